Context: an optimization exercise on an open-source flow, tuned for small area and a short achievable clock period. The choices shown serve that exercise and are no tape-out recipe. RTL that was checked went through simulation tests only; none was proved equivalent to the original. Runs are listed by start time; runs that overlapped did not see each other's results, and the first one shown may already differ from the original design. Some runs may be left out. An edit can pass the tests and still lose a function that they never use. The RTL of run 2 was laid out without a check of its function. The clock cells of runs 6 to 12 come from the design's own scripts or RTL, not from TritonCTS. The clock input has no modelled driver; a real chip could not lean on it and would need a root buffer or a full tree. Power is estimated from default activity; no workload was simulated.

==> flow/design.v <==
module rank_select (
    input  wire [15*20-1:0] win,    
    input  wire [2:0]       hw,
    input  wire [3:0]       sel,
    output reg  [19:0]      q
);
    localparam N = 15;
    reg signed [19:0] e   [0:N-1];
    reg        [N-1:0] inwin;
    reg        [3:0]   rank [0:N-1];
    integer i, j;
    always @* begin
        for (i = 0; i < N; i = i + 1) begin
            e[i]     = win[20*i +: 20];
            inwin[i] = (i <= {hw, 1'b0});
        end
        for (i = 0; i < N; i = i + 1) begin
            rank[i] = 4'd0;
            for (j = 0; j < N; j = j + 1) begin
                if (j != i && inwin[j]) begin
                    if (e[j] < e[i] || (e[j] == e[i] && j < i))
                        rank[i] = rank[i] + 4'd1;
                end
            end
        end
        q = 20'd0;
        for (i = 0; i < N; i = i + 1)
            if (inwin[i] && rank[i] == sel)
                q = q | e[i];
    end
endmodule
module rank_filter (
    input  wire        clk,
    input  wire        rst,         
    input  wire        in_valid,
    input  wire [19:0] in_i,
    input  wire [19:0] in_q,
    input  wire [2:0]  rank_hw,     
    input  wire [3:0]  rank_sel,    
    input  wire [1:0]  rank_mode,   
    input  wire [19:0] imp_th,      
    output reg         out_valid,
    output reg  [19:0] out_i,
    output reg  [19:0] out_q,
    output reg         out_imp,
    output reg  [15:0] imp_cnt
);
    localparam N = 15;
    reg [19:0] win_i [0:N-1];
    reg [19:0] win_q [0:N-1];
    reg [2:0]  fill;                
    reg        v1;                  
    integer k;
    always @(posedge clk) begin
        if (rst) begin
            for (k = 0; k < N; k = k + 1) begin
                win_i[k] <= 20'd0;
                win_q[k] <= 20'd0;
            end
            fill <= 3'd0;
            v1   <= 1'b0;
        end else begin
            v1 <= in_valid && (fill >= rank_hw);
            if (in_valid) begin
                win_i[0] <= in_i;
                win_q[0] <= in_q;
                for (k = 1; k < N; k = k + 1) begin
                    win_i[k] <= win_i[k-1];
                    win_q[k] <= win_q[k-1];
                end
                if (fill != 3'd7)
                    fill <= fill + 3'd1;
            end
        end
    end
    wire [N*20-1:0] flat_i, flat_q;
    genvar g;
    generate
        for (g = 0; g < N; g = g + 1) begin : g_flat
            assign flat_i[20*g +: 20] = win_i[g];
            assign flat_q[20*g +: 20] = win_q[g];
        end
    endgenerate
    wire [19:0] q_i, q_q;
    rank_select u_sel_i (.win(flat_i), .hw(rank_hw), .sel(rank_sel), .q(q_i));
    rank_select u_sel_q (.win(flat_q), .hw(rank_hw), .sel(rank_sel), .q(q_q));
    reg        v2;
    reg [19:0] x2_i, x2_q, q2_i, q2_q;
    always @(posedge clk) begin
        if (rst) begin
            v2 <= 1'b0;
        end else begin
            v2 <= v1;
        end
        x2_i <= win_i[{1'b0, rank_hw}];
        x2_q <= win_q[{1'b0, rank_hw}];
        q2_i <= q_i;
        q2_q <= q_q;
    end
    wire signed [20:0] res_i = $signed({x2_i[19], x2_i}) - $signed({q2_i[19], q2_i});
    wire signed [20:0] res_q = $signed({x2_q[19], x2_q}) - $signed({q2_q[19], q2_q});
    wire        [20:0] mag_i = res_i[20] ? -res_i : res_i;
    wire        [20:0] mag_q = res_q[20] ? -res_q : res_q;
    wire               flag  = (mag_i > {1'b0, imp_th}) || (mag_q > {1'b0, imp_th});
    always @(posedge clk) begin
        if (rst) begin
            out_valid <= 1'b0;
            out_i     <= 20'd0;
            out_q     <= 20'd0;
            out_imp   <= 1'b0;
        end else begin
            out_valid <= v2;
            out_imp   <= flag;
            case (rank_mode)
                2'd1:    begin out_i <= q2_i; out_q <= q2_q; end
                2'd2:    begin out_i <= flag ? q2_i : x2_i; out_q <= flag ? q2_q : x2_q; end
                default: begin out_i <= x2_i; out_q <= x2_q; end
            endcase
        end
    end
    always @(posedge clk) begin
        if (rst)
            imp_cnt <= 16'd0;
        else if (out_valid && out_imp && imp_cnt != 16'hFFFF)
            imp_cnt <= imp_cnt + 16'd1;
    end
endmodule
==> flow/run.sh <==
#!/bin/bash
# synth_recipe.tcl (not shown) runs the flow's synth.tcl, then flattens the netlist and writes it again
# the make line also repeats each setting of config.mk as NAME=value (left out here)
make -C /OpenROAD-flow-scripts/flow DESIGN_CONFIG=/design/flow/config.mk WORK_HOME=/design/flow/orfs CLKGATE_MAP_FILE= SYNTH_SCRIPT=/design/flow/synth_recipe.tcl finish
==> flow/config.mk <==
export PLATFORM = sky130hd
export DESIGN_NAME = rank_filter
export DESIGN_NICKNAME = rank_filter
export VERILOG_FILES = /design/flow/design.v
export SDC_FILE = /design/flow/constraint.sdc
export NUM_CORES = 8
export LEC_CHECK = 0
export CAP_MARGIN = 20
export CORE_MARGIN = 2
export CORE_UTILIZATION = 25
export PLACE_DENSITY = 0.4
export SLEW_MARGIN = 20
==> flow/constraint.sdc <==
create_clock -name core_clock -period 16.0 [get_ports {clk}]
set_input_delay 3.2000 -clock core_clock [delete_from_list [all_inputs] [get_ports {clk}]]
set_output_delay 3.2000 -clock core_clock [all_outputs]
set_load 0.01 [all_outputs]
==> metrics.cfg, run 1 <==
[outcome]
status = no timing/DRC/antenna violations

[floorplan]
die_height_um = 827
die_x_um = 827
rows = 302
die_area_sq_mm = 0.683
coreArea_sq_mm = 0.675
start_util_pct = 25.0
ioPinCount = 130

[setup_path]
worst_ep_arrival_time_ns = 15.79
cpMaxStageDelayCell = dfxtp_1
crit_path_end_kind = register
required_ns = 16.85
path_max_fanout = 20
crit_top_cell = ha_1
slowest_delay_ns = 0.59
start_kind = register
crit_type = reg -> reg

[placement]
pre_cts_slack_ns = 0.966
dp_hpwl_um = 950000
dpl_cell_area_sq_mm = 0.190
place.gp.congestion = 1.08
portBuffers = 129

[yosys]
synthArstFlopShare_pct = 0
synth_seq_cells = 743
synth_fa_ha_area_share_pct = 34.6
synth_comb_area_leader = adder cells
netlist_area_sq_mm = 0.169
syn-instance-count = 20800
synth_top_flop_cell = dfxtp_1
synth-edff-count = 0
synthSimpleGateAreaFrac_pct = 19.5
syn_area_per_cell_sq_um = 8.14
synth-compound-area-share_pct = 19.7
synth_xor_area_share_pct = 7.56
syn_nets = 25500
yosysWarningCount = 6
synthDistinctLibCells = 123
synth-seq-area-share_pct = 8.79
muxShareOfSynthArea_pct = 6.06

[clocking]
numCtsBuffers = 117
htreeDepth = 3
clkLatencyLatePin_ns = 1.04
clkSlewWorstSetupHoldPaths_ns = 0.07
cts_resized = 0
tritoncts = built
cts_hold_buffers = 0
cts_root_buffer = clkbuf_16
clock_sinks = 743
clockBufferDepth = 4
cts_setup_buffers = 0

[finish]
nFillCells = 72600
drive_gt1_share_pct = 8.93
area_growth_syn_to_layout_pct = 14.9
fin_area_sq_mm = 0.194
post-route-util_pct = 28.8
final_nets = 26500

[sta]
finalHoldViolations = 0
fin_setup_tns_ns = 0
skew_ns = 0.119
drv_slew = 0
setup_ws_ns = 1.06
finalCritPeriodShare_pct = 93.4
setup_viol = 0
rsz0062_at_grt = false
fin_crit_ns = 14.94
max_slew.worst_pin.slew_ns = 1.41
slew_headroom_pct = 5.77
max_freq_mhz = 66.9

[route]
finalWirelength_um = 1260000
vias = 190000
detail_route.drc_violations = 0
first_iter_violations = 26200
vias_per_cell = 6.14
antenna_left = 0
wl_per_cell_um = 40.5
dr.pass1.iters = 12

[global_route]
antenna_found_initial = 235
grt_pass1_wl_um = 1620000
grt_overflow = 0
grt_start_max_net_pins = 141
grtUsageTotal_pct = 35.1
grt_pass1_vias = 171000

[pwr]
powerDensity_mw_per_mm2 = 106
total_leakage_power_nw = 91.9
peakVddDrop_mv = 0.185
p_total_w = 0.0206

[worst_hold_path]
hp-class = reg -> reg

[flow_run]
max-cap-violations = 0

-- sequential cells by signal, indices dropped and copies added, names as in the netlist, 16 cells and up --
| name | count |
|---|---|
| imp_cnt | 16 |
| x2_i | 20 |
| x2_q | 20 |
| win_q | 300 |
| out_i | 20 |
| q2_q | 20 |
| out_q | 20 |
| q2_i | 20 |
| win_i | 300 |
-- cell type report --
cell class	instances	area, sq um	area share, %
inverter	1175	4410	2.27
multi-input combinational	18400	149000	76.5
sequential	743	14900	7.68
antenna	157	393	0.202
clock buffer	144	3230	1.66
clock inverter	62	882	0.454
tap	8968	11200	5.77
timing repair buffer	1345	10600	5.48
-- routing by layer --
metal,track usage [%],up-vias,routed length [um]
li1,-,81300,-
met3,10.2,3939,133000
met1,41.8,92500,478000
met2,50.6,12400,504000
met4,32.7,78,141000
met5,0,-,564
-- critical path: cells and delay by family, from the launching register on --
kind	cells	cell delay, ns
AO/OA/AOI/OAI	23	5.35
XOR/XNOR	1	0.19
adder cells (fa/ha/maj)	12	3.97
buffers and inverters	11	1.29
flip-flops	1	0.59
multiplexers	4	0.96
AND/OR/NAND/NOR	13	2.37
-- worst paths after layout --
| check | start | endpoint | slack, ns | cells past startpoint |
|---|---|---|---|---|
| setup / recovery | win_i[1][7] | q2_i[2] | 1.06 | 64 |
| hold / removal | v1 | v2 | 0.45 | 1 |
| setup reg to reg | win_i[1][7] | q2_i[2] | 1.06 | 64 |
| hold reg to reg | v1 | v2 | 0.45 | 1 |
-- cell usage in the layout (no fill, tap or decap), types with 75 or more instances in the layout --
cell type / Yosys / routed
nand4_1: 846 / 846
nor3_1: 342 / 333
nand3_1: 587 / 587
mux2_2: 120 / 120
ha_1: 4680 / 4680
a221oi_1: 123 / 123
a211oi_1: 248 / 243
and2_1: 191 / 191
buf_4: 2 / 1202
mux2i_1: 842 / 810
nor4_1: 162 / 157
nand2_1: 1488 / 1485
inv_1: 1172 / 1164
and3_1: 202 / 202
o211ai_1: 330 / 330
dfxtp_1: 743 / 705
xor2_1: 298 / 297
nor2b_1: 305 / 301
o21ai_0: 824 / 809
a31oi_1: 129 / 124
a21o_1: 472 / 472
a21oi_1: 1464 / 1458
nand2b_1: 201 / 201
o22ai_1: 84 / 84
o31ai_1: 79 / 75
a211o_1: 75 / 75
o21a_1: 208 / 208
nor2_1: 1493 / 1481
and4_1: 167 / 167
clkbuf_16: 0 / 118
xnor3_1: 105 / 105
or3_1: 120 / 120
diode_2: 0 / 157
xnor2_1: 751 / 746
a22oi_1: 122 / 122
clkdlybuf4s50_1: 0 / 120
-- cells in the mapped netlist (all sizes together) (61+ instances only) --
library cell  instances  area [sq um]
and4                168          1470
dfxtp               743         14900
o211ai              331          2490
or3                 122           769
ha                 4680         58600
o21ai               847          4240
mux2i               843          8450
a2111oi              79           736
nor4                163          1030
o31ai                79           593
or2                  78           488
and3                202          1260
nand3               588          2950
a211o                75           657
xnor2               772          6950
a31oi               129           807
a221oi              123          1080
a22oi               122           916
xnor3               109          2460
a211oi              254          1940
clkbuf              329          1240
nand2b              201          1260
a21oi              1468          7360
nand2              1488          5590
o22ai                84           526
buf                 137           607
nand4               846          5290
and2                208          1300
nor3                345          1740
a21o                473          3550
mux2                120          1350
o21a                208          1560
nor2               1494          5610
nor2b               305          1910
a221o                61           611
xor2                305          2720
inv                1174          4410
-- through the flow --
step	cells	hold slack, ns
2_1_floorplan	20800	0.414
3_3_place_gp	30600	0.434
3_5_place_dp	30600	0.436
4_1_cts	30800	0.455
5_1_grt	30900	0.468
6_report	31000	0.448
-- power breakdown --
group	internal, W	switching [W]	total [W]	leakage (nW)
Combinational	0.00631	0.00913	0.0154	83.9
Clock	0.00171	0.00133	0.00304	2.00
Sequential	0.00191	0.000190	0.00210	6.03
Total	0.00993	0.0107	0.0206	91.9
-- logic make-up after synthesis --
kind of cell | Yosys count
compound gates | 5032
xor+xnor | 1213
fa+ha+maj | 4683
buf+inv | 1641
flops | 743
mux | 983
simple gates | 6485
==> run 2, diff against run 1 <==
==> flow/design.v (replaced) <==
module rank_select (
    input  wire        clk,
    input  wire        rst,
    input  wire        step,       
    input  wire [19:0] n,          
    input  wire [14:0] vld,        
    input  wire [2:0]  hw,
    input  wire [3:0]  sel,
    output reg  [19:0] q,          
    output wire [19:0] x           
);
    localparam N = 15;
    reg  [19:0] win [0:N-1];
    reg  [3:0]  pos [0:N-1];
    integer k;
    wire [13:0] le;
    genvar g;
    generate
        for (g = 0; g < 14; g = g + 1) begin : g_cmp
            wire c = vld[g] ? ($signed(win[g]) <= $signed(n)) : ~n[19];
            assign le[g] = c & (g < {hw, 1'b0});
        end
    endgenerate
    reg [3:0] ins;
    always @* begin
        ins = 4'd0;
        for (k = 0; k < 14; k = k + 1)
            ins = ins + {3'd0, le[k]};
    end
    wire [3:0] dpos = {hw, 1'b0};
    reg  [N-1:0] below_d;    
    reg          seen;
    always @* begin
        seen = 1'b0;
        for (k = 0; k < N; k = k + 1) begin
            seen = seen | ((k <= dpos) && (pos[k] == dpos));
            below_d[k] = ~seen;
        end
    end
    reg [3:0] nxt [0:N-1];
    always @* begin
        for (k = 0; k < N; k = k + 1) begin
            if (k < ins)
                nxt[k] = (below_d[k] ? pos[k] : pos[(k + 1) % N]) + 4'd1;
            else if (k == ins)
                nxt[k] = 4'd0;
            else
                nxt[k] = (below_d[(k + N - 1) % N] ? pos[(k + N - 1) % N] : pos[k]) + 4'd1;
        end
    end
    always @(posedge clk) begin
        if (step) begin
            win[0] <= n;
            for (k = 1; k < N; k = k + 1)
                win[k] <= win[k-1];
        end
        if (rst) begin
            for (k = 0; k < N; k = k + 1)
                pos[k] <= k[3:0];
        end else if (step) begin
            for (k = 0; k < N; k = k + 1)
                pos[k] <= nxt[k];
        end
    end
    wire [3:0] qp = pos[sel];
    always @* begin
        q = 20'd0;
        for (k = 0; k < N; k = k + 1)
            if (qp == k && vld[k])
                q = win[k];
    end
    assign x = win[hw];
endmodule
module rank_filter (
    input  wire        clk,
    input  wire        rst,         
    input  wire        in_valid,
    input  wire [19:0] in_i,
    input  wire [19:0] in_q,
    input  wire [2:0]  rank_hw,     
    input  wire [3:0]  rank_sel,    
    input  wire [1:0]  rank_mode,   
    input  wire [19:0] imp_th,      
    output reg         out_valid,
    output reg  [19:0] out_i,
    output reg  [19:0] out_q,
    output reg         out_imp,
    output reg  [15:0] imp_cnt
);
    reg [2:0]  hw;
    reg [3:0]  sel;
    reg [1:0]  mode;
    reg [19:0] th;
    always @(posedge clk) begin
        hw   <= rank_hw;
        sel  <= rank_sel;
        mode <= rank_mode;
        th   <= imp_th;
    end
    reg        pend;
    reg [19:0] n_i, n_q;
    always @(posedge clk) begin
        pend <= in_valid & ~rst;
        n_i  <= in_i;
        n_q  <= in_q;
    end
    reg [14:0] vld;
    reg        rdy;
    always @(posedge clk) begin
        if (rst) begin
            vld <= 15'd0;
            rdy <= 1'b0;
        end else begin
            rdy <= pend & vld[hw - 3'd1];
            if (pend)
                vld <= {vld[13:0], 1'b1};
        end
    end
    wire [19:0] q_i, q_q, x_i, x_q;
    rank_select u_sel_i (.clk(clk), .rst(rst), .step(pend), .n(n_i), .vld(vld),
                         .hw(hw), .sel(sel), .q(q_i), .x(x_i));
    rank_select u_sel_q (.clk(clk), .rst(rst), .step(pend), .n(n_q), .vld(vld),
                         .hw(hw), .sel(sel), .q(q_q), .x(x_q));
    reg        v2;
    reg [19:0] x2_i, x2_q, q2_i, q2_q;
    always @(posedge clk) begin
        if (rst)
            v2 <= 1'b0;
        else
            v2 <= rdy;
        x2_i <= x_i;
        x2_q <= x_q;
        q2_i <= q_i;
        q2_q <= q_q;
    end
    wire signed [20:0] res_i = $signed({x2_i[19], x2_i}) - $signed({q2_i[19], q2_i});
    wire signed [20:0] res_q = $signed({x2_q[19], x2_q}) - $signed({q2_q[19], q2_q});
    wire        [20:0] mag_i = res_i[20] ? -res_i : res_i;
    wire        [20:0] mag_q = res_q[20] ? -res_q : res_q;
    wire               flag  = (mag_i > {1'b0, th}) || (mag_q > {1'b0, th});
    wire               use_q = (mode == 2'd1) || (mode == 2'd2 && flag);
    always @(posedge clk) begin
        if (rst)
            out_valid <= 1'b0;
        else
            out_valid <= v2;
        out_imp <= flag;
        out_i   <= use_q ? q2_i : x2_i;
        out_q   <= use_q ? q2_q : x2_q;
    end
    always @(posedge clk) begin
        if (rst)
            imp_cnt <= 16'd0;
        else if (out_valid && out_imp && imp_cnt != 16'hFFFF)
            imp_cnt <= imp_cnt + 16'd1;
    end
endmodule
==> run 2 against run 1 <==
  * Fmax is 71% higher
  * Largest power group is now registers
  * Area after synthesis shrank 65%
  * Non-clock buffer count decreased by 1101
  * Still clean
  * Sequential share of layout area increased by 28 points
  * Largest cell class unchanged
  * Power decreased by 59%
  * Critical endpoint is now u_sel_i.pos[9][3]
==> metrics.cfg, run 2 <==
[placement]
dp_hpwl_um = 180000  ; -81%
portBuffers = 129  ; unchanged
place.gp.congestion = 0.873  ; -19%
pre_cts_slack_ns = 7.35  ; +6.38 ns
placedCellCount = 8961  ; -71%

[flow_run]
max-cap-violations = 0  ; unchanged

[outcome]
status = no timing/DRC/antenna violations

[route]
antenna_left = 0  ; unchanged
finalWirelength_um = 247000  ; -80%
wl_per_cell_um = 26.9  ; -34%
vias_per_cell = 5.44  ; -11%
vias = 50000  ; -74%
dr.pass1.iters = 6  ; -6
detail_route.drc_violations = 0  ; unchanged
first_iter_violations = 4868  ; -81%

[finish]
final_cell_mix = 686 x ha_1, 600 x edfxtp_1, 377 x nor2_1, 345 x a21oi_1, 339 x dfxtp_1
post-route-util_pct = 29.1  ; +0.36 points
final_common_cell = ha_1
layout.cells.non_filler = 9197  ; -70%
drive_gt1_share_pct = 7.53  ; -1.4 points
reg_top3 = u_sel_i.win: 300 flops, u_sel_q.win: 300 flops
final_nets = 6697  ; -75%
nFillCells = 24500  ; -66%
area_growth_syn_to_layout_pct = 16.0

[sta]
skew_ns = 0.0747  ; -0.0443 ns
fin_setup_tns_ns = 0  ; unchanged
finalCritPeriodShare_pct = 54.5  ; -39 points
finalHoldViolations = 0  ; unchanged
max_slew.worst_pin.slew_ns = 1.16  ; -0.256 ns
setup_ws_ns = 7.28  ; +6.22 ns
fin_crit_ns = 8.72  ; -6.22 ns
slew_headroom_pct = 20.9  ; +15 points
drv_slew = 0  ; unchanged
max_freq_mhz = 115  ; +71%
setup_viol = 0  ; unchanged
rsz0062_at_grt = false

[setup_path]
worst_ep_arrival_time_ns = 9.38  ; -6.41 ns
required_ns = 16.67  ; -0.18 ns
crit_type = reg -> reg
start_kind = register
crit_path_end_kind = register
path_max_fanout = 14  ; -30%

[pwr]
p_switching_w = 0.00299  ; -72%
peakVddDrop_mv = 0.104  ; -44%
combPwrFrac_pct = 28.5  ; -47 points
powerDensity_mw_per_mm2 = 122  ; +16%
pwr-share-seq_pct = 35.8  ; +26 points
p_sw_share_pct = 35.2  ; -17 points
internal_power_w = 0.00549  ; -45%
p_total_w = 0.00848  ; -59%
clkPwrFrac_pct = 35.7  ; +21 points
total_leakage_power_nw = 26.7  ; -71%

[clocking]
cts_resized = 0  ; unchanged
tritoncts = built
clockBufferDepth = 3  ; -1
numCtsBuffers = 121  ; +3.4%
clock_sinks = 945  ; +27%
htreeDepth = 3  ; unchanged
clkSlewWorstSetupHoldPaths_ns = 0.06  ; about the same
cts_root_buffer = clkbuf_16
clkLatencyLatePin_ns = 0.82  ; -0.22 ns
cts_setup_buffers = 0  ; unchanged
cts_hold_buffers = 0  ; unchanged

[yosys]
yosysMostFrequentCell = ha_1
synthTopCellsByCount = 690 x ha_1, 600 x edfxtp_1, 379 x nor2_1
synth-seq-area-share_pct = 41.8  ; +33 points
synth_area_leaders = edfxtp_1 30%, ha_1 14%, dfxtp_1 12%
synth-edff-count = 600  ; +600
synthArstFlopShare_pct = 0  ; unchanged
synth_seq_cells = 945  ; +27%
syn_area_per_cell_sq_um = 10.2  ; +26%
syn-instance-count = 5842  ; -72%
syn_nets = 6622  ; -74%
netlist_area_sq_mm = 0.0597  ; -65%
synth_top_area_cell = edfxtp_1
synth_top_flop_cell = edfxtp_1
yosysWarningCount = 5  ; -1
synth.top_cell.area_share_pct = 30.2  ; -4.4 points
synthDistinctLibCells = 94  ; -24%

[global_route]
grtUsageTotal_pct = 19.7  ; -15 points
grt_start_max_net_pins = 150  ; +6.4%
grt_pass1_vias = 48400  ; -72%
antenna_found_initial = 21  ; -91%
grt_overflow = 0  ; unchanged
grt_pass1_wl_um = 357000  ; -78%

[floorplan]
die_x_um = 493  ; -40%
ioPinCount = 130  ; unchanged
die_height_um = 493  ; -40%
coreArea_sq_mm = 0.238  ; -65%
start_util_pct = 25.1  ; +0.070 points
rows = 179  ; -41%
die_area_sq_mm = 0.243  ; -64%

[worst_hold_path]
hp-class = reg -> reg

-- run 2: critical path, cell delays in order, from the launching register on --
cell and delay, ns:
dfxtp_1 0.38, inv_1 0.37, ha_1 0.47, nand4_1 0.21, nor4_1 0.84, o21ai_0 0.38
o21ai_0 0.17, nor4_1 0.08, mux2_2 0.30, a31oi_1 0.19, ha_1 0.28, inv_1 0.10
fa_1 0.50, fa_1 0.57, fa_1 0.56, inv_1 0.06, fa_1 0.55, inv_1 0.06
fa_1 0.41, inv_1 0.10, fa_1 0.58, o21ai_0 0.67, nor2_1 0.11, or3_1 0.33
a211oi_1 0.26, a21oi_1 0.06
-- run 2: cells by family (layout without fill, tap and decap cells) --
kind of cell / count (synthesis) / count (layout) / synth area share [%]
AOI/OAI and AO/OA: 1811 / 1811 / 21.1
and+or+nand+nor: 1503 / 1503 / 13.0
DFF: 945 / 945 / 41.8
adders and majority gates: 708 / 708 / 15.1
buffers and inverters: 522 / 706 / 3.42
xor gates and xnor gates: 200 / 200 / 2.93
muxes: 153 / 153 / 2.72
other: 0 / 4 / 0
-- run 2: path summary, 6_finish.rpt --
path | end | cells past startpoint | start | slack, ns
worst max-delay path | u_sel_i.pos[9][3] | 25 | n_i[18] | 7.28
worst max register to register | u_sel_i.pos[9][3] | 25 | n_i[18] | 7.28
worst min-delay path | u_sel_q.win[0][17] | 0 | n_q[17] | 0.41
worst min register to register | u_sel_q.win[0][17] | 0 | n_q[17] | 0.41
-- run 2: metal layers --
metal / global-route usage [%] / up-vias / share of wire [%]
li1: - / 22900 / -
met1: 28.2 / 25000 / 47
met2: 30.9 / 1788 / 45
met3: 2.73 / 296 / 6.0
met4: 5.05 / 10 / 2.4
met5: 0 / - / 0.024
-- run 2: through the flow --
step / instance area, sq um / hold WS [ns]
finish: 69200 / 0.405
global route: 69200 / 0.411
CTS: 69200 / 0.429
detailed placement: 64900 / 0.415
global placement: 64800 / 0.410
floorplan: 59700 / 0.408
-- run 2: area by class of cell --
class                           instances  area (sq um)  share of cell area (%)
Multi-Input combinational cell       4375         32900                    47.5
Sequential cell                       945         24900                    36.0
Tap cell                             3167          3960                    5.72
Clock buffer                          166          3480                    5.02
Timing Repair Buffer                  244          2200                    3.18
Clock inverter                         66           886                    1.28
Inverter                              230           863                    1.25
Antenna cell                            4          10.0                  0.0145
-- run 2: power groups by stage --
stage | Clock, W | Combinational (W) | Sequential, W
after detailed placement | 0 | 0.00240 | 0.00308
final | 0.00303 | 0.00242 | 0.00304
after global routing | 0.00320 | 0.00266 | 0.00306
after global placement | 0 | 0.00238 | 0.00308
after CTS | 0.00311 | 0.00241 | 0.00303
after floorplan | 0 | 0.00161 | 0.00302
==> run 3, diff against run 2 <==
==> flow/design.v (replaced) <==
module rank_select (
    input  wire        clk,
    input  wire        rst,
    input  wire        step,       
    input  wire [19:0] n,          
    input  wire [14:0] vld,        
    input  wire [2:0]  hw,
    input  wire [3:0]  sel,
    output reg  [19:0] q,          
    output wire [19:0] x           
);
    localparam N = 15;
    function automatic le20(input [19:0] a, input [19:0] b);
        reg c, u, v;
        integer i;
        begin
            c = 1'b1;
            for (i = 0; i < 20; i = i + 1) begin
                u = (i == 19) ? ~b[i] : b[i];
                v = (i == 19) ? a[i] : ~a[i];
                c = (u & v) | (u & c) | (v & c);
            end
            le20 = c;
        end
    endfunction
    function automatic [1:0] fa(input a, input b, input c);
        fa = {(a & b) | (a & c) | (b & c), a ^ b ^ c};
    endfunction
    function automatic [3:0] count14(input [13:0] m);
        reg [1:0] f0, f1, f2, f3, f4, g0, g1, g2, g3, h0, h1, h2, h3, h4;
        begin
            f0 = fa(m[0],  m[1],  m[2]);
            f1 = fa(m[3],  m[4],  m[5]);
            f2 = fa(m[6],  m[7],  m[8]);
            f3 = fa(m[9],  m[10], m[11]);
            f4 = fa(m[12], m[13], 1'b0);
            g0 = fa(f0[0], f1[0], f2[0]);
            g1 = fa(f3[0], f4[0], 1'b0);
            g2 = fa(f0[1], f1[1], f2[1]);
            g3 = fa(f3[1], f4[1], 1'b0);
            h0 = fa(g0[0], g1[0], 1'b0);
            h1 = fa(g0[1], g1[1], g2[0]);
            h2 = fa(h1[0], g3[0], h0[1]);
            h3 = fa(g2[1], g3[1], h1[1]);
            h4 = fa(h3[0], h2[1], 1'b0);
            count14 = {h3[1] | h4[1], h4[0], h2[0], h0[0]};
        end
    endfunction
    function automatic [3:0] step4(input [3:0] r, input up, input dn);
        begin
            if (up & ~dn)
                step4 = r + 4'd1;
            else if (dn & ~up)
                step4 = r - 4'd1;
            else
                step4 = r;
        end
    endfunction
    reg  [19:0] win [0:N-1];
    reg  [3:0]  rk  [1:N-1];
    reg  [12:0] c0;     
    reg         c0x;    
    integer k;
    wire [13:0] le;
    wire [12:0] m;
    genvar g;
    generate
        for (g = 0; g < 14; g = g + 1) begin : g_cmp
            assign le[g] = vld[g] ? le20(win[g], n) : ~n[19];
        end
        for (g = 0; g < 13; g = g + 1) begin : g_mask
            assign m[g] = le[g] & (g < {hw, 1'b0} - 4'd1);
        end
    endgenerate
    wire mx = le[{hw, 1'b0} - 4'd1];
    wire [3:0] p0 = count14({1'b0, c0});
    wire [3:0] r [0:N-1];
    assign r[0] = p0 + {3'd0, c0x};
    generate
        for (g = 1; g < N; g = g + 1) begin : g_r
            assign r[g] = rk[g];
        end
    endgenerate
    reg  [3:0] rdel;
    always @* begin
        case (hw)
            3'd2:    rdel = rk[4];
            3'd3:    rdel = rk[6];
            3'd4:    rdel = rk[8];
            3'd5:    rdel = rk[10];
            3'd6:    rdel = rk[12];
            3'd7:    rdel = rk[14];
            default: rdel = rk[2];
        endcase
    end
    always @(posedge clk) begin
        if (step) begin
            win[0] <= n;
            for (k = 1; k < N; k = k + 1)
                win[k] <= win[k-1];
        end
        if (rst) begin
            c0  <= 13'd0;
            c0x <= 1'b0;
            for (k = 1; k < N; k = k + 1)
                rk[k] <= k[3:0];
        end else if (step) begin
            c0  <= m;
            c0x <= mx;
            rk[1] <= p0 + {3'd0, ~le[0]};
            for (k = 2; k < N; k = k + 1)
                rk[k] <= step4(rk[k-1], ~le[k-1], rk[k-1] > rdel);
        end
    end
    always @* begin
        q = 20'd0;
        for (k = 0; k < N; k = k + 1)
            if (k <= {hw, 1'b0} && r[k] == sel && vld[k])
                q = q | win[k];
    end
    assign x = win[hw];
endmodule
module rank_filter (
    input  wire        clk,
    input  wire        rst,         
    input  wire        in_valid,
    input  wire [19:0] in_i,
    input  wire [19:0] in_q,
    input  wire [2:0]  rank_hw,     
    input  wire [3:0]  rank_sel,    
    input  wire [1:0]  rank_mode,   
    input  wire [19:0] imp_th,      
    output reg         out_valid,
    output reg  [19:0] out_i,
    output reg  [19:0] out_q,
    output reg         out_imp,
    output reg  [15:0] imp_cnt
);
    reg [2:0]  hw;
    reg [3:0]  sel;
    reg [1:0]  mode;
    reg [19:0] th;
    always @(posedge clk) begin
        hw   <= rank_hw;
        sel  <= rank_sel;
        mode <= rank_mode;
        th   <= imp_th;
    end
    reg        pend, rst1;
    reg [19:0] n_i, n_q;
    always @(posedge clk) begin
        pend <= in_valid & ~rst;
        rst1 <= rst;
        n_i  <= in_i;
        n_q  <= in_q;
    end
    reg [14:0] vld;
    reg        rdy;
    always @(posedge clk) begin
        if (rst1)
            vld <= 15'd0;
        else if (pend)
            vld <= {vld[13:0], 1'b1};
        rdy <= pend & vld[hw - 3'd1] & ~rst;
    end
    wire [19:0] q_i, q_q, x_i, x_q;
    rank_select u_sel_i (.clk(clk), .rst(rst1), .step(pend), .n(n_i), .vld(vld),
                         .hw(hw), .sel(sel), .q(q_i), .x(x_i));
    rank_select u_sel_q (.clk(clk), .rst(rst1), .step(pend), .n(n_q), .vld(vld),
                         .hw(hw), .sel(sel), .q(q_q), .x(x_q));
    reg        v2;
    reg [19:0] x2_i, x2_q, q2_i, q2_q;
    always @(posedge clk) begin
        v2   <= rdy & ~rst;
        x2_i <= x_i;
        x2_q <= x_q;
        q2_i <= q_i;
        q2_q <= q_q;
    end
    function automatic big(input [19:0] x, input [19:0] q, input [19:0] t);
        reg [20:0] d;
        reg [19:0] e;
        reg        c;
        integer    i;
        begin
            d = {x[19], x} - {q[19], q};
            e = d[19:0] ^ {20{d[20]}};
            c = d[20];
            for (i = 0; i < 20; i = i + 1)
                c = (e[i] & ~t[i]) | (e[i] & c) | (~t[i] & c);
            big = c;
        end
    endfunction
    wire flag  = big(x2_i, q2_i, th) | big(x2_q, q2_q, th);
    wire use_q = (mode == 2'd1) || (mode == 2'd2 && flag);
    reg imp1;    
    always @(posedge clk) begin
        out_valid <= v2 & ~rst;
        out_imp   <= flag;
        imp1      <= flag;
        out_i     <= use_q ? q2_i : x2_i;
        out_q     <= use_q ? q2_q : x2_q;
    end
    always @(posedge clk) begin
        if (rst)
            imp_cnt <= 16'd0;
        else if (out_valid && imp1 && imp_cnt != 16'hFFFF)
            imp_cnt <= imp_cnt + 16'd1;
    end
endmodule
==> run 3 against run 2 <==
  * Utilization increased by 0.057 points
  * Critical path depth decreased by 10
  * Non-clock buffer count is 5 lower
  * Synthesized cell count is 3.2% lower
  * Die area decreased by 5.7%
  * Sequential share of layout area up 2.7 points
  * Global-route usage is 0.63 points higher
  * Clock power about the same
  * Highest routed layer unchanged
  * Critical path type unchanged
  * Clock skew is 0.028 ns lower
  * Worst hold slack better by 0.050 ns
==> metrics.cfg, run 3 <==
[yosys]
synth_top_flop_cell = edfxtp_1
syn_area_per_cell_sq_um = 9.95  ; -2.7%
netlist_area_sq_mm = 0.0562  ; -5.8%
yosysMostFrequentCell = edfxtp_1
synth_area_leaders = edfxtp_1 32%, dfxtp_1 13%, ha_1 4.8%
synth.top_cell.area_share_pct = 32.0  ; +1.9 points
yosysWarningCount = 4  ; -1
syn-instance-count = 5654  ; -3.2%
synth_seq_cells = 966  ; +2.2%
syn_nets = 5961  ; -10%
synth_top_area_cell = edfxtp_1
synth-seq-area-share_pct = 45.1  ; +3.3 points
synthArstFlopShare_pct = 0  ; unchanged
synth-edff-count = 600  ; unchanged
synthDistinctLibCells = 96  ; +2.1%
synthTopCellsByCount = 600 x edfxtp_1, 433 x nand2_1, 366 x dfxtp_1

[clocking]
clock_sinks = 966  ; +2.2%
cts_hold_buffers = 0  ; unchanged
cts_resized = 0  ; unchanged
clkSlewWorstSetupHoldPaths_ns = 0.06  ; about the same
tritoncts = built
clockBufferDepth = 3  ; unchanged
numCtsBuffers = 130  ; +7.4%
cts_root_buffer = clkbuf_16
clkLatencyLatePin_ns = 0.80  ; -0.02 ns
cts_setup_buffers = 0  ; unchanged
htreeDepth = 4  ; +1

[route]
first_iter_violations = 5738  ; +18%
wl_per_cell_um = 27.4  ; +1.9%
antenna_left = 0  ; unchanged
dr.pass1.iters = 8  ; +2
detail_route.drc_violations = 0  ; unchanged
vias_per_cell = 5.46  ; +0.40%
vias = 47900  ; -4.2%
finalWirelength_um = 240000  ; -2.7%

[sta]
max_slew.worst_pin.slew_ns = 1.16  ; -0.000571 ns
rsz0062_at_grt = false
fin_setup_tns_ns = 0  ; unchanged
slew_headroom_pct = 22.1  ; +1.2 points
fin_crit_ns = 5.90  ; -2.82 ns
drv_slew = 0  ; unchanged
skew_ns = 0.0464  ; -0.0283 ns
finalCritPeriodShare_pct = 36.9  ; -18 points
setup_viol = 0  ; unchanged
setup_ws_ns = 10.10  ; +2.82 ns
finalHoldViolations = 0  ; unchanged
max_freq_mhz = 170  ; +48%

[global_route]
grt_pass1_wl_um = 344000  ; -3.4%
grt_overflow = 0  ; unchanged
grt_pass1_vias = 45700  ; -5.7%
grtUsageTotal_pct = 20.3  ; +0.63 points
antenna_found_initial = 7  ; -67%
grt_start_max_net_pins = 157  ; +4.7%

[setup_path]
required_ns = 16.62  ; -0.05 ns
path_max_fanout = 17  ; +3
worstPathCellList = clkinv_1 -> nand4_1 -> o221ai_1 -> o221ai_1 -> o311ai_0 -> o31a_1 -> maj3_1 -> a2111oi_0 -> a2111oi_0 -> or2_2 -> o21a_1 -> a21oi_1 -> nand3_1 -> a31oi_1 -> a21oi_1
start_kind = register
worst_ep_arrival_time_ns = 6.52  ; -2.86 ns
cpMaxStageDelayCell = a2111oi_0
crit_type = reg -> reg
slowest_delay_ns = 0.82  ; -0.02 ns
crit_path_end_kind = register

[finish]
drive_gt1_share_pct = 7.56  ; +0.027 points
reg_top3 = u_sel_i.win: 300 flops, u_sel_q.win: 300 flops
final_common_cell = edfxtp_1
nFillCells = 23300  ; -5.2%
final_cell_mix = 600 x edfxtp_1, 431 x nand2_1, 358 x dfxtp_1, 332 x inv_1, 294 x nor2_1
area_growth_syn_to_layout_pct = 16.4
final_nets = 5983  ; -11%

[placement]
pre_cts_slack_ns = 10.24  ; +2.89 ns
portBuffers = 129  ; unchanged
dp_hpwl_um = 162000  ; -10%
place.gp.congestion = 0.849  ; -2.8%

[outcome]
status = no timing/DRC/antenna violations

[floorplan]
ioPinCount = 130  ; unchanged
coreArea_sq_mm = 0.224  ; -5.6%
die_area_sq_mm = 0.229  ; -5.7%
die_height_um = 478  ; -2.9%
rows = 174  ; -2.8%
start_util_pct = 25.1  ; -0.041 points
die_x_um = 478  ; -2.9%

[worst_hold_path]
hp-class = reg -> reg

[pwr]
powerDensity_mw_per_mm2 = 115  ; -6.1%
peakVddDrop_mv = 0.0821  ; -21%
total_leakage_power_nw = 22.8  ; -15%

[flow_run]
max-cap-violations = 0  ; unchanged

-- run 3: cell types whose count changed in the layout (fill, tap and decap cells not counted), sizes merged, moves of 62 or more --
cell / before / now
xnor2: 101 / 238
inv: 231 / 339
o21a: 79 / 17
a21o: 259 / 38
nand4: 177 / 94
maj3: 0 / 187
nor2b: 87 / 168
nand2: 296 / 433
a22o: 17 / 89
ha: 690 / 215
-- run 3: worst paths after layout --
path,endpoint,cells after the start,start,slack (ns)
worst max-delay path,u_sel_i.rk[7][1],15,n_i[3],10.10
worst min-delay path,v2,1,rdy,0.46
worst max register to register,u_sel_i.rk[7][1],15,n_i[3],10.10
worst min register to register,v2,1,rdy,0.46
-- run 3: cell type report --
cell class	count	area [sq um]	share of cell area, %
antenna	5	12.5	0.0191
timing repair buffer	239	2190	3.34
inverter	353	1330	2.02
tap	2992	3740	5.72
multi-input combinational	3986	28500	43.5
clock buffer	181	3770	5.76
sequential	966	25400	38.7
clock inverter	55	601	0.917
-- run 3: power breakdown --
part	internal, W	switching, W
clock	0.00179	0.00124
sequential	0.00279	0.000212
combinational	0.000590	0.000909
-- run 3: routing by layer --
| metal | up-vias | track usage (%) | part of all wire (%) |
|---|---|---|---|
| li1 | 21500 | - | - |
| met1 | 24000 | 28.8 | 46 |
| met2 | 2072 | 31.7 | 45 |
| met3 | 336 | 2.94 | 6.7 |
| met4 | 2 | 6.18 | 2.8 |
| met5 | - | 0 | 0.0054 |
-- run 3: worst max-delay path: cells and delay by family (launching register included) --
family,cells,cell delay [ns]
AOI/OAI and AO/OA,10,3.15
DFF,1,0.65
and+or+nand+nor,3,0.92
adders and majority gates,1,0.36
buffers and inverters,1,0.66
-- run 3: cell families after synthesis --
logic type,after synthesis,share of synthesized area (%)
AO/OA/AOI/OAI,1721,22.4
AND/OR/NAND/NOR,1465,12.8
flip-flops,966,45.1
buffers and inverters,702,4.80
adder cells (fa/ha/maj),422,8.84
XOR/XNOR,302,4.73
multiplexers,76,1.42
-- run 3: metrics by stage --
step / util [%] / instance area [sq um] / total power [W] / instances / hold WS [ns]
6_report: 29.2 / 65500 / 0.00753 / 8777 / 0.455
3_5_place_dp: 27.2 / 61100 / 0.00454 / 8535 / 0.436
3_3_place_gp: 27.2 / 61000 / 0.00453 / 8535 / 0.428
2_1_floorplan: - / 56200 / 0.00401 / 5654 / 0.403
4_1_cts: 29.2 / 65400 / 0.00760 / 8771 / 0.455
5_1_grt: 29.2 / 65500 / 0.00786 / 8774 / 0.473
==> run 4, diff against run 3 <==
--- a/flow/design.v
+++ b/flow/design.v
@@ -7,5 +7,6 @@
     input  wire [2:0]  hw,
+    input  wire [7:0]  xsel,       
     input  wire [3:0]  sel,
     output reg  [19:0] q,          
-    output wire [19:0] x           
+    output reg  [19:0] x           
 );
@@ -48,10 +49,18 @@
     endfunction
-    function automatic [3:0] step4(input [3:0] r, input up, input dn);
-        begin
-            if (up & ~dn)
-                step4 = r + 4'd1;
-            else if (dn & ~up)
-                step4 = r - 4'd1;
-            else
-                step4 = r;
+    function automatic [3:0] adj4(input [3:0] r, input up, input [3:0] d);
+        reg g3, g2, g1, g0, e3, e2, e1, dn, inc, dec;
+        reg [3:0] t;
+        begin
+            g3 = r[3] & ~d[3];  e3 = ~(r[3] ^ d[3]);
+            g2 = r[2] & ~d[2];  e2 = ~(r[2] ^ d[2]);
+            g1 = r[1] & ~d[1];  e1 = ~(r[1] ^ d[1]);
+            g0 = r[0] & ~d[0];
+            dn = g3 | e3 & (g2 | e2 & (g1 | e1 & g0));
+            inc = up & ~dn;
+            dec = dn & ~up;
+            t[0] = inc | dec;
+            t[1] = inc & r[0] | dec & ~r[0];
+            t[2] = inc & r[0] & r[1] | dec & ~r[0] & ~r[1];
+            t[3] = inc & r[0] & r[1] & r[2] | dec & ~r[0] & ~r[1] & ~r[2];
+            adj4 = r ^ t;
         end
@@ -59,8 +68,7 @@
     reg  [19:0] win [0:N-1];
-    reg  [3:0]  rk  [1:N-1];
-    reg  [12:0] c0;     
-    reg         c0x;    
+    reg  [3:0]  rb  [1:N-1];
+    reg  [13:0] c0;      
+    reg  [3:0]  rdel;
     integer k;
-    wire [13:0] le;
-    wire [12:0] m;
+    wire [13:0] m;
     genvar g;
@@ -68,27 +76,23 @@
         for (g = 0; g < 14; g = g + 1) begin : g_cmp
-            assign le[g] = vld[g] ? le20(win[g], n) : ~n[19];
-        end
-        for (g = 0; g < 13; g = g + 1) begin : g_mask
-            assign m[g] = le[g] & (g < {hw, 1'b0} - 4'd1);
+            wire le = vld[g] ? le20(win[g], n) : ~n[19];
+            assign m[g] = le & (g < {hw, 1'b0});
         end
     endgenerate
-    wire mx = le[{hw, 1'b0} - 4'd1];
-    wire [3:0] p0 = count14({1'b0, c0});
     wire [3:0] r [0:N-1];
-    assign r[0] = p0 + {3'd0, c0x};
+    assign r[0] = count14(c0);
     generate
         for (g = 1; g < N; g = g + 1) begin : g_r
-            assign r[g] = rk[g];
+            assign r[g] = adj4(rb[g], ~c0[g-1], rdel);
         end
     endgenerate
-    reg  [3:0] rdel;
+    reg [3:0] rlv;
     always @* begin
         case (hw)
-            3'd2:    rdel = rk[4];
-            3'd3:    rdel = rk[6];
-            3'd4:    rdel = rk[8];
-            3'd5:    rdel = rk[10];
-            3'd6:    rdel = rk[12];
-            3'd7:    rdel = rk[14];
-            default: rdel = rk[2];
+            3'd2:    rlv = r[4];
+            3'd3:    rlv = r[6];
+            3'd4:    rlv = r[8];
+            3'd5:    rlv = r[10];
+            3'd6:    rlv = r[12];
+            3'd7:    rlv = r[14];
+            default: rlv = r[2];
         endcase
@@ -102,12 +106,11 @@
         if (rst) begin
-            c0  <= 13'd0;
-            c0x <= 1'b0;
+            c0   <= 14'd0;
+            rdel <= 4'd15;
             for (k = 1; k < N; k = k + 1)
-                rk[k] <= k[3:0];
+                rb[k] <= k[3:0] - 4'd1;
         end else if (step) begin
-            c0  <= m;
-            c0x <= mx;
-            rk[1] <= p0 + {3'd0, ~le[0]};
-            for (k = 2; k < N; k = k + 1)
-                rk[k] <= step4(rk[k-1], ~le[k-1], rk[k-1] > rdel);
+            c0   <= m;
+            rdel <= rlv;
+            for (k = 1; k < N; k = k + 1)
+                rb[k] <= r[k-1];
         end
@@ -119,4 +122,7 @@
                 q = q | win[k];
-    end
-    assign x = win[hw];
+        x = 20'd0;
+        for (k = 0; k < 8; k = k + 1)
+            if (xsel[k])
+                x = x | win[k+1];
+    end
 endmodule
@@ -142,3 +148,7 @@
     reg [19:0] th;
-    always @(posedge clk) begin
+    reg [6:0]  hw1;
+    integer j;
+    always @(posedge clk) begin
+        for (j = 0; j < 7; j = j + 1)
+            hw1[j] <= (rank_hw == j + 1);
         hw   <= rank_hw;
@@ -167,11 +177,11 @@
     rank_select u_sel_i (.clk(clk), .rst(rst1), .step(pend), .n(n_i), .vld(vld),
-                         .hw(hw), .sel(sel), .q(q_i), .x(x_i));
+                         .hw(hw), .xsel(xsel), .sel(sel), .q(q_i), .x(x_i));
     rank_select u_sel_q (.clk(clk), .rst(rst1), .step(pend), .n(n_q), .vld(vld),
-                         .hw(hw), .sel(sel), .q(q_q), .x(x_q));
+                         .hw(hw), .xsel(xsel), .sel(sel), .q(q_q), .x(x_q));
     reg        v2;
-    reg [19:0] x2_i, x2_q, q2_i, q2_q;
+    reg [7:0]  xsel;
+    reg [19:0] q2_i, q2_q;
     always @(posedge clk) begin
         v2   <= rdy & ~rst;
-        x2_i <= x_i;
-        x2_q <= x_q;
+        xsel <= pend ? {hw1, 1'b0} : {1'b0, hw1};
         q2_i <= q_i;
@@ -179,14 +189,27 @@
     end
+    wire [19:0] x2_i = x_i, x2_q = x_q;
+    function automatic nonneg3(input [21:0] a, input [21:0] b, input [21:0] c);
+        reg [21:0] s, k;
+        reg        cy, u;
+        integer    i;
+        begin
+            for (i = 0; i < 22; i = i + 1) begin
+                s[i] = a[i] ^ b[i] ^ c[i];
+                k[i] = (a[i] & b[i]) | (a[i] & c[i]) | (b[i] & c[i]);
+            end
+            cy = 1'b1;
+            for (i = 0; i < 21; i = i + 1) begin
+                u  = (i == 0) ? 1'b0 : k[i-1];
+                cy = (s[i] & u) | (s[i] & cy) | (u & cy);
+            end
+            nonneg3 = ~(s[21] ^ k[20] ^ cy);
+        end
+    endfunction
     function automatic big(input [19:0] x, input [19:0] q, input [19:0] t);
-        reg [20:0] d;
-        reg [19:0] e;
-        reg        c;
-        integer    i;
-        begin
-            d = {x[19], x} - {q[19], q};
-            e = d[19:0] ^ {20{d[20]}};
-            c = d[20];
-            for (i = 0; i < 20; i = i + 1)
-                c = (e[i] & ~t[i]) | (e[i] & c) | (~t[i] & c);
-            big = c;
+        reg [21:0] xs, qs, nt;
+        begin
+            xs  = {{2{x[19]}}, x};
+            qs  = {{2{q[19]}}, q};
+            nt  = ~{2'b00, t};
+            big = nonneg3(xs, ~qs, nt) | nonneg3(qs, ~xs, nt);
         end
==> run 4 against run 3 <==
  * Fmax increased by 13%
  * Still clean on timing, DRC and antenna
  * Flip-flop and latch count decreased by 17
  * First-iteration DRC count decreased by 16%
  * Highest routed layer unchanged
  * Wire length decreased by 13%
  * Global-route usage decreased by 1.6 points
==> metrics.cfg, run 4 <==
[global_route]
grtUsageTotal_pct = 18.7  ; -1.6 points
grt_pass1_vias = 41600  ; -8.9%
grt_pass1_wl_um = 302000  ; -12%
grt_use_met1_pct = 26.1  ; -2.7 points
grt_start_max_net_pins = 152  ; -3.2%
grt_overflow = 0  ; unchanged
antenna_found_initial = 9  ; +2
grtUsageMet2_pct = 29.4  ; -2.3 points
grt-busiest-layer = met2
use_met3_pct = 3.18  ; +0.25 points

[route]
vias = 42700  ; -11%
detail_route.drc_violations = 0  ; unchanged
vias_per_cell = 5.36  ; -1.8%
first_iter_violations = 4831  ; -16%
wl_per_cell_um = 26.1  ; -4.6%
dr.pass1.iters = 9  ; +1
antenna_left = 0  ; unchanged
finalWirelength_um = 208000  ; -13%

[clocking]
cts_setup_buffers = 0  ; unchanged
tritoncts = built
cts_resized = 0  ; unchanged
clockBufferDepth = 3  ; unchanged
clock_sinks = 949  ; -1.8%
cts_root_buffer = clkbuf_16
clkSlewWorstSetupHoldPaths_ns = 0.06  ; about the same
htreeDepth = 3  ; -1
clkLatencyLatePin_ns = 0.77  ; -0.03 ns
numCtsBuffers = 121  ; -6.9%
cts_hold_buffers = 0  ; unchanged

[setup_path]
slowest_delay_ns = 0.64  ; -0.18 ns
crit_path_end_kind = output pin
path_delay_family = buffers and inverters
start_kind = register
path_buf_inv = 1  ; unchanged
crit_type = reg -> out
worstPathCellList = clkdlybuf4s50_1
path_max_fanout = 2  ; -15
required_ns = 12.80  ; -3.82 ns
cpMaxStageDelayCell = clkdlybuf4s50_1
worst_ep_arrival_time_ns = 2.04  ; -4.48 ns

[sta]
max_freq_mhz = 191  ; +13%
setup_viol = 0  ; unchanged
drv_slew = 0  ; unchanged
fin_setup_tns_ns = 0  ; unchanged
finalCritPeriodShare_pct = 32.7  ; -4.1 points
finalHoldViolations = 0  ; unchanged
rsz0062_at_grt = false
max_slew.worst_pin.slew_ns = 1.20  ; +0.0417 ns
slew_headroom_pct = 20.0  ; -2.1 points
skew_ns = 0.0421  ; -0.00423 ns
fin_crit_ns = 5.24  ; -0.661 ns

[placement]
placedCellCount = 7734  ; -9.4%
place.gp.congestion = 0.874  ; +3.0%
portBuffers = 129  ; unchanged
dp_hpwl_um = 146000  ; -10%

[yosys]
synthDistinctLibCells = 74  ; -23%
synthSimpleGateAreaFrac_pct = 10.6  ; -2.2 points
synthTopCellsByCount = 600 x edfxtp_1, 377 x o21ai_0, 357 x inv_1
synth_area_leaders = edfxtp_1 34%, dfxtp_1 13%, a22oi_1 4.7%
synth_top_area_cell = edfxtp_1
muxShareOfSynthArea_pct = 3.79  ; +2.4 points
syn_area_per_cell_sq_um = 10.5  ; +5.8%
synth-compound-area-share_pct = 20.7  ; -1.7 points
synth.top_cell.area_share_pct = 34.0  ; +2.0 points
synth_top_flop_cell = edfxtp_1
yosysMostFrequentCell = edfxtp_1
syn_nets = 5364  ; -10%
syn-instance-count = 5034  ; -11%
synth_fa_ha_area_share_pct = 8.86  ; +0.017 points
netlist_area_sq_mm = 0.0530  ; -5.8%
synthArstFlopShare_pct = 0  ; unchanged
synth_comb_area_leader = compound AO/OA/AOI/OAI gates
synth-edff-count = 600  ; unchanged
synth_xor_area_share_pct = 4.08  ; -0.65 points
yosysWarningCount = 4  ; unchanged
synth_seq_cells = 949  ; -1.8%
synth-seq-area-share_pct = 47.2  ; +2.1 points

[flow_run]
max-cap-violations = 0  ; unchanged

[floorplan]
die_height_um = 464  ; -2.9%
ioPinCount = 130  ; unchanged
rows = 168  ; -3.4%
die_area_sq_mm = 0.216  ; -5.7%
coreArea_sq_mm = 0.210  ; -6.3%
die_x_um = 464  ; -2.9%
start_util_pct = 25.2  ; +0.13 points

[pwr]
p_total_w = 0.00658  ; -13%
peakVddDrop_mv = 0.0771  ; -6.1%
total_leakage_power_nw = 21.9  ; -4.1%
powerDensity_mw_per_mm2 = 107  ; -7.1%

[finish]
final_nets = 5382  ; -10%
layout.cells.non_filler = 7963  ; -9.3%
area_growth_syn_to_layout_pct = 16.2
final_cell_mix = 600 x edfxtp_1, 377 x o21ai_0, 357 x inv_1, 334 x a22oi_1, 332 x dfxtp_1
reg_top3 = u_sel_i.win: 300 flops, u_sel_q.win: 300 flops
drive_gt1_share_pct = 7.02  ; -0.54 points
post-route-util_pct = 29.3  ; +0.083 points
final_common_cell = edfxtp_1

[outcome]
status = no timing/DRC/antenna violations

[worst_hold_path]
hp-class = reg -> reg

[run 4: kinds of logic after synthesis]
kind of cell	count (synthesis)
compound gates	1542
simple gates	1097
flops	949
buf+inv	671
fa+ha+maj	331
xor+xnor	247
mux	197
[run 4: through the flow]
| step | setup slack (ns) | area [sq um] | hold WS (ns) |
|---|---|---|---|
| floorplan | 0.745 | 53000 | 0.406 |
| global placement | 10.99 | 57300 | 0.434 |
| detailed placement | 10.98 | 57300 | 0.430 |
| CTS | 10.64 | 61500 | 0.441 |
| global route | 10.64 | 61500 | 0.466 |
| finish | 10.76 | 61600 | 0.434 |
[run 4: report_power, final]
group | switching, W | leakage, nW | internal (W)
sequential | 0.000181 | 8.50 | 0.00271
clock | 0.00118 | 2.07 | 0.00173
combinational | 0.000462 | 11.3 | 0.000310
[run 4: final cells by class]
| class | instances | area [sq um] |
|---|---|---|
| fill | 21800 | 149000 |
| tap | 2805 | 3510 |
| clock buffer | 156 | 3380 |
| inverter | 367 | 1380 |
| timing repair buffer | 199 | 1830 |
| sequential | 949 | 25000 |
| clock inverter | 71 | 821 |
| antenna | 2 | 5.00 |
| multi-input combinational | 3414 | 25600 |
[run 4: path summary, 6_finish.rpt]
kind | depth (start not counted) | start | slack, ns | to
worst max-delay path | 1 | out_imp | 10.76 | out_imp
worst min-delay path | 1 | rdy | 0.43 | v2
worst max register to register | 13 | xsel[4] | 10.97 | out_q[16]
worst min register to register | 1 | rdy | 0.43 | v2
[run 4: routing by layer]
| metal | part of all wire, % | up-vias |
|---|---|---|
| met5 | 0.011 | - |
| met4 | 3.1 | 4 |
| met3 | 7.1 | 289 |
| met2 | 45 | 1734 |
| met1 | 45 | 21600 |
| li1 | - | 19100 |
==> run 5, diff against run 4 <==
==> flow/flow/run.sh (new file) <==
#!/bin/bash
# Own layout flow: the standard ORFS flow, with timing repair aimed at
# a shorter period than the clock's (the design meets the clock period by a
# wide margin, so the standard repair steps do nothing). The constraints are
# the design's; only the repair target differs. Each tool's full output
# goes to a log file of its own in this folder.
set -euo pipefail
MARGIN=$(cat flow/margin.txt)
bash standard.sh synth > synth.log 2>&1
bash standard.sh SETUP_SLACK_MARGIN=$MARGIN floorplan > floorplan.log 2>&1
bash standard.sh SETUP_SLACK_MARGIN=$MARGIN place > place.log 2>&1
bash standard.sh SETUP_SLACK_MARGIN=$MARGIN cts > cts.log 2>&1
bash standard.sh SETUP_SLACK_MARGIN=$MARGIN route > route.log 2>&1
bash standard.sh SETUP_SLACK_MARGIN=$MARGIN finish > finish.log 2>&1
==> flow/flow/margin.txt (new file) <==
11.55
==> flow/standard.sh (new file) <==
#!/bin/bash
# synth_recipe.tcl (not shown) runs the flow's synth.tcl, then flattens the netlist and writes it again
# the make line also repeats each setting of config.mk as NAME=value (left out here)
make -C /OpenROAD-flow-scripts/flow DESIGN_CONFIG=/design/flow/config.mk WORK_HOME=/design/flow/orfs CLKGATE_MAP_FILE= SYNTH_SCRIPT=/design/flow/synth_recipe.tcl "${@:-finish}"
--- a/flow/config.mk
+++ b/flow/config.mk
@@ -9,4 +9,4 @@
 export CORE_MARGIN = 2
-export CORE_UTILIZATION = 25
-export PLACE_DENSITY = 0.4
+export CORE_UTILIZATION = 60
+export PLACE_DENSITY = 0.7
 export SLEW_MARGIN = 20
removed: flow/run.sh
==> run 5 against run 4 <==
  * Fmax rose by 16%
  * Global-route usage grew 21 points
  * Area after synthesis did not move
  * Critical path depth rose by 15
  * Critical endpoint is now q2_q[6]
==> metrics.cfg, run 5 <==
[yosys]
yosysWarningCount = 4  ; unchanged
syn-instance-count = 5034  ; unchanged
synth-edff-count = 600  ; unchanged
synth-seq-area-share_pct = 47.2  ; unchanged
yosysMostFrequentCell = edfxtp_1
synth_top_area_cell = edfxtp_1
synthArstFlopShare_pct = 0  ; unchanged
synth_seq_cells = 949  ; unchanged
synthTopCellsByCount = 600 x edfxtp_1, 377 x o21ai_0, 357 x inv_1
syn_nets = 5364  ; unchanged
synth_top_flop_cell = edfxtp_1
synth.top_cell.area_share_pct = 34.0  ; unchanged
synthDistinctLibCells = 74  ; unchanged
synth_area_leaders = edfxtp_1 34%, dfxtp_1 13%, a22oi_1 4.7%
syn_area_per_cell_sq_um = 10.5  ; unchanged
netlist_area_sq_mm = 0.0530  ; unchanged

[setup_path]
slowest_delay_ns = 0.60  ; -0.04 ns
worstPathCellList = inv_1 -> ha_1 -> o21ai_0 -> nand2b_1 -> a21o_1 -> inv_1 -> ha_1 -> nand4_1 -> o31ai_1 -> xor2_1 -> xor2_1 -> nor3_2 -> buf_4 -> a222oi_1 -> and3_1 -> nand4_1
path_max_fanout = 20  ; +18
required_ns = 16.37  ; +3.57 ns
worst_ep_arrival_time_ns = 4.89  ; +2.85 ns
crit_path_end_kind = register
crit_type = reg -> reg
start_kind = register
cpMaxStageDelayCell = inv_1

[global_route]
antenna_found_initial = 3  ; -6
grt_pass1_wl_um = 271000  ; -10%
grt_overflow = 0  ; unchanged
grtUsageTotal_pct = 39.8  ; +21 points
grt_start_max_net_pins = 188  ; +24%
grt_pass1_vias = 41900  ; +0.60%

[floorplan]
start_util_pct = 60.8  ; +36 points
die_height_um = 301  ; -35%
coreArea_sq_mm = 0.0872  ; -59%
rows = 108  ; -36%
die_area_sq_mm = 0.0907  ; -58%
die_x_um = 301  ; -35%
ioPinCount = 130  ; unchanged

[outcome]
status = no timing/DRC/antenna violations

[pwr]
total_leakage_power_nw = 22.0  ; +0.44%
powerDensity_mw_per_mm2 = 105  ; -1.7%
peakVddDrop_mv = 0.101  ; +31%

[sta]
slew_headroom_pct = 27.2  ; +7.2 points
fin_crit_ns = 4.52  ; -0.716 ns
finalCritPeriodShare_pct = 28.3  ; -4.5 points
skew_ns = 0.0388  ; -0.00332 ns
rsz0062_at_grt = true
max_freq_mhz = 221  ; +16%
finalHoldViolations = 0  ; unchanged
drv_slew = 0  ; unchanged
fin_setup_tns_ns = 0  ; unchanged
setup_ws_ns = 11.48  ; +0.716 ns
max_slew.worst_pin.slew_ns = 1.09  ; -0.107 ns
setup_viol = 0  ; unchanged

[route]
first_iter_violations = 7635  ; +58%
finalWirelength_um = 186000  ; -11%
antenna_left = 0  ; unchanged
dr.pass1.iters = 9  ; unchanged
detail_route.drc_violations = 0  ; unchanged
wl_per_cell_um = 29.4  ; +13%
vias = 44400  ; +4.0%
vias_per_cell = 7.04  ; +31%

[worst_hold_path]
hp-class = reg -> reg

[finish]
area_growth_syn_to_layout_pct = 12.4
multi_input_area_sq_mm = 0.0258  ; +0.96%
regArea_sq_mm = 0.0251  ; +0.42%
drive_gt1_share_pct = 9.84  ; +2.8 points
layout.cells.non_filler = 6312  ; -21%
final_nets = 5393  ; +0.20%
post-route-util_pct = 68.3  ; +39 points
final_cell_mix = 600 x edfxtp_1, 355 x inv_1, 334 x o21ai_0, 334 x a22oi_1, 288 x dfxtp_1
reg_top3 = u_sel_i.win: 300 flops, u_sel_q.win: 300 flops
final_common_cell = edfxtp_1
nFillCells = 6681  ; -69%

[clocking]
clock_sinks = 949  ; unchanged
clkSlewWorstSetupHoldPaths_ns = 0.07  ; about the same
clockBufferDepth = 3  ; unchanged
numCtsBuffers = 102  ; -16%
cts_root_buffer = clkbuf_16
tritoncts = built
clkLatencyLatePin_ns = 0.73  ; -0.04 ns
htreeDepth = 3  ; unchanged

[flow_run]
max-cap-violations = 0  ; unchanged

[placement]
portBuffers = 129  ; unchanged
dp_hpwl_um = 124000  ; -15%
pre_cts_slack_ns = 10.95  ; -0.0232 ns
placedCellCount = 6075  ; -21%
place.gp.congestion = 1.00  ; +15%

[run 5: cell count changes in the layout (fill, tap and decap cells not counted), sizes merged]
cell	previous run	this run
bufinv	15	14
inv	365	363
clkinvlp	5	4
clkbuf	156	139
buf	70	155
diode	2	4
clkinv	53	44
clkdlybuf4s50	129	71
[run 5: cells by family (layout without fill, tap and decap cells)]
logic type	count (synthesis)	in the layout	share of synthesized area, %
AOI/OAI and AO/OA	1542	1542	20.7
xor gates and xnor gates	247	247	4.08
adders and majority gates	331	331	8.86
buffers and inverters	671	790	4.80
DFF	949	949	47.2
muxes	197	197	3.79
other	0	4	0
and+or+nand+nor	1097	1097	10.6
[run 5: final cells by class]
type | instances | area share (%)
Clock inverter | 58 | 1.30
Clock buffer | 136 | 4.77
Inverter | 367 | 2.33
Tap cell | 1155 | 2.43
Antenna cell | 4 | 0.0168
Multi-Input combinational cell | 3414 | 43.4
Sequential cell | 949 | 42.2
Timing Repair Buffer | 229 | 3.58
[run 5: worst max-delay path, delay by kind of cell, from the launching register on]
family	cells	cell delay, ns
simple gates	5	0.98
buf+inv	3	0.94
compound gates	4	0.80
xor+xnor	2	0.56
fa+ha+maj	2	0.54
flops	1	0.32
[run 5: timing repair]
item / 4_1_cts / 5_1_grt
endpoints found under the setup margin: 112 / 59
gates resized for setup: 318 / 47
hold buffers: 0 / 0
pin swaps: 0 / 7
gates cloned: 0 / 2
setup buffers: 16 / 21
[run 5: through the flow]
| stage | hold slack [ns] | total power [W] | instance area (sq um) |
|---|---|---|---|
| after floorplan | 0.406 | 0.00338 | 53300 |
| after global placement | 0.421 | 0.00365 | 55300 |
| after detailed placement | 0.425 | 0.00366 | 55300 |
| after CTS | 0.435 | 0.00621 | 59100 |
| after global routing | 0.457 | 0.00643 | 59600 |
| final | 0.431 | 0.00626 | 59600 |
[run 5: worst paths after layout]
path	startpoint	endpoint	slack (ns)	cells after the start
max	u_sel_q.rdel[2]	q2_q[6]	11.48	16
min	n_i[4]	u_sel_i.win[0][4]	0.43	0
max reg2reg	u_sel_q.rdel[2]	q2_q[6]	11.48	16
min reg2reg	n_i[4]	u_sel_i.win[0][4]	0.43	0
[run 5: where the power goes]
group | internal [W] | switching, W | total (W)
Combinational | 0.000322 | 0.000486 | 0.000808
Sequential | 0.00271 | 0.000161 | 0.00287
Clock | 0.00149 | 0.00109 | 0.00258
[run 5: metal layers]
| layer | GRT usage [%] | up-vias | part of all wire (%) |
|---|---|---|---|
| met3 | 11.3 | 571 | 13 |
| met5 | 1.43 | - | 0.0070 |
| met4 | 17.3 | 2 | 4.8 |
| li1 | - | 19100 | - |
| met1 | 54.2 | 21600 | 39 |
| met2 | 59.1 | 3207 | 43 |
==> run 6, diff against run 5 <==
--- a/flow/design.v
+++ b/flow/design.v
@@ -6,3 +6,3 @@
     input  wire [14:0] vld,        
-    input  wire [2:0]  hw,
+    input  wire [6:0]  hw1,        
     input  wire [7:0]  xsel,       
@@ -72,4 +72,10 @@
     integer k;
+    wire [6:0] hwt;
+    genvar g;
+    generate
+        for (g = 0; g < 7; g = g + 1) begin : g_hwt
+            assign hwt[g] = |hw1[6:g];
+        end
+    endgenerate
     wire [13:0] m;
-    genvar g;
     generate
@@ -77,3 +83,3 @@
             wire le = vld[g] ? le20(win[g], n) : ~n[19];
-            assign m[g] = le & (g < {hw, 1'b0});
+            assign m[g] = le & hwt[g / 2];
         end
@@ -89,11 +95,6 @@
     always @* begin
-        case (hw)
-            3'd2:    rlv = r[4];
-            3'd3:    rlv = r[6];
-            3'd4:    rlv = r[8];
-            3'd5:    rlv = r[10];
-            3'd6:    rlv = r[12];
-            3'd7:    rlv = r[14];
-            default: rlv = r[2];
-        endcase
+        rlv = 4'd0;
+        for (k = 0; k < 7; k = k + 1)
+            if (hw1[k])
+                rlv = rlv | r[2*k+2];
     end
@@ -117,6 +118,10 @@
     end
+    reg [N-1:0] hit;
     always @* begin
+        for (k = 1; k < N; k = k + 1)
+            hit[k] = hwt[(k+1)/2 - 1] && r[k] == sel;
+        hit[0] = ~|hit[N-1:1];
         q = 20'd0;
         for (k = 0; k < N; k = k + 1)
-            if (k <= {hw, 1'b0} && r[k] == sel && vld[k])
+            if (hit[k] && vld[k])
                 q = q | win[k];
@@ -144,3 +149,2 @@
 );
-    reg [2:0]  hw;
     reg [3:0]  sel;
@@ -153,3 +157,2 @@
             hw1[j] <= (rank_hw == j + 1);
-        hw   <= rank_hw;
         sel  <= rank_sel;
@@ -166,3 +169,17 @@
     end
-    reg [14:0] vld;
+    reg  [3:0]  fill;
+    wire [14:0] vld;
+    genvar g;
+    generate
+        for (g = 0; g < 15; g = g + 1) begin : g_vld
+            assign vld[g] = (fill > g);
+        end
+    endgenerate
+    reg big_enough;
+    always @* begin
+        big_enough = 1'b0;
+        for (j = 0; j < 7; j = j + 1)
+            if (hw1[j] && fill > j)
+                big_enough = 1'b1;
+    end
     reg        rdy;
@@ -170,6 +187,7 @@
         if (rst1)
-            vld <= 15'd0;
-        else if (pend)
-            vld <= {vld[13:0], 1'b1};
-        rdy <= pend & vld[hw - 3'd1] & ~rst;
+            fill <= 4'd0;
+        else if (pend && fill != 4'd15)
+            fill <= {fill[3] ^ (fill[2] & fill[1] & fill[0]), fill[2] ^ (fill[1] & fill[0]),
+                     fill[1] ^ fill[0], ~fill[0]};
+        rdy <= pend & big_enough & ~rst;
     end
@@ -177,5 +195,5 @@
     rank_select u_sel_i (.clk(clk), .rst(rst1), .step(pend), .n(n_i), .vld(vld),
-                         .hw(hw), .xsel(xsel), .sel(sel), .q(q_i), .x(x_i));
+                         .hw1(hw1), .xsel(xsel), .sel(sel), .q(q_i), .x(x_i));
     rank_select u_sel_q (.clk(clk), .rst(rst1), .step(pend), .n(n_q), .vld(vld),
-                         .hw(hw), .xsel(xsel), .sel(sel), .q(q_q), .x(x_q));
+                         .hw1(hw1), .xsel(xsel), .sel(sel), .q(q_q), .x(x_q));
     reg        v2;
@@ -218,3 +236,3 @@
     wire use_q = (mode == 2'd1) || (mode == 2'd2 && flag);
-    reg imp1;    
+    reg cnt1;    
     always @(posedge clk) begin
@@ -222,3 +240,3 @@
         out_imp   <= flag;
-        imp1      <= flag;
+        cnt1      <= v2 & flag & ~rst;
         out_i     <= use_q ? q2_i : x2_i;
@@ -229,3 +247,3 @@
             imp_cnt <= 16'd0;
-        else if (out_valid && imp1 && imp_cnt != 16'hFFFF)
+        else if (cnt1 && imp_cnt != 16'hFFFF)
             imp_cnt <= imp_cnt + 16'd1;
==> flow/flow/run.sh (replaced) <==
#!/bin/bash
# Own layout flow: the standard ORFS flow, except that
# - timing repair aims at a shorter period than the clock's (the design
#   meets the clock period by a wide margin, so the standard repair steps
#   would do nothing); the constraints are the design's, only the repair
#   target (flow/margin.txt, the setup slack it aims for) differs;
# - the clock tree is built by flow/cts.tcl: four root buffers on the clock
#   port, each driving leaf buffers for compact groups of registers, which
#   gives a shorter insertion delay than the standard H-tree;
# - flow/cts.tcl also gives the input ports the smallest buffer (the port
#   buffering picks a delay cell) and moves each output port's buffer next
#   to the register that drives it.
# Each tool's full output goes to a log file of its own in this folder.
set -euo pipefail
MARGIN=$(cat flow/margin.txt)
bash standard.sh synth > synth.log 2>&1
bash standard.sh SETUP_SLACK_MARGIN=$MARGIN floorplan > floorplan.log 2>&1
bash standard.sh SETUP_SLACK_MARGIN=$MARGIN place > place.log 2>&1
openroad -no_init -exit flow/cts.tcl > cts.log 2>&1
bash standard.sh SETUP_SLACK_MARGIN=$MARGIN route > route.log 2>&1
bash standard.sh SETUP_SLACK_MARGIN=$MARGIN finish > finish.log 2>&1
==> flow/flow/cts.tcl (new file) <==
# Clock tree: the clock port drives four root buffers, one per quarter of
# the registers; each root drives leaf buffers, each for a compact group of
# about leaf_max registers found by recursive bisection. Then setup and hold
# repair with the propagated clock, as ORFS's CTS step does.
set R orfs/results/sky130hd/rank_filter/base
set margin [string trim [read [open flow/margin.txt]]]
set leaf_max 20
set leaf_cell sky130_fd_sc_hd__clkbuf_16
set mid_max 0
read_db $R/3_place.odb
read_liberty $::env(FLOW_HOME)/platforms/sky130hd/lib/sky130_fd_sc_hd__tt_025C_1v80.lib
read_sdc $R/3_place.sdc
source $::env(FLOW_HOME)/platforms/sky130hd/setRC.tcl
set_dont_use {sky130_fd_sc_hd__probe_p_8 sky130_fd_sc_hd__probec_p_8 sky130_fd_sc_hd__lpflow_*}

set block [ord::get_db_block]
set db [ord::get_db]

# The input ports' buffers: the smallest buffer rather than the delay cell
# the port buffering picked (repair below upsizes any that need it).
foreach bt [$block getBTerms] {
  if {[$bt getIoType] ne "INPUT" || [$bt getName] eq "clk"} { continue }
  foreach it [[$bt getNet] getITerms] {
    set inst [$it getInst]
    if {[[$inst getMaster] getName] ne "sky130_fd_sc_hd__buf_1"} {
      replace_cell [$inst getName] sky130_fd_sc_hd__buf_1
    }
  }
}
set clknet [$block findNet clk]
set mroot [$db findMaster sky130_fd_sc_hd__clkbuf_16]
set mleaf [$db findMaster $leaf_cell]

# sinks: {iterm x y}
set sinks {}
foreach it [$clknet getITerms] {
  set bb [[$it getInst] getBBox]
  lappend sinks [list $it [expr {([$bb xMin] + [$bb xMax]) / 2}] [expr {([$bb yMin] + [$bb yMax]) / 2}]]
}
puts "clock sinks: [llength $sinks]"

proc bisect {pts} {
  set xs [lmap p $pts {lindex $p 1}]
  set ys [lmap p $pts {lindex $p 2}]
  set dx [expr {[tcl::mathfunc::max {*}$xs] - [tcl::mathfunc::min {*}$xs]}]
  set dy [expr {[tcl::mathfunc::max {*}$ys] - [tcl::mathfunc::min {*}$ys]}]
  set k [expr {$dx >= $dy ? 1 : 2}]
  set s [lsort -integer -index $k $pts]
  set h [expr {[llength $s] / 2}]
  return [list [lrange $s 0 [expr {$h - 1}]] [lrange $s $h end]]
}
proc split_k {pts k} {
  # k groups of near-equal size, by recursive proportional bisection
  if {$k <= 1} { return [list $pts] }
  set xs [lmap p $pts {lindex $p 1}]
  set ys [lmap p $pts {lindex $p 2}]
  set dx [expr {[tcl::mathfunc::max {*}$xs] - [tcl::mathfunc::min {*}$xs]}]
  set dy [expr {[tcl::mathfunc::max {*}$ys] - [tcl::mathfunc::min {*}$ys]}]
  set i [expr {$dx >= $dy ? 1 : 2}]
  set s [lsort -integer -index $i $pts]
  set k1 [expr {$k / 2}]
  set n1 [expr {round(double([llength $s]) * $k1 / $k)}]
  return [concat [split_k [lrange $s 0 [expr {$n1 - 1}]] $k1] [split_k [lrange $s $n1 end] [expr {$k - $k1}]]]
}
proc groups {pts maxn} {
  return [split_k $pts [expr {int(ceil(double([llength $pts]) / $maxn))}]]
}
proc centroid {pts} {
  set sx 0; set sy 0
  foreach p $pts { set sx [expr {$sx + [lindex $p 1]}]; set sy [expr {$sy + [lindex $p 2]}] }
  set n [llength $pts]
  return [list [expr {$sx / $n}] [expr {$sy / $n}]]
}
proc place_at {inst xy} {
  set m [$inst getMaster]
  set x [expr {[lindex $xy 0] - [$m getWidth] / 2}]
  set y [expr {[lindex $xy 1] - [$m getHeight] / 2}]
  $inst setLocation $x $y
  $inst setPlacementStatus PLACED
}

# one buffer for each group of pts (points {iterm-or-inst x y}), driving
# the group; returns the buffers as points
set nbuf 0
proc drive {groups master prefix isterm} {
  global block nbuf
  set out {}
  foreach grp $groups {
    set b [odb::dbInst_create $block $master "${prefix}_$nbuf"]
    set n [odb::dbNet_create $block "${prefix}_net_$nbuf"]
    $n setSigType CLOCK
    [$b findITerm X] connect $n
    foreach p $grp {
      set o [lindex $p 0]
      if {$isterm} { set it $o } else { set it [$o findITerm A] }
      $it disconnect
      $it connect $n
    }
    set c [centroid $grp]
    place_at $b $c
    lappend out [list $b {*}$c]
    incr nbuf
  }
  return $out
}
# buffers' inputs start out on the clock net, so that disconnect works
proc on_clk {pts} {
  global clknet
  foreach p $pts { [[lindex $p 0] findITerm A] connect $clknet }
}

set leaves [drive [groups $sinks $leaf_max] $mleaf cts_leaf 1]
on_clk $leaves
set top $leaves
if {$mid_max > 0} {
  set top [drive [groups $leaves $mid_max] $mroot cts_mid 0]
  on_clk $top
}
set quarters {}
foreach h [bisect $top] { lappend quarters {*}[bisect $h] }
set roots [drive $quarters $mroot cts_root 0]
on_clk $roots
puts "clock tree: [llength $roots] roots, [llength $top] below them, [llength $leaves] leaves"
$clknet setSigType CLOCK

# Each output port's buffer goes next to the register that drives it, so
# that the register's output wire is short and the buffer drives the long
# wire to the pin.
foreach bt [$block getBTerms] {
  if {[$bt getIoType] ne "OUTPUT"} { continue }
  set buf ""
  foreach it [[$bt getNet] getITerms] { if {[$it isOutputSignal]} { set buf [$it getInst] } }
  if {$buf eq ""} { continue }
  set drv ""
  foreach it [[[$buf findITerm A] getNet] getITerms] { if {[$it isOutputSignal]} { set drv [$it getInst] } }
  if {$drv eq ""} { continue }
  set loc [$drv getLocation]
  $buf setLocation [expr {[lindex $loc 0] + [[$drv getMaster] getWidth]}] [lindex $loc 1]
}

detailed_placement
set_propagated_clock [all_clocks]
estimate_parasitics -placement
report_clock_latency
set mx 0
foreach p [get_pins -hierarchical */CLK] { set s [get_property $p slew_max]; if {$s > $mx} {set mx $s} }
puts "largest register clock pin slew $mx"

# setup and hold repair, as ORFS's CTS step runs it, aimed at the margin
repair_timing -setup_margin $margin -hold_margin 0 -repair_tns 100 -verbose
detailed_placement
check_placement -verbose
estimate_parasitics -placement
report_worst_slack -max
report_worst_slack -min

write_db $R/4_1_cts.odb
file copy -force $R/4_1_cts.odb $R/4_cts.odb
write_sdc $R/4_cts.sdc
==> flow/flow/margin.txt (replaced) <==
11.9
--- a/flow/config.mk
+++ b/flow/config.mk
@@ -9,4 +9,4 @@
 export CORE_MARGIN = 2
-export CORE_UTILIZATION = 60
-export PLACE_DENSITY = 0.7
+export CORE_UTILIZATION = 45
+export PLACE_DENSITY = 0.6
 export SLEW_MARGIN = 20
==> run 6 against run 5 <==
  * Still clean on timing, DRC and antenna
  * Flip-flop and latch count shrank 13
  * Clock power shrank 48%
  * Fmax grew 3.2%
  * Largest cell class unchanged
==> metrics.cfg, run 6 <==
[finish]
final_common_cell = edfxtp_1
final_nets = 5496  ; +1.9%
antenna_cells = 0  ; -4
drive_gt1_share_pct = 13.7  ; +3.9 points
final_cell_mix = 600 x edfxtp_1, 350 x a22oi_1, 315 x nor2_1, 289 x inv_1, 280 x o21ai_0
multi_input_area_sq_mm = 0.0270  ; +4.4%
reg_top3 = u_sel_i.win: 300 flops, u_sel_q.win: 300 flops
nFillCells = 10400  ; +55%
fin_area_sq_mm = 0.0599  ; +0.51%
area_growth_syn_to_layout_pct = 14.0
regArea_sq_mm = 0.0249  ; -1.1%

[floorplan]
start_util_pct = 45.3  ; -16 points
die_x_um = 346  ; +15%
die_height_um = 346  ; +15%
rows = 125  ; +16%
coreArea_sq_mm = 0.116  ; +33%
ioPinCount = 130  ; unchanged
die_area_sq_mm = 0.119  ; +32%

[setup_path]
crit_top_cell = mux2i_1
reg2reg_to = out_i[0]
crit_type = reg -> reg
path_buf_inv = 3  ; unchanged
worstPathCellList = clkbuf_16 -> a22oi_1 -> and4_4 -> fa_2 -> a222oi_1 -> nand2_1 -> a311o_1 -> and3_4 -> a311oi_2 -> nand4_1 -> o31ai_4 -> buf_6 -> buf_12 -> mux2i_1 -> mux2i_1
path_delay_family = compound AO/OA/AOI/OAI gates
worstRegToRegCells = 15  ; -1
cpMaxStageDelayCell = fa_2
path_max_fanout = 6  ; -70%
r2r_slack_ns = 11.62  ; +0.14 ns
r2r_start = xsel[0]
start_kind = register
crit_path_end_kind = register
slowest_delay_ns = 0.48  ; -0.12 ns
required_ns = 16.27  ; -0.10 ns
worst_ep_arrival_time_ns = 4.65  ; -0.24 ns

[yosys]
synth-compound-area-share_pct = 20.8  ; +0.16 points
synth_xor_area_share_pct = 3.94  ; -0.15 points
synth_top_area_cell = edfxtp_1
netlist_area_sq_mm = 0.0525  ; -0.89%
synthArstFlopShare_pct = 0  ; unchanged
synth_area_leaders = edfxtp_1 34%, dfxtp_1 13%, a22oi_1 5.1%
synthTopCellsByCount = 600 x edfxtp_1, 358 x a22oi_1, 336 x dfxtp_1
synth_fa_ha_area_share_pct = 9.60  ; +0.74 points
syn_nets = 5364  ; unchanged
synthDistinctLibCells = 71  ; -4.1%
yosysWarningCount = 4  ; unchanged
synth-edff-count = 600  ; unchanged
synthSimpleGateAreaFrac_pct = 10.8  ; +0.17 points
synth_top_flop_cell = edfxtp_1
muxShareOfSynthArea_pct = 3.25  ; -0.54 points
synth.top_cell.area_share_pct = 34.3  ; +0.31 points
synth-seq-area-share_pct = 47.1  ; -0.069 points
synth_comb_area_leader = compound AO/OA/AOI/OAI gates
yosysMostFrequentCell = edfxtp_1
syn_area_per_cell_sq_um = 10.4  ; -0.91%
syn-instance-count = 5035  ; +0.020%
synth_seq_cells = 936  ; -1.4%

[placement]
place.gp.congestion = 0.974  ; -2.8%
portBuffers = 129  ; unchanged
pre_cts_slack_ns = 10.65  ; -0.303 ns
dp_hpwl_um = 129000  ; +4.0%
dpl_cell_area_sq_mm = 0.0553  ; -0.13%

[sta]
finalHoldViolations = 0  ; unchanged
setup_ws_ns = 11.62  ; +0.140 ns
setup_viol = 0  ; unchanged
max_freq_mhz = 228  ; +3.2%
drv_slew = 0  ; unchanged
finalCritPeriodShare_pct = 27.4  ; -0.88 points
skew_ns = 0.0678  ; +0.0290 ns
fin_setup_tns_ns = 0  ; unchanged
slew_headroom_pct = 28.6  ; +1.4 points
fin_crit_ns = 4.38  ; -0.140 ns
max_slew.worst_pin.slew_ns = 1.07  ; -0.0212 ns
rsz0062_at_grt = true

[pwr]
peakVddDrop_mv = 0.103  ; +2.0%
total_leakage_power_nw = 22.2  ; +0.98%
powerDensity_mw_per_mm2 = 89.9  ; -14%

[worst_hold_path]
hold_end = v2
hp-class = reg -> reg
holdPathStages = 1  ; +1
hold_start = rdy

[route]
vias_per_cell = 6.76  ; -3.9%
wl_per_cell_um = 30.1  ; +2.4%
dr.pass1.iters = 9  ; unchanged
antenna_left = 0  ; unchanged
first_iter_violations = 7717  ; +1.1%
detail_route.drc_violations = 0  ; unchanged
vias = 45200  ; +1.8%
finalWirelength_um = 201000  ; +8.5%

[flow_run]
max-cap-violations = 0  ; unchanged

[clocking]
clkSlewWorstSetupHoldPaths_ns = 0.10  ; +0.03 ns
clkLatencyLatePin_ns = 0.49  ; -0.24 ns

[global_route]
grtUsageTotal_pct = 31.6  ; -8.2 points
antenna_found_initial = 9  ; +6
grt_start_max_net_pins = 85  ; -55%
grt_overflow = 0  ; unchanged
grt_pass1_wl_um = 287000  ; +5.9%
grt_pass1_vias = 41700  ; -0.46%

[outcome]
status = no timing/DRC/antenna violations

[run 6: cell count changes in the layout (fill, tap and decap cells not counted), moves of 41 or more]
cell | previous run | this run
buf_4 | 71 | 160
a211o_1 | 5 | 46
inv_1 | 355 | 289
nand3_1 | 47 | 131
nand2b_1 | 190 | 117
xnor2_1 | 141 | 99
o21ai_0 | 334 | 280
clkdlybuf4s50_1 | 71 | 0
a221oi_1 | 97 | 47
buf_1 | 0 | 71
a21oi_1 | 103 | 160
o31ai_1 | 65 | 18
buf_6 | 17 | 81
[run 6: metal layers]
layer  wire length (um)  vias to the layer above  global-route usage [%]
li1                   -                    19200                       -
met1              79700                    22100                    44.0
met4              11000                       18                    14.0
met2              84600                     3285                    46.2
met5                229                        -                   0.960
met3              26000                      619                    8.21
[run 6: worst max path at each step]
stage	slack, ns	cells past startpoint	start	endpoint
2_1_floorplan	9.42	4	pend	u_sel_i.rdel[0]
3_3_place_gp	10.72	13	xsel[7]	out_i[18]
3_5_place_dp	10.65	13	xsel[7]	out_i[18]
5_1_grt	11.55	16	xsel[0]	out_i[4]
6_report	11.62	15	xsel[0]	out_i[0]
[run 6: cell families after synthesis]
kind of cell               after synthesis
adders and majority gates              366
and+or+nand+nor                       1157
buffers and inverters                  617
AOI/OAI and AO/OA                     1553
DFF                                    936
muxes                                  170
xor gates and xnor gates               236
[run 6: layout make-up]
cell class              instances  share of cell area, %
inverters                     317                   2.04
plain buffers                  51                   2.13
well taps                    1524                   3.19
flip-flops and latches        936                   41.5
multi-input cells            3484                   45.0
repair buffers                377                   6.09
[run 6: power by group]
group | switching [W] | total, W | leakage (nW) | internal (W)
Combinational | 0.000675 | 0.00116 | 13.1 | 0.000483
Sequential | 0.000181 | 0.00287 | 8.41 | 0.00269
Clock | 0.000787 | 0.00135 | 0.628 | 0.000566
Total | 0.00164 | 0.00538 | 22.2 | 0.00374
[run 6: through the flow]
| step | total power, W | instances | hold WS [ns] | util [%] |
|---|---|---|---|---|
| after floorplan | 0.00349 | 5035 | 0.403 | - |
| after global routing | 0.00556 | 6689 | 0.472 | 51.6 |
| after global placement | 0.00384 | 6452 | 0.426 | 47.6 |
| final | 0.00538 | 6689 | 0.453 | 51.6 |
| after detailed placement | 0.00385 | 6452 | 0.447 | 47.6 |
==> run 7, diff against run 6 <==
--- a/flow/design.v
+++ b/flow/design.v
@@ -118,10 +118,6 @@
     end
-    reg [N-1:0] hit;
     always @* begin
-        for (k = 1; k < N; k = k + 1)
-            hit[k] = hwt[(k+1)/2 - 1] && r[k] == sel;
-        hit[0] = ~|hit[N-1:1];
         q = 20'd0;
         for (k = 0; k < N; k = k + 1)
-            if (hit[k] && vld[k])
+            if ((k == 0 || hwt[(k+1)/2 - 1]) && r[k] == sel && vld[k])
                 q = q | win[k];
==> run 7 against run 6 <==
  * Final area decreased by 3.3%
  * Flip-flop and latch count did not move
  * Area after synthesis up 0.25%
  * Combinational power is 19% lower
  * First-iteration DRC count down 19%
  * Clock skew shrank 0.022 ns
  * Largest cell class unchanged
  * Utilization is 1.7 points lower
  * Fmax is 6.2% higher
  * Still clean
  * Critical endpoint is now out_i[19]
==> metrics.cfg, run 7 <==
[outcome]
status = no timing/DRC/antenna violations

[finish]
fin_area_sq_mm = 0.0579  ; -3.3%
reg_top3 = u_sel_i.win: 300 flops, u_sel_q.win: 300 flops
area_growth_syn_to_layout_pct = 10.0
drive_gt1_share_pct = 9.95  ; -3.8 points
nFillCells = 10500  ; +1.6%
post-route-util_pct = 49.9  ; -1.7 points
final_nets = 5407  ; -1.6%
final_cell_mix = 600 x edfxtp_1, 358 x nor2_1, 314 x inv_1, 302 x a22oi_1, 295 x o21ai_0
layout.cells.non_filler = 6601  ; -1.3%
multi_input_area_sq_mm = 0.0261  ; -3.1%
regArea_sq_mm = 0.0249  ; +0.11%
final_common_cell = edfxtp_1

[setup_path]
start_kind = register
cpMaxStageDelayCell = dfxtp_2
slowest_delay_ns = 0.34  ; -0.14 ns
crit_type = reg -> out
path_depth = 1  ; -14
path_max_fanout = 1  ; -5
required_ns = 12.80  ; -3.47 ns
path_buf_inv = 1  ; -2
worstRegToRegCells = 15  ; unchanged
crit_path_end_kind = output pin
worstPathCellList = buf_8
worst_ep_arrival_time_ns = 0.93  ; -3.72 ns
path_delay_family = flip-flops

[sta]
skew_ns = 0.0461  ; -0.0217 ns
rsz0062_at_grt = true
finalHoldViolations = 0  ; unchanged
max_freq_mhz = 242  ; +6.2%
fin_crit_ns = 4.13  ; -0.256 ns
setup_viol = 0  ; unchanged
slew_headroom_pct = 20.8  ; -7.9 points
drv_slew = 0  ; unchanged
finalCritPeriodShare_pct = 25.8  ; -1.6 points
fin_setup_tns_ns = 0  ; unchanged
max_slew.worst_pin.slew_ns = 1.19  ; +0.118 ns

[clocking]
clkSlewWorstSetupHoldPaths_ns = 0.08  ; -0.02 ns
clkLatencyLatePin_ns = 0.48  ; about the same

[route]
dr.pass1.iters = 6  ; -3
antenna_left = 0  ; unchanged
vias_per_cell = 6.55  ; -3.1%
first_iter_violations = 6262  ; -19%
finalWirelength_um = 190000  ; -5.9%
detail_route.drc_violations = 0  ; unchanged
vias = 43200  ; -4.4%
wl_per_cell_um = 28.7  ; -4.6%

[pwr]
peakVddDrop_mv = 0.0791  ; -23%
total_leakage_power_nw = 21.3  ; -3.8%
powerDensity_mw_per_mm2 = 88.5  ; -1.6%

[yosys]
syn-instance-count = 5047  ; +0.24%
synthTopCellsByCount = 600 x edfxtp_1, 360 x nor2_1, 336 x dfxtp_1
synth_top_area_cell = edfxtp_1
synth_area_leaders = edfxtp_1 34%, dfxtp_1 13%, a22oi_1 4.4%
syn_area_per_cell_sq_um = 10.4  ; about the same
yosysMostFrequentCell = edfxtp_1
yosysWarningCount = 5  ; +1
synth_top_flop_cell = edfxtp_1
synth-seq-area-share_pct = 47.0  ; -0.12 points
netlist_area_sq_mm = 0.0526  ; +0.25%
synthDistinctLibCells = 81  ; +14%
synth_seq_cells = 936  ; unchanged
synthArstFlopShare_pct = 0  ; unchanged
synth-edff-count = 600  ; unchanged
syn_nets = 5376  ; +0.22%
synth.top_cell.area_share_pct = 34.2  ; -0.084 points

[placement]
portBuffers = 129  ; unchanged
dpl_cell_area_sq_mm = 0.0555  ; +0.49%
placedCellCount = 6471  ; +0.29%
dp_hpwl_um = 129000  ; about the same
place.gp.congestion = 0.955  ; -2.0%

[worst_hold_path]
holdPathStages = 1  ; unchanged
hp-class = reg -> reg

[global_route]
grt_start_max_net_pins = 179  ; +110%
grt_pass1_vias = 40600  ; -2.7%
grt_overflow = 0  ; unchanged
grtUsageTotal_pct = 29.9  ; -1.7 points
grt_pass1_wl_um = 275000  ; -4.2%
antenna_found_initial = 5  ; -4

[floorplan]
start_util_pct = 45.4  ; +0.11 points
coreArea_sq_mm = 0.116  ; unchanged
die_x_um = 346  ; +0.12%
ioPinCount = 130  ; unchanged
die_height_um = 346  ; +0.12%
rows = 125  ; unchanged
die_area_sq_mm = 0.120  ; +0.24%

[flow_run]
max-cap-violations = 0  ; unchanged

-- run 7: per-stage QoR --
step                worst slack (ns)  total power [W]  hold slack (ns)
finish                         11.87          0.00512            0.439
global placement               10.92          0.00373            0.422
detailed placement             10.79          0.00374            0.425
floorplan                       9.81          0.00341            0.403
global route                   11.84          0.00531            0.462
-- run 7: layer usage --
metal	global-route usage [%]	wire length [um]	part of all wire (%)
met5	0	27	0.014
met4	11.5	8490	4.5
met3	6.13	18800	9.9
met2	47.6	85800	45
met1	40.1	76500	40
-- run 7: report_power, final --
part	internal (W)	leakage (nW)	switching (W)	total, W
clock network	0.000566	0.628	0.000783	0.00135
logic	0.000375	12.3	0.000563	0.000938
registers	0.00268	8.42	0.000155	0.00284
-- run 7: worst register-to-register path, cell delays in order (launching register included) --
cell	delay (ns)
dfxtp_4	0.38
fa_1	0.53
inv_1	0.06
fa_1	0.38
inv_1	0.08
fa_2	0.44
fa_2	0.38
ha_4	0.26
xnor2_2	0.13
nand3_2	0.13
nor3_4	0.07
buf_12	0.15
clkbuf_16	0.19
a22o_1	0.24
a221oi_2	0.20
nand4_1	0.25
-- run 7: final timing paths --
check | startpoint | to | slack, ns
worst max-delay path | out_i[19] | out_i[19] | 11.87
worst max register to register | u_sel_i.c0[4] | q2_i[12] | 11.95
worst min register to register | rdy | v2 | 0.44
worst min-delay path | rdy | v2 | 0.44
-- run 7: final cells by class --
cell class | instances | share of cell area, %
inverter | 335 | 2.20
timing repair buffer | 279 | 4.20
antenna | 1 | 0.00432
buffer | 51 | 2.20
sequential | 936 | 43.0
multi-input combinational | 3475 | 45.1
tap | 1524 | 3.29
-- run 7: logic make-up (layout without fill, tap and decap cells) --
group	after synthesis	in the layout	synth area share, %
adders and majority gates	311	311	8.55
AOI/OAI and AO/OA	1579	1579	21.4
DFF	936	936	47.0
buffers and inverters	636	665	4.63
xor gates and xnor gates	247	247	4.11
muxes	173	173	3.31
and+or+nand+nor	1165	1165	11.0
other	0	1	0
==> run 8, diff against run 7 <==
==> flow/flow/margin.txt (replaced) <==
11.85
==> run 8 against run 7 <==
  * Still clean on timing, DRC and antenna
  * Sequential power barely moved
  * Worst setup slack got worse by 0.026 ns
  * Fmax fell by 0.64%
  * Combinational power rose by 0.7%
  * Area after synthesis did not move
  * Sequential share of layout area barely moved
  * First-iteration DRC count rose by 0.46%
  * Largest cell class unchanged
  * Largest power group unchanged
==> metrics.cfg, run 8 <==
[yosys]
synthTopCellsByCount = 600 x edfxtp_1, 360 x nor2_1, 336 x dfxtp_1
syn_nets = 5376  ; unchanged
synthSimpleGateAreaFrac_pct = 11.0  ; unchanged
yosysMostFrequentCell = edfxtp_1
synth_seq_cells = 936  ; unchanged
syn_area_per_cell_sq_um = 10.4  ; unchanged
synth-edff-count = 600  ; unchanged
muxShareOfSynthArea_pct = 3.31  ; unchanged
synthArstFlopShare_pct = 0  ; unchanged
yosysWarningCount = 5  ; unchanged
netlist_area_sq_mm = 0.0526  ; unchanged
synth-seq-area-share_pct = 47.0  ; unchanged
synth_top_area_cell = edfxtp_1
synth_area_leaders = edfxtp_1 34%, dfxtp_1 13%, a22oi_1 4.4%
synth_fa_ha_area_share_pct = 8.55  ; unchanged
synth_top_flop_cell = edfxtp_1
synth_xor_area_share_pct = 4.11  ; unchanged
synth.top_cell.area_share_pct = 34.2  ; unchanged
synthDistinctLibCells = 81  ; unchanged
syn-instance-count = 5047  ; unchanged
synth-compound-area-share_pct = 21.4  ; unchanged
synth_comb_area_leader = compound AO/OA/AOI/OAI gates

[pwr]
powerDensity_mw_per_mm2 = 88.6  ; +0.12%
pwr-share-seq_pct = 55.2  ; about the same
total_leakage_power_nw = 21.3  ; about the same
clkPwrFrac_pct = 26.3  ; about the same
internal_power_w = 0.00362  ; about the same
p_sw_share_pct = 29.4  ; +0.12 points
peakVddDrop_mv = 0.0790  ; -0.14%
p_switching_w = 0.00151  ; +0.50%
combPwrFrac_pct = 18.4  ; about the same

[sta]
max_slew.worst_pin.slew_ns = 1.14  ; -0.0521 ns
rsz0062_at_grt = true
finalCritPeriodShare_pct = 26.0  ; +0.17 points
slew_headroom_pct = 24.2  ; +3.5 points
skew_ns = 0.0448  ; -0.00125 ns
drv_slew = 0  ; unchanged
finalHoldViolations = 0  ; unchanged
fin_setup_tns_ns = 0  ; unchanged
fin_crit_ns = 4.15  ; +0.0264 ns
setup_viol = 0  ; unchanged
max_freq_mhz = 241  ; -0.64%

[finish]
layout.cells.non_filler = 6607  ; +0.091%
nFillCells = 10500  ; +0.10%
final_common_cell = edfxtp_1
final_nets = 5413  ; +0.11%
drive_gt1_share_pct = 9.72  ; -0.23 points
reg_top3 = u_sel_i.win: 300 flops, u_sel_q.win: 300 flops
area_growth_syn_to_layout_pct = 9.95  ; about the same
final_cell_mix = 600 x edfxtp_1, 357 x nor2_1, 315 x inv_1, 301 x a22oi_1, 295 x o21ai_0

[global_route]
grt_start_max_net_pins = 179  ; unchanged
grt_pass1_wl_um = 274000  ; -0.17%
antenna_found_initial = 3  ; -2
grt_overflow = 0  ; unchanged
grt_pass1_vias = 40500  ; -0.29%
grtUsageTotal_pct = 29.9  ; -0.050 points

[setup_path]
r2r_start = u_sel_i.c0[1]
crit_start = out_q[9]
path_buf_inv = 1  ; unchanged
crit_type = reg -> out
crit_path_end_kind = output pin
path_max_fanout = 1  ; unchanged
slowest_delay_ns = 0.33  ; about the same
cpMaxStageDelayCell = dfxtp_1
worstPathCellList = buf_4
worst_ep_arrival_time_ns = 0.95  ; +0.02 ns
start_kind = register
required_ns = 12.80  ; about the same
path_delay_family = flip-flops

[clocking]
clkSlewWorstSetupHoldPaths_ns = 0.09  ; about the same
clkLatencyLatePin_ns = 0.47  ; about the same

[worst_hold_path]
hp-class = reg -> reg
hold_start = rdy

[route]
detail_route.drc_violations = 0  ; unchanged
finalWirelength_um = 193000  ; +1.6%
first_iter_violations = 6291  ; +0.46%
antenna_left = 0  ; unchanged
dr.pass1.iters = 7  ; +1
vias_per_cell = 6.56  ; +0.21%
wl_per_cell_um = 29.2  ; +1.5%
vias = 43400  ; +0.31%

[placement]
dp_hpwl_um = 129000  ; unchanged
portBuffers = 129  ; unchanged
placedCellCount = 6471  ; unchanged
place.gp.congestion = 0.955  ; unchanged

[floorplan]
rows = 125  ; unchanged
die_height_um = 346  ; unchanged
coreArea_sq_mm = 0.116  ; unchanged
ioPinCount = 130  ; unchanged
die_x_um = 346  ; unchanged
die_area_sq_mm = 0.120  ; unchanged
start_util_pct = 45.4  ; unchanged

[flow_run]
max-cap-violations = 0  ; unchanged

[outcome]
status = no timing/DRC/antenna violations

## run 8: cell counts after synthesis
No cell type changed its count.
## run 8: routing by layer
layer	vias to the layer above	GRT usage (%)	share of wire (%)
li1	19100	-	-
met1	21400	40.1	41
met2	2429	47.5	45
met3	441	6.09	9.8
met4	6	11.5	4.5
met5	-	0	0.045
## run 8: power groups by stage
| stage | Clock (W) | Sequential, W | Combinational (W) |
|---|---|---|---|
| 3_5_place_dp | 0 | 0.00290 | 0.000835 |
| 2_1_floorplan | 0 | 0.00284 | 0.000574 |
| 5_1_grt | 0.00144 | 0.00284 | 0.00102 |
| 3_3_place_gp | 0 | 0.00291 | 0.000821 |
| 6_report | 0.00135 | 0.00283 | 0.000945 |
## run 8: worst paths after layout
check | slack, ns | to | cells past startpoint
worst min register to register | 0.44 | v2 | 1
worst max register to register | 11.90 | q2_i[8] | 18
worst max-delay path | 11.85 | out_q[9] | 1
worst min-delay path | 0.44 | v2 | 1
## run 8: area by class of cell
type	count	area [sq um]	area share, %
Multi-Input combinational cell	3475	26100	45.1
Sequential cell	936	24900	42.9
Timing Repair Buffer	285	2440	4.21
Tap cell	1524	1910	3.29
Buffer	51	1280	2.20
Inverter	335	1280	2.20
Antenna cell	1	2.50	0.00432
## run 8: kinds of logic after synthesis
| group | Yosys count |
|---|---|
| XOR/XNOR | 247 |
| buffers and inverters | 636 |
| flip-flops | 936 |
| multiplexers | 173 |
| AND/OR/NAND/NOR | 1165 |
| adder cells (fa/ha/maj) | 311 |
| AO/OA/AOI/OAI | 1579 |
## run 8: per-stage QoR
stage / area (sq um) / total power (W) / util (%) / setup slack (ns) / hold WS (ns)
after floorplan: 52900 / 0.00341 / - / 9.81 / 0.403
after global placement: 55500 / 0.00373 / 47.8 / 10.92 / 0.422
after detailed placement: 55500 / 0.00374 / 47.8 / 10.79 / 0.425
after global routing: 57900 / 0.00531 / 49.9 / 11.78 / 0.462
final: 57900 / 0.00513 / 49.9 / 11.85 / 0.439
==> run 9, diff against run 8 <==
--- a/flow/flow/cts.tcl
+++ b/flow/flow/cts.tcl
@@ -7,3 +7,4 @@
 set leaf_max 20
-set leaf_cell sky130_fd_sc_hd__clkbuf_16
+set leaf_cell sky130_fd_sc_hd__buf_12
+set root_cell sky130_fd_sc_hd__buf_16
 set mid_max 0
@@ -30,3 +31,3 @@
 set clknet [$block findNet clk]
-set mroot [$db findMaster sky130_fd_sc_hd__clkbuf_16]
+set mroot [$db findMaster $root_cell]
 set mleaf [$db findMaster $leaf_cell]
@@ -67,7 +68,8 @@
 }
+# centre of the bounding box of pts
 proc centroid {pts} {
-  set sx 0; set sy 0
-  foreach p $pts { set sx [expr {$sx + [lindex $p 1]}]; set sy [expr {$sy + [lindex $p 2]}] }
-  set n [llength $pts]
-  return [list [expr {$sx / $n}] [expr {$sy / $n}]]
+  set xs [lmap p $pts {lindex $p 1}]
+  set ys [lmap p $pts {lindex $p 2}]
+  return [list [expr {([tcl::mathfunc::max {*}$xs] + [tcl::mathfunc::min {*}$xs]) / 2}] \
+               [expr {([tcl::mathfunc::max {*}$ys] + [tcl::mathfunc::min {*}$ys]) / 2}]]
 }
==> flow/flow/margin.txt (replaced) <==
11.9
==> run 9 against run 8 <==
  * Register-to-register slack hardly changed
  * Die area stayed put
  * Final cell count is 0.14% higher
  * Clock power is 4% lower
  * Final area hardly changed
  * Fmax is 1.7% higher
  * Sequential power hardly changed
  * Clock skew is 0.0011 ns higher
  * Flip-flop and latch count stayed put
  * Combinational power is 1% higher
  * First-iteration DRC count is 2.0% higher
  * Via count is 0.63% higher
  * Critical path type unchanged
  * Critical endpoint is now out_q[16]
==> metrics.cfg, run 9 <==
[outcome]
status = no timing/DRC/antenna violations

[route]
wl_per_cell_um = 29.1  ; -0.15%
vias_per_cell = 6.59  ; +0.49%
finalWirelength_um = 193000  ; about the same
first_iter_violations = 6415  ; +2.0%
dr.pass1.iters = 8  ; +1
detail_route.drc_violations = 0  ; unchanged
vias = 43600  ; +0.63%
antenna_left = 0  ; unchanged

[setup_path]
worstPathCellList = buf_6
path_buf_inv = 1  ; unchanged
worstRegToRegCells = 16  ; -2
r2r_start = xsel[1]
slowest_delay_ns = 0.33  ; about the same
start_kind = register
r2r_slack_ns = 11.92  ; about the same
path_max_fanout = 1  ; unchanged
required_ns = 12.80  ; about the same
reg2reg_to = out_q[11]
worst_ep_arrival_time_ns = 0.88  ; -0.07 ns
crit_path_end_kind = output pin
cpMaxStageDelayCell = dfxtp_2
crit_type = reg -> out
path_delay_family = flip-flops

[yosys]
yosysMostFrequentCell = edfxtp_1
synthTopCellsByCount = 600 x edfxtp_1, 360 x nor2_1, 336 x dfxtp_1
syn-instance-count = 5047  ; unchanged
synth_top_area_cell = edfxtp_1
netlist_area_sq_mm = 0.0526  ; unchanged
yosysWarningCount = 5  ; unchanged
synth_top_flop_cell = edfxtp_1
synth_seq_cells = 936  ; unchanged
syn_area_per_cell_sq_um = 10.4  ; unchanged
synthDistinctLibCells = 81  ; unchanged
synthArstFlopShare_pct = 0  ; unchanged
synth_area_leaders = edfxtp_1 34%, dfxtp_1 13%, a22oi_1 4.4%
synth.top_cell.area_share_pct = 34.2  ; unchanged
synth-edff-count = 600  ; unchanged
synth-seq-area-share_pct = 47.0  ; unchanged
syn_nets = 5376  ; unchanged

[sta]
slew_headroom_pct = 23.8  ; -0.48 points
holdWs_ns = 0.434  ; -0.00518 ns
max_slew.worst_pin.slew_ns = 1.14  ; +0.00721 ns
drv_slew = 0  ; unchanged
finalCritPeriodShare_pct = 25.5  ; -0.43 points
fin_crit_ns = 4.09  ; -0.0682 ns
finalHoldViolations = 0  ; unchanged
rsz0062_at_grt = true
fin_setup_tns_ns = 0  ; unchanged
skew_ns = 0.0459  ; +0.00110 ns
setup_ws_ns = 11.92  ; +0.0682 ns
setup_viol = 0  ; unchanged
max_freq_mhz = 245  ; +1.7%

[floorplan]
coreArea_sq_mm = 0.116  ; unchanged
die_x_um = 346  ; unchanged
die_area_sq_mm = 0.120  ; unchanged
die_height_um = 346  ; unchanged
ioPinCount = 130  ; unchanged
start_util_pct = 45.4  ; unchanged
rows = 125  ; unchanged

[finish]
nFillCells = 10500  ; +0.18%
regArea_sq_mm = 0.0249  ; about the same
drive_gt1_share_pct = 10.2  ; +0.45 points
antenna_cells = 0  ; -1
post-route-util_pct = 49.8  ; about the same
final_common_cell = edfxtp_1
reg_top3 = u_sel_i.win: 300 flops, u_sel_q.win: 300 flops
final_cell_mix = 600 x edfxtp_1, 357 x nor2_1, 314 x inv_1, 301 x a22oi_1, 295 x o21ai_0
final_nets = 5423  ; +0.18%
multi_input_area_sq_mm = 0.0262  ; +0.35%
area_growth_syn_to_layout_pct = 9.87  ; about the same

[pwr]
peakVddDrop_mv = 0.0873  ; +10%
total_leakage_power_nw = 21.3  ; about the same
p_total_w = 0.00508  ; -0.83%
powerDensity_mw_per_mm2 = 87.9  ; -0.76%

[clocking]
clkSlewWorstSetupHoldPaths_ns = 0.09  ; about the same
clkLatencyLatePin_ns = 0.43  ; -0.04 ns

[placement]
pre_cts_slack_ns = 10.79  ; unchanged
portBuffers = 129  ; unchanged
dp_hpwl_um = 129000  ; unchanged
place.gp.congestion = 0.955  ; unchanged

[worst_hold_path]
hold_start = rdy
hold_end = v2
hp-class = reg -> reg
holdPathStages = 1  ; unchanged

[global_route]
grt_pass1_wl_um = 274000  ; about the same
grtUsageTotal_pct = 29.9  ; about the same
grt_pass1_vias = 40500  ; +0.18%
antenna_found_initial = 0  ; -3
grt_overflow = 0  ; unchanged
grt_start_max_net_pins = 179  ; unchanged

[flow_run]
max-cap-violations = 0  ; unchanged

run 9: cell families (layout without fill, tap and decap cells):
kind of cell | Yosys count | after routing | share of synthesized area, %
mux | 173 | 173 | 3.31
buf+inv | 636 | 681 | 4.63
xor+xnor | 247 | 247 | 4.11
fa+ha+maj | 311 | 311 | 8.55
simple gates | 1165 | 1165 | 11.0
compound gates | 1579 | 1579 | 21.4
flops | 936 | 936 | 47.0
run 9: through the flow:
stage	cell area (sq um)	std cells
after floorplan	52900	5047
after global placement	55500	6471
after detailed placement	55500	6471
after global routing	57800	6616
final	57800	6616
run 9: worst max path at each step:
| stage | from | endpoint | slack (ns) | cells past startpoint |
|---|---|---|---|---|
| after floorplan | pend | u_sel_q.c0[0] | 9.81 | 5 |
| after global placement | xsel[2] | out_q[1] | 10.92 | 15 |
| after detailed placement | xsel[2] | out_q[15] | 10.79 | 15 |
| after global routing | xsel[1] | out_q[11] | 11.80 | 16 |
| final | out_q[16] | out_q[16] | 11.92 | 1 |
run 9: layer usage:
metal	up-vias	global-route usage [%]	part of all wire, %
met5	-	0	0
met1	21600	39.9	40
met3	440	6.19	9.8
met2	2426	47.5	45
li1	19200	-	-
met4	0	11.6	4.6
run 9: final cells by class:
cell class              count  area share [%]
multi-input cells        3475            45.3
flip-flops and latches    936            43.0
repair buffers            295            4.37
well taps                1524            3.30
inverters                 335            2.20
plain buffers              51            1.82
run 9: power breakdown:
group	leakage [nW]	total [W]	internal, W	switching, W
Combinational	12.4	0.000955	0.000381	0.000574
Clock	0.492	0.00129	0.000510	0.000784
Sequential	8.41	0.00284	0.00268	0.000154
Total	21.3	0.00508	0.00357	0.00151
==> run 10, diff against run 9 <==
--- a/flow/flow/run.sh
+++ b/flow/flow/run.sh
@@ -12,2 +12,6 @@
 #   to the register that drives it.
+# - synthesis is the standard flow's, with flow/synth.tcl in place of synth_recipe.tcl:
+#   ORFS's ABC mapping step runs flow/abc.script (delay-oriented mapping
+#   with area recovery) instead of ORFS's speed script; the registers are
+#   the standard synthesis's.
 # Each tool's full output goes to a log file of its own in this folder.
@@ -15,3 +19,4 @@
 MARGIN=$(cat flow/margin.txt)
-bash standard.sh synth > synth.log 2>&1
+export OWN_ABC_SCRIPT=$PWD/flow/abc.script
+bash standard.sh SYNTH_SCRIPT=$PWD/flow/synth.tcl synth > synth.log 2>&1
 bash standard.sh SETUP_SLACK_MARGIN=$MARGIN floorplan > floorplan.log 2>&1
==> flow/flow/abc.script (new file) <==
strash
&get -n
&st
&dch
&nf
&st
&syn2
&if -g -K 6
&synch2
&nf -R 1000
&put
topo
stime -c
buffer -c
upsize -c
dnsize -c
==> flow/flow/synth.tcl (new file) <==
# The standard flow's synthesis script (synth_recipe.tcl), except that ORFS's technology
# mapping call to ABC runs flow/abc.script in place of ORFS's speed script:
# the same mapping with area recovery. Everything else, the registers
# included, is as the standard synthesis makes it.
proc synth {args} { yosys synth -nofsm -noshare {*}$args }
proc abc {args} {
  set i [lsearch -exact $args -script]
  if {$i >= 0} { lset args [expr {$i + 1}] $::env(OWN_ABC_SCRIPT) }
  yosys abc {*}$args
}
source $::env(SCRIPTS_DIR)/synth.tcl
# left out here: clear keep_hierarchy, flatten, clean up, hide names made inside functions, write 1_2_yosys.v
==> run 10 against run 9 <==
  * Fmax shrank 0.36%
  * Highest routed layer is now met5
  * Clock power is essentially flat
  * Worst setup slack lost 0.015 ns
  * Sequential share of layout area grew 1.5 points
  * Synthesized cell count decreased by 6.3%
  * Largest power group unchanged
  * Still clean
==> metrics.cfg, run 10 <==
[finish]
area_growth_syn_to_layout_pct = 11.1
final_common_cell = edfxtp_1
antenna_cells = 0  ; unchanged
drive_gt1_share_pct = 11.8  ; +1.7 points
fin_area_sq_mm = 0.0559  ; -3.3%
final_cell_mix = 600 x edfxtp_1, 404 x a22oi_1, 344 x nor2_1, 281 x a21oi_1, 267 x dfxtp_1
reg_top3 = u_sel_i.win: 300 flops, u_sel_q.win: 300 flops
final_nets = 5130  ; -5.4%

[sta]
finalHoldViolations = 0  ; unchanged
fin_setup_tns_ns = 0  ; unchanged
max_freq_mhz = 244  ; -0.36%
slew_headroom_pct = 24.6  ; +0.90 points
setup_viol = 0  ; unchanged
holdWs_ns = 0.443  ; +0.00873 ns
finalCritPeriodShare_pct = 25.6  ; +0.093 points
rsz0062_at_grt = true
drv_slew = 0  ; unchanged
fin_crit_ns = 4.10  ; +0.0149 ns
max_slew.worst_pin.slew_ns = 1.12  ; -0.0221 ns
skew_ns = 0.0356  ; -0.0104 ns

[setup_path]
slowest_delay_ns = 0.31  ; -0.02 ns
worstPathCellList = clkbuf_4
worst_ep_arrival_time_ns = 0.90  ; +0.02 ns
path_max_fanout = 1  ; unchanged
required_ns = 12.80  ; about the same
start_kind = register
crit_type = reg -> out
cpMaxStageDelayCell = dfxtp_1
path_buf_inv = 1  ; unchanged
path_delay_family = flip-flops
crit_path_end_kind = output pin

[floorplan]
die_x_um = 338  ; -2.2%
coreArea_sq_mm = 0.111  ; -4.5%
die_height_um = 338  ; -2.2%
ioPinCount = 130  ; unchanged
die_area_sq_mm = 0.115  ; -4.3%
start_util_pct = 45.4  ; +0.061 points
rows = 122  ; -2.4%

[route]
antenna_left = 0  ; unchanged
wl_per_cell_um = 27.8  ; -4.6%
first_iter_violations = 5625  ; -12%
detail_route.drc_violations = 0  ; unchanged
vias = 41100  ; -5.9%
finalWirelength_um = 175000  ; -9.3%
dr.pass1.iters = 10  ; +2
vias_per_cell = 6.53  ; -0.94%

[placement]
place.gp.congestion = 0.943  ; -1.3%
dpl_cell_area_sq_mm = 0.0531  ; -4.4%
portBuffers = 129  ; unchanged
dp_hpwl_um = 115000  ; -11%

[global_route]
grt_pass1_wl_um = 252000  ; -8.3%
grt_pass1_vias = 38600  ; -4.7%
antenna_found_initial = 3  ; +3
grt_overflow = 0  ; unchanged
grt_start_max_net_pins = 152  ; -15%
grtUsageTotal_pct = 28.3  ; -1.6 points

[flow_run]
max-cap-violations = 0  ; unchanged

[yosys]
synth_top_flop_cell = edfxtp_1
synth_area_leaders = edfxtp_1 36%, dfxtp_1 13%, a22oi_1 6.3%
synth_seq_cells = 936  ; unchanged
syn-instance-count = 4729  ; -6.3%
yosysWarningCount = 5  ; unchanged
synth-edff-count = 600  ; unchanged
synth.top_cell.area_share_pct = 35.8  ; +1.6 points
netlist_area_sq_mm = 0.0503  ; -4.4%
synthArstFlopShare_pct = 0  ; unchanged
syn_nets = 5058  ; -5.9%
synthDistinctLibCells = 69  ; -15%
synth-seq-area-share_pct = 49.2  ; +2.2 points
syn_area_per_cell_sq_um = 10.6  ; +2.1%
synthTopCellsByCount = 600 x edfxtp_1, 424 x a22oi_1, 353 x nor2_1
synth_top_area_cell = edfxtp_1
yosysMostFrequentCell = edfxtp_1

[clocking]
clkLatencyLatePin_ns = 0.42  ; about the same
clkSlewWorstSetupHoldPaths_ns = 0.09  ; about the same

[pwr]
peakVddDrop_mv = 0.0850  ; -2.6%
total_leakage_power_nw = 20.0  ; -6.0%
powerDensity_mw_per_mm2 = 88.6  ; +0.81%

[outcome]
status = no timing/DRC/antenna violations

[worst_hold_path]
hp-class = reg -> reg

[run 10: power by group]
part / leakage, nW / internal [W] / switching [W]
Combinational: 11.1 / 0.000334 / 0.000509
Clock: 0.492 / 0.000510 / 0.000780
Sequential: 8.41 / 0.00268 / 0.000140
[run 10: final cells by class]
cell class	instances	area, sq um
well taps	1488	1860
flip-flops and latches	936	24900
plain buffers	51	1050
inverters	262	1000
fillers	10000	54900
multi-input cells	3248	24300
repair buffers	302	2780
[run 10: metrics by stage]
step | util [%] | cells | setup slack [ns] | power, W
final | 50.5 | 6287 | 11.90 | 0.00496
after global placement | 47.9 | 6118 | 11.07 | 0.00362
after floorplan | - | 4729 | 10.58 | 0.00334
after detailed placement | 47.9 | 6118 | 10.97 | 0.00363
after global routing | 50.5 | 6287 | 11.83 | 0.00513
[run 10: worst paths after layout]
kind                                            to  cells after the start     startpoint  slack, ns
worst max register to register            q2_q[17]                     16  u_sel_q.c0[0]      11.91
worst min register to register  u_sel_q.win[0][14]                      0        n_q[14]       0.44
worst max-delay path                     out_i[10]                      1      out_i[10]      11.90
worst min-delay path            u_sel_q.win[0][14]                      0        n_q[14]       0.44
[run 10: cell families (layout without fill, tap and decap cells)]
kind of cell    after synthesis  after routing  share of synthesized area [%]
mux                          94             94                           1.88
compound gates             1622           1625                           22.6
flops                       936            936                           49.2
xor+xnor                    251            251                           4.37
fa+ha+maj                   284            284                           8.44
simple gates                994            994                           9.45
buf+inv                     548            615                           4.13
[run 10: per-layer routing]
metal	track usage, %	wire length [um]	share of wire, %	vias to the layer above
li1	-	-	-	18100
met1	38.6	71000	41	20300
met2	44.5	78500	45	2231
met3	5.80	17600	10	428
met4	10.5	7440	4.3	6
met5	0	86	0.049	-
==> run 11, diff against run 10 <==
--- a/flow/design.v
+++ b/flow/design.v
@@ -7,3 +7,2 @@
     input  wire [6:0]  hw1,        
-    input  wire [7:0]  xsel,       
     input  wire [3:0]  sel,
@@ -118,10 +117,14 @@
     end
+    reg [N-1:0] hit;
     always @* begin
+        for (k = 1; k < N; k = k + 1)
+            hit[k] = hwt[(k+1)/2 - 1] && r[k] == sel;
+        hit[0] = ~|hit[N-1:1];
         q = 20'd0;
         for (k = 0; k < N; k = k + 1)
-            if ((k == 0 || hwt[(k+1)/2 - 1]) && r[k] == sel && vld[k])
+            if (hit[k] && vld[k])
                 q = q | win[k];
         x = 20'd0;
-        for (k = 0; k < 8; k = k + 1)
-            if (xsel[k])
+        for (k = 0; k < 7; k = k + 1)
+            if (hw1[k])
                 x = x | win[k+1];
@@ -191,11 +194,11 @@
     rank_select u_sel_i (.clk(clk), .rst(rst1), .step(pend), .n(n_i), .vld(vld),
-                         .hw1(hw1), .xsel(xsel), .sel(sel), .q(q_i), .x(x_i));
+                         .hw1(hw1), .sel(sel), .q(q_i), .x(x_i));
     rank_select u_sel_q (.clk(clk), .rst(rst1), .step(pend), .n(n_q), .vld(vld),
-                         .hw1(hw1), .xsel(xsel), .sel(sel), .q(q_q), .x(x_q));
+                         .hw1(hw1), .sel(sel), .q(q_q), .x(x_q));
     reg        v2;
-    reg [7:0]  xsel;
-    reg [19:0] q2_i, q2_q;
+    reg [19:0] x2_i, x2_q, q2_i, q2_q;
     always @(posedge clk) begin
         v2   <= rdy & ~rst;
-        xsel <= pend ? {hw1, 1'b0} : {1'b0, hw1};
+        x2_i <= x_i;
+        x2_q <= x_q;
         q2_i <= q_i;
@@ -203,3 +206,2 @@
     end
-    wire [19:0] x2_i = x_i, x2_q = x_q;
     function automatic nonneg3(input [21:0] a, input [21:0] b, input [21:0] c);
==> run 11 against run 10 <==
  * Global-route usage is 0.35 points lower
  * Combinational power is 3.7% higher
  * Register-to-register slack better by 0.04 ns
  * Critical path type unchanged
  * Critical path depth stayed put
  * Via count is 3.7% lower
  * Sequential share of layout area is 1.3 points higher
  * Final area is 0.53% lower
  * Worst setup slack better by 0.0028 ns
==> metrics.cfg, run 11 <==
[finish]
final_common_cell = edfxtp_1
reg_top3 = u_sel_i.win: 300 flops, u_sel_q.win: 300 flops
drive_gt1_share_pct = 14.4  ; +2.6 points
final_nets = 4870  ; -5.1%
antenna_cells = 0  ; unchanged
final_cell_mix = 600 x edfxtp_1, 320 x dfxtp_1, 265 x nor2_1, 261 x a22oi_1, 214 x inv_1
nFillCells = 9855  ; -1.8%
area_growth_syn_to_layout_pct = 11.4

[sta]
max_slew.worst_pin.slew_ns = 1.09  ; -0.0307 ns
fin_setup_tns_ns = 0  ; unchanged
skew_ns = 0.0267  ; -0.00888 ns
finalHoldViolations = 0  ; unchanged
max_freq_mhz = 244  ; about the same
slew_headroom_pct = 27.3  ; +2.6 points
setup_viol = 0  ; unchanged
finalCritPeriodShare_pct = 25.6  ; about the same
fin_crit_ns = 4.10  ; -0.00280 ns
rsz0062_at_grt = true
drv_slew = 0  ; unchanged

[yosys]
synth_top_area_cell = edfxtp_1
syn-instance-count = 4451  ; -5.9%
synthDistinctLibCells = 66  ; -4.3%
yosysWarningCount = 4  ; -1
netlist_area_sq_mm = 0.0499  ; -0.82%
synthArstFlopShare_pct = 0  ; unchanged
synth.top_cell.area_share_pct = 36.1  ; +0.29 points
syn_area_per_cell_sq_um = 11.2  ; +5.4%
syn_nets = 4781  ; -5.5%
synth_area_leaders = edfxtp_1 36%, dfxtp_1 15%, ha_1 4.0%
yosysMostFrequentCell = edfxtp_1
synthTopCellsByCount = 600 x edfxtp_1, 368 x dfxtp_1, 277 x nor2_1
synth_top_flop_cell = edfxtp_1
synth-seq-area-share_pct = 50.8  ; +1.7 points
synth_seq_cells = 968  ; +3.4%
synth-edff-count = 600  ; unchanged

[floorplan]
die_x_um = 337  ; -0.40%
coreArea_sq_mm = 0.110  ; -0.41%
rows = 122  ; unchanged
die_area_sq_mm = 0.114  ; -0.80%
start_util_pct = 45.2  ; -0.18 points
die_height_um = 337  ; -0.40%
ioPinCount = 130  ; unchanged

[global_route]
grt_pass1_wl_um = 242000  ; -3.6%
antenna_found_initial = 2  ; -1
grt_start_max_net_pins = 181  ; +19%
grt_overflow = 0  ; unchanged
grtUsageTotal_pct = 27.9  ; -0.35 points
grt_pass1_vias = 36900  ; -4.4%

[route]
vias = 39600  ; -3.7%
wl_per_cell_um = 28.1  ; +1.0%
antenna_left = 0  ; unchanged
first_iter_violations = 5806  ; +3.2%
finalWirelength_um = 169000  ; -3.2%
dr.pass1.iters = 10  ; unchanged
vias_per_cell = 6.56  ; +0.48%
detail_route.drc_violations = 0  ; unchanged

[setup_path]
path_max_fanout = 1  ; unchanged
worstRegToRegCells = 21  ; +5
worstPathCellList = clkbuf_4
reg2reg_to = out_q[7]
cpMaxStageDelayCell = dfxtp_1
required_ns = 12.80  ; about the same
path_delay_family = flip-flops
r2r_start = th[0]
crit_path_end_kind = output pin
r2r_slack_ns = 11.95  ; +0.04 ns
crit_start = out_i[17]
slowest_delay_ns = 0.31  ; about the same
worst_ep_arrival_time_ns = 0.90  ; about the same
crit_type = reg -> out
start_kind = register
path_buf_inv = 1  ; unchanged

[pwr]
clkPwrFrac_pct = 26.0  ; about the same
p_sw_share_pct = 28.9  ; +0.067 points
p_total_w = 0.00515  ; +3.9%
total_leakage_power_nw = 20.1  ; +0.10%
powerDensity_mw_per_mm2 = 92.5  ; +4.4%
p_switching_w = 0.00149  ; +4.1%
combPwrFrac_pct = 17.0  ; about the same
internal_power_w = 0.00366  ; +3.8%
peakVddDrop_mv = 0.0921  ; +8.3%
pwr-share-seq_pct = 57.0  ; about the same

[clocking]
clkSlewWorstSetupHoldPaths_ns = 0.08  ; about the same
clkLatencyLatePin_ns = 0.42  ; about the same

[placement]
dp_hpwl_um = 107000  ; -6.5%
place.gp.congestion = 0.914  ; -3.0%
portBuffers = 129  ; unchanged

[worst_hold_path]
holdPathStages = 0  ; unchanged
hp-class = reg -> reg
hold_end = u_sel_q.win[0][8]
hold_start = n_q[8]

[outcome]
status = no timing/DRC/antenna violations

[flow_run]
max-cap-violations = 0  ; unchanged

## run 11: cell types whose count changed after synthesis, moves of 22 or more
cell       previous run  this run
a22oi_1             424       264
a21oi_1             287       203
nor2_1              353       277
a22o_1               73       120
maj3_2               22        69
a221o_1              12        55
a221oi_1             88       131
and4_1               41         1
nor3_1               84        47
dfxtp_1             336       368
nand2_1             208       176
nand3_1              98       126
a2bb2oi_1             2        24
clkbuf_1            241       219
## run 11: per-layer routing
layer / track usage (%) / wire length (um) / share of wire [%]
met1: 39.1 / 68100 / 40
met2: 44.4 / 76700 / 45
met3: 4.44 / 16800 / 10
met4: 9.00 / 7400 / 4.4
met5: 0 / 22 / 0.013
## run 11: cell families after synthesis
| group | Yosys count | share of synthesized area [%] |
|---|---|---|
| AO/OA/AOI/OAI | 1437 | 21.2 |
| XOR/XNOR | 239 | 4.19 |
| adder cells (fa/ha/maj) | 340 | 9.76 |
| buffers and inverters | 525 | 4.04 |
| flip-flops | 968 | 50.8 |
| multiplexers | 92 | 1.87 |
| AND/OR/NAND/NOR | 850 | 8.13 |
## run 11: cell type report
cell class,instances,area (sq um),area share (%)
sequential,968,25500,45.8
tap,1488,1860,3.35
multi-input combinational,2961,23700,42.6
inverter,249,982,1.77
timing repair buffer,305,2540,4.56
timing repair inverter,2,10.0,0.0180
buffer,53,1090,1.96
## run 11: metrics by stage
step,hold slack [ns],std cells,worst slack (ns),utilization (%),instance area (sq um)
after global routing,0.463,6026,11.79,50.4,55600
after global placement,0.418,5851,11.17,47.7,52700
after detailed placement,0.420,5851,11.07,47.7,52700
after floorplan,0.406,4451,10.56,-,50100
final,0.440,6026,11.90,50.4,55600
## run 11: worst max-delay path by stage
stage                                    to  cells past startpoint
after floorplan           u_sel_i.rb[13][0]                      5
after global placement             out_q[4]                     19
after detailed placement           out_q[1]                     19
after global routing               q2_i[19]                     20
final                             out_i[17]                      1
## run 11: power groups by stage
| stage | combinational [W] | clock, W | sequential, W |
|---|---|---|---|
| after floorplan | 0.000505 | 0 | 0.00294 |
| after global placement | 0.000751 | 0 | 0.00299 |
| after detailed placement | 0.000759 | 0 | 0.00299 |
| after global routing | 0.000942 | 0.00143 | 0.00294 |
| final | 0.000875 | 0.00134 | 0.00293 |
==> run 12, diff against run 11 <==
--- a/flow/flow/abc.script
+++ b/flow/flow/abc.script
@@ -10,2 +10,5 @@
 &nf -R 1000
+&st
+&dch
+&nf -R 1000
 &put
==> run 12 against run 11 <==
  * Die area decreased by 1.3%
  * Final cell count decreased by 0.25%
  * First-iteration DRC count rose by 20%
  * Sequential power up 2%
  * Critical endpoint is now out_q[17]
  * Via count up 0.41%
  * Utilization hardly changed
  * Wire length is 1.6% higher
  * Still clean on timing, DRC and antenna
  * Combinational power grew 18%
  * Flip-flop and latch count unchanged
  * Highest routed layer is now met4
  * Sequential share of layout area is 0.71 points higher
  * Register-to-register slack got worse by 0.03 ns
==> metrics.cfg, run 12 <==
[global_route]
grtUsageTotal_pct = 28.6  ; +0.67 points
grt_pass1_vias = 37300  ; +1.1%
grt_start_max_net_pins = 176  ; -2.8%
antenna_found_initial = 4  ; +2
grt_overflow = 0  ; unchanged
grt_pass1_wl_um = 246000  ; +1.6%

[worst_hold_path]
holdPathStages = 0  ; unchanged
hp-class = reg -> reg
hold_start = n_q[14]
hold_end = u_sel_q.win[0][14]

[route]
antenna_left = 0  ; unchanged
wl_per_cell_um = 28.6  ; +1.9%
vias_per_cell = 6.61  ; +0.66%
finalWirelength_um = 172000  ; +1.6%
vias = 39700  ; +0.41%
detail_route.drc_violations = 0  ; unchanged
dr.pass1.iters = 10  ; unchanged
first_iter_violations = 6967  ; +20%

[floorplan]
ioPinCount = 130  ; unchanged
rows = 121  ; -0.82%
die_x_um = 335  ; -0.64%
coreArea_sq_mm = 0.109  ; -1.5%
start_util_pct = 45.3  ; +0.098 points
die_area_sq_mm = 0.112  ; -1.3%
die_height_um = 335  ; -0.64%

[yosys]
synth_top_area_cell = edfxtp_1
syn-instance-count = 4504  ; +1.2%
syn_nets = 4834  ; +1.1%
netlist_area_sq_mm = 0.0493  ; -1.3%
synth_area_leaders = edfxtp_1 37%, dfxtp_1 15%, a222oi_1 4.7%
synth-seq-area-share_pct = 51.5  ; +0.67 points
yosysMostFrequentCell = edfxtp_1
synth.top_cell.area_share_pct = 36.6  ; +0.47 points
syn_area_per_cell_sq_um = 10.9  ; -2.5%
synthTopCellsByCount = 600 x edfxtp_1, 368 x dfxtp_1, 284 x nor2_1
synthArstFlopShare_pct = 0  ; unchanged
synth_top_flop_cell = edfxtp_1
synthDistinctLibCells = 68  ; +3.0%
synth_seq_cells = 968  ; unchanged
synth-edff-count = 600  ; unchanged
yosysWarningCount = 4  ; unchanged

[pwr]
powerDensity_mw_per_mm2 = 97.5  ; +5.4%
peakVddDrop_mv = 0.0936  ; +1.7%
p_total_w = 0.00534  ; +3.8%
total_leakage_power_nw = 20.0  ; about the same

[finish]
post-route-util_pct = 50.4  ; about the same
regArea_sq_mm = 0.0255  ; about the same
reg_top3 = u_sel_i.win: 300 flops, u_sel_q.win: 300 flops
final_common_cell = edfxtp_1
final_nets = 4929  ; +1.2%
drive_gt1_share_pct = 11.7  ; -2.7 points
final_cell_mix = 600 x edfxtp_1, 314 x dfxtp_1, 265 x nor2_1, 263 x nand2_1, 248 x inv_1
nFillCells = 9746  ; -1.1%
multi_input_area_sq_mm = 0.0228  ; -3.5%
area_growth_syn_to_layout_pct = 11.2
antenna_cells = 0  ; unchanged

[flow_run]
max-cap-violations = 0  ; unchanged

[setup_path]
slowest_delay_ns = 0.33  ; +0.02 ns
reg2reg_to = q2_i[5]
crit_type = reg -> out
worstRegToRegCells = 19  ; -9.5%
worstPathCellList = buf_6
r2r_slack_ns = 11.92  ; -0.03 ns
path_buf_inv = 1  ; unchanged
path_delay_family = flip-flops
required_ns = 12.80  ; about the same
crit_path_end_kind = output pin
path_max_fanout = 1  ; unchanged
cpMaxStageDelayCell = dfxtp_2
start_kind = register
worst_ep_arrival_time_ns = 0.89  ; about the same
r2r_start = u_sel_i.rdel[1]

[clocking]
clkLatencyLatePin_ns = 0.43  ; about the same
clkSlewWorstSetupHoldPaths_ns = 0.08  ; about the same

[sta]
slew_headroom_pct = 6.42  ; -21 points
finalCritPeriodShare_pct = 25.6  ; about the same
finalHoldViolations = 0  ; unchanged
rsz0062_at_grt = true
max_slew.worst_pin.slew_ns = 1.40  ; +0.308 ns
setup_ws_ns = 11.91  ; +0.00340 ns
drv_slew = 0  ; unchanged
setup_viol = 0  ; unchanged
skew_ns = 0.0452  ; +0.0185 ns
max_freq_mhz = 244  ; about the same
fin_setup_tns_ns = 0  ; unchanged
holdWs_ns = 0.445  ; +0.00451 ns
fin_crit_ns = 4.09  ; -0.00340 ns

[outcome]
status = no timing/DRC/antenna violations

[placement]
place.gp.congestion = 0.918  ; +0.45%
portBuffers = 129  ; unchanged
dp_hpwl_um = 110000  ; +2.6%
pre_cts_slack_ns = 10.90  ; -0.177 ns

[run 12: cell types whose count changed in the layout (fill, tap and decap cells not counted), moves of 37 or more]
cell | previous run | this run
maj3_2 | 70 | 1
a21oi_1 | 190 | 235
mux2i_1 | 91 | 41
a221oi_1 | 114 | 66
a221o_1 | 55 | 7
a222oi_1 | 77 | 230
nor3_1 | 41 | 78
a22o_1 | 120 | 13
nand2_1 | 162 | 263
a21o_1 | 33 | 80
o22ai_1 | 145 | 199
[run 12: how the worst max path moves through the flow]
stage                    startpoint                 to  slack, ns  cells after the start
floorplan                      pend  u_sel_q.rb[11][1]      10.68                      6
global route        u_sel_i.rdel[1]            q2_i[5]      11.76                     22
global placement              th[0]          out_q[18]      11.00                     19
finish                    out_q[17]          out_q[17]      11.91                      1
detailed placement            th[0]          out_q[16]      10.90                     19
[run 12: through the flow]
stage          cell area, sq um  cells
5_1_grt                   54800   6011
3_3_place_gp              51900   5838
3_5_place_dp              51900   5838
2_1_floorplan             49500   4504
6_report                  54800   6011
[run 12: final cells by class]
cell class              count  area share [%]
flip-flops and latches    968            46.5
multi-input cells        2998            41.7
repair buffers            296            4.60
well taps                1414            3.23
plain buffers              53            1.99
inverters                 282            1.98
[run 12: cell families after synthesis]
| kind of cell | count (synthesis) | share of synthesized area, % |
|---|---|---|
| AOI/OAI and AO/OA | 1465 | 21.5 |
| and+or+nand+nor | 968 | 9.17 |
| DFF | 968 | 51.5 |
| buffers and inverters | 545 | 4.23 |
| adders and majority gates | 287 | 8.63 |
| xor gates and xnor gates | 219 | 3.89 |
| muxes | 52 | 1.09 |
[run 12: where the power goes]
| group | internal, W | switching (W) | total (W) | leakage (nW) |
|---|---|---|---|---|
| logic | 0.000410 | 0.000616 | 0.00103 | 10.8 |
| clock network | 0.000529 | 0.000807 | 0.00134 | 0.511 |
| registers | 0.00280 | 0.000181 | 0.00298 | 8.69 |
[run 12: layer usage]
layer	global-route usage, %	vias to the layer above	part of all wire, %	wire (um)
met4	8.55	0	4.0	6880
met3	5.67	403	12	19900
met1	39.7	19400	40	68900
met5	0	-	0	0
met2	45.3	2414	44	76100
li1	-	17500	-	-

[port drivers added, routing unchanged]
Ports are ideal in the flow. The routed layouts listed here were re-timed in OpenROAD.
Step 1 sets driving cells, clkbuf_16 on the clock port and buf_2 on the other inputs (assumed; they add their load-dependent delay and slew).
Step 2 moves the port delays by t, midway between the first and last clock arrival at a register: inputs arrive t later, outputs are due t later. That takes back most of the time a late clock gives input paths.
a / b / c = ideal ports / drivers / drivers and shift; a / b = the first two.
| run | shift t [ns] | setup slack, ns | hold WS [ns] | worst setup path after step 2 | slew at the worst register clock pin (ns) |
|---|---|---|---|---|---|
| run 1 | 1.127 | 1.063 / 1.063 / 0.659 | 0.448 / 0.448 / 0.448 | input to register | 0.10 / 0.10 |
| run 2 | 0.871 | 7.282 / 7.282 / 7.282 | 0.405 / 0.405 / 0.405 | register to register | 0.07 / 0.07 |
| run 3 | 0.861 | 10.101 / 10.101 / 10.101 | 0.455 / 0.455 / 0.455 | register to register | 0.06 / 0.06 |
| run 4 | 0.835 | 10.762 / 10.674 / 10.966 | 0.434 / 0.434 / 0.434 | register to register | 0.07 / 0.07 |
| run 5 | 0.782 | 11.477 / 11.477 / 11.477 | 0.431 / 0.431 / 0.431 | register to register | 0.07 / 0.07 |
| run 6 | 0.626 | 11.618 / 11.618 / 11.618 | 0.453 / 0.453 / 0.453 | register to register | 0.11 / 0.11 |
| run 7 | 0.618 | 11.873 / 11.709 / 11.604 | 0.439 / 0.439 / 0.439 | input to register | 0.11 / 0.11 |
| run 8 | 0.619 | 11.847 / 11.678 / 11.599 | 0.439 / 0.439 / 0.439 | input to register | 0.11 / 0.11 |
| run 9 | 0.587 | 11.915 / 11.733 / 11.584 | 0.434 / 0.434 / 0.434 | input to register | 0.10 / 0.10 |
| run 10 | 0.583 | 11.900 / 11.721 / 11.855 | 0.443 / 0.443 / 0.443 | input to register | 0.10 / 0.10 |
| run 11 | 0.589 | 11.903 / 11.725 / 11.915 | 0.440 / 0.440 / 0.440 | input to register | 0.10 / 0.10 |
| run 12 | 0.594 | 11.906 / 11.725 / 11.922 | 0.445 / 0.445 / 0.445 | register to register | 0.10 / 0.10 |
After both steps every run listed still meets setup and hold. The setup slack of run 1, which loses most, moves by 0.000 ns with the drivers and by -0.404 ns with both steps.
